What follows belongs to an exercise in optimizing a design on an open flow for small area, a short achievable clock period and few clock cycles per item; a production flow would make more cautious choices. RTL that was checked went through simulation tests only; none was proved equivalent to the original. The runs stand in the order in which they began. Some may have run side by side, so a run need not build on the results above it, and the first need not be the original design. The series may have gaps, and a smaller design here may also do less where the tests do not look. For runs 1 and 2, only the layout was checked, not whether the RTL still works.

$ cat flow/config.mk
export PLATFORM = sky130hd
export DESIGN_NAME = te_check
export DESIGN_NICKNAME = te_check
export VERILOG_FILES = /design/flow/design.v
export SDC_FILE = /design/flow/constraint.sdc
export NUM_CORES = 4
export LEC_CHECK = 0
export ABC_CLOCK_PERIOD_IN_PS = 100
export CAP_MARGIN = 20
export CORE_MARGIN = 2
export CORE_UTILIZATION = 35
export PLACE_DENSITY = 0.42
export SLEW_MARGIN = 20
$ cat flow/constraint.sdc
create_clock -name core_clock -period 120.0 [get_ports {clk}]
set_input_delay 24.0000 -clock core_clock [delete_from_list [all_inputs] [get_ports {clk}]]
set_output_delay 24.0000 -clock core_clock [all_outputs]
set_load 0.01 [all_outputs]
$ cat flow/design.v
module te_check (
    input  wire         clk,
    input  wire         rst,
    input  wire         cmd_valid,
    output wire         cmd_ready,
    input  wire [7:0]   cmd_alg,
    input  wire [7:0]   cmd_mode,
    input  wire [7:0]   cmd_fold_kind,
    input  wire [63:0]  cmd_fold_value,
    input  wire [63:0]  cmd_expected,
    input  wire         in_valid,
    output wire         in_ready,
    input  wire [127:0] in_data,
    input  wire [4:0]   in_nbytes,
    input  wire         in_last,
    output reg          res_valid,
    output reg  [1:0]   res_status,
    output reg  [63:0]  res_value
);
    reg          st_data;     
    reg  [127:0] stg;
    reg  [4:0]   stg_n;
    reg          stg_last;
    reg          stg_beat;    
    reg          stg_cmd;     
    assign cmd_ready = !st_data;
    assign in_ready  = st_data;
    wire [106:0] cmd_pack = {
        ~|cmd_fold_value[7:0],       
        ~|cmd_fold_value[31:8],      
        ~|cmd_fold_value[63:32],     
        ~|cmd_fold_kind[7:2],        
        ~|cmd_mode[7:1],             
        ~|cmd_alg[7:2],              
        cmd_fold_kind[1:0],          
        cmd_mode[0],                 
        cmd_alg[1:0],                
        cmd_fold_value[31:0],        
        cmd_expected                 
    };
    wire [1:0] s_fk = stg[100:99];
    wire s_fold_ok = stg[104] & ((s_fk == 2'd0) ? (stg[105] & stg[106]) :
                                 (s_fk == 2'd1) ?  stg[105] : 1'b1);
    wire s_ok = stg[101] & stg[102] & stg[103] & s_fold_ok;
    always @(posedge clk) begin
        stg      <= st_data ? in_data : {in_data[127:107], cmd_pack};
        stg_n    <= in_nbytes;
        stg_last <= in_last;
        if (rst) begin
            st_data  <= 1'b0;
            stg_beat <= 1'b0;
            stg_cmd  <= 1'b0;
        end else begin
            stg_beat <= st_data & in_valid;
            stg_cmd  <= !st_data & cmd_valid;
            if (stg_cmd && !s_ok)
                st_data <= 1'b0;
            else if (st_data)
                st_data <= !(in_valid && in_last);
            else
                st_data <= cmd_valid;
        end
    end
    reg        sel0, sel1, sel2, sel3;    
    reg        verify;
    reg        inv;
    reg        fold1;                     
    reg        fold4;                     
    reg [31:0] fold_value;
    reg [63:0] expected;
    reg [63:0] crc;
    reg        fold_pend;                 
    wire [127:0] dd = {stg[127:32], fold_pend ? fold_value : stg[31:0]};
    wire [4:0]   dn = fold_pend ? {2'b00, fold4, 1'b0, fold1} : stg_n;
    wire u8 = dn[3] | dn[4];
    wire u4 = dn[2] | dn[4];
    wire u2 = dn[1] | dn[4];
    wire u1 = dn[0] | dn[4];
    wire ux = dn[4];
    wire [3:0] o4 = {u8, 3'b000};
    wire [3:0] o2 = {u8, u4, 2'b00};
    wire [3:0] o1 = {u8, u4, u2, 1'b0};
    function [63:0] merge;
        input [63:0] sh;
        input [31:0] a0;
        input [31:0] a1;
        input [63:0] a2;
        input [15:0] a3;
        merge = sh ^ (({64{sel0}} & {32'd0, a0}) |
                      ({64{sel1}} & {32'd0, a1}) |
                      ({64{sel2}} & a2) |
                      ({64{sel3}} & {48'd0, a3}));
    endfunction
    wire [63:0] x8 = crc ^ dd[63:0];
    wire [31:0] t8_0, t8_1; wire [63:0] t8_2; wire [15:0] t8_3;
    te_check_tab8 tab8 (.x(x8), .t0(t8_0), .t1(t8_1), .t2(t8_2), .t3(t8_3));
    wire [63:0] c8 = u8 ? merge(64'd0, t8_0, t8_1, t8_2, t8_3) : crc;
    wire [31:0] x4 = c8[31:0] ^ dd[8*o4 +: 32];
    wire [31:0] t4_0, t4_1; wire [63:0] t4_2; wire [15:0] t4_3;
    te_check_tab4 tab4 (.x(x4), .t0(t4_0), .t1(t4_1), .t2(t4_2), .t3(t4_3));
    wire [63:0] c4 = u4 ? merge({32'd0, c8[63:32]}, t4_0, t4_1, t4_2, t4_3) : c8;
    wire [15:0] x2 = c4[15:0] ^ dd[8*o2 +: 16];
    wire [31:0] t2_0, t2_1; wire [63:0] t2_2; wire [15:0] t2_3;
    te_check_tab2 tab2 (.x(x2), .t0(t2_0), .t1(t2_1), .t2(t2_2), .t3(t2_3));
    wire [63:0] c2 = u2 ? merge({16'd0, c4[63:16]}, t2_0, t2_1, t2_2, t2_3) : c4;
    wire [7:0] x1 = c2[7:0] ^ dd[8*o1 +: 8];
    wire [31:0] t1_0, t1_1; wire [63:0] t1_2; wire [15:0] t1_3;
    te_check_tab1 tab1 (.x(x1), .t0(t1_0), .t1(t1_1), .t2(t1_2), .t3(t1_3));
    wire [63:0] c1 = u1 ? merge({8'd0, c2[63:8]}, t1_0, t1_1, t1_2, t1_3) : c2;
    wire [7:0] xx = c1[7:0] ^ dd[127:120];
    wire [31:0] tx_0, tx_1; wire [63:0] tx_2; wire [15:0] tx_3;
    te_check_tab1 tabx (.x(xx), .t0(tx_0), .t1(tx_1), .t2(tx_2), .t3(tx_3));
    wire [63:0] cx = ux ? merge({8'd0, c1[63:8]}, tx_0, tx_1, tx_2, tx_3) : c1;
    wire [63:0] value = sel2 ? ~cx :
                        sel3 ? {48'd0, cx[7:0], cx[15:8]} :
                               {32'd0, ~cx[31:0]};
    wire [1:0] s_alg = s_ok ? stg[97:96] : 2'd3;
    always @(posedge clk) begin
        if (stg_cmd) begin
            sel0       <= (s_alg == 2'd0);
            sel1       <= (s_alg == 2'd1);
            sel2       <= (s_alg == 2'd2);
            sel3       <= (s_alg == 2'd3);
            verify     <= s_ok & stg[98];
            inv        <= !s_ok;
            fold1      <= s_ok & (s_fk == 2'd1);
            fold4      <= s_ok & s_fk[1];
            fold_value <= stg[95:64];
            expected   <= stg[63:0];
            crc        <= (s_alg == 2'd2) ? 64'hFFFF_FFFF_FFFF_FFFF :
                          (s_alg == 2'd3) ? 64'd0 :
                                            64'h0000_0000_FFFF_FFFF;
        end else if (stg_beat) begin
            crc <= cx;
        end
        fold_pend  <= !rst && ((stg_beat && stg_last) || (stg_cmd && !s_ok));
        res_valid  <= !rst && fold_pend;
        res_status <= {inv, verify && (value != expected)};
        res_value  <= value;
    end
endmodule
module te_check_tab8 (
    input  wire [63:0] x,
    output wire [31:0] t0,
    output wire [31:0] t1,
    output wire [63:0] t2,
    output wire [15:0] t3
);
    wire g64 = x[12] ^ x[55];
    wire g65 = x[39] ^ x[59];
    wire g66 = x[0] ^ x[56];
    wire g67 = x[8] ^ x[43];
    wire g68 = x[13] ^ x[18];
    wire g69 = x[16] ^ x[63];
    wire g70 = x[32] ^ x[45];
    wire g71 = x[47] ^ x[54];
    wire g72 = x[10] ^ x[46];
    wire g73 = x[4] ^ x[62];
    wire g74 = x[22] ^ x[35];
    wire g75 = x[41] ^ x[58];
    wire g76 = x[9] ^ x[44];
    wire g77 = x[15] ^ x[51];
    wire g78 = x[28] ^ x[50];
    wire g79 = x[6] ^ x[19];
    wire g80 = x[26] ^ x[53];
    wire g81 = x[5] ^ x[11];
    wire g82 = x[14] ^ x[42];
    wire g83 = x[20] ^ x[34];
    wire g84 = x[23] ^ x[60];
    wire g85 = x[17] ^ x[52];
    wire g86 = x[40] ^ x[49];
    wire g87 = x[21] ^ x[61];
    wire g88 = x[29] ^ x[31];
    wire g89 = x[33] ^ x[38];
    wire g90 = x[1] ^ x[57];
    wire g91 = x[7] ^ x[30];
    wire g92 = x[24] ^ x[27];
    wire g93 = x[36] ^ x[48];
    wire g94 = x[3] ^ x[25];
    wire g95 = x[37] ^ g69;
    wire g96 = x[2] ^ g68;
    wire g97 = g65 ^ g66;
    wire g98 = g64 ^ g77;
    wire g99 = x[7] ^ g72;
    wire g100 = g76 ^ g80;
    wire g101 = g70 ^ g79;
    wire g102 = x[48] ^ g82;
    wire g103 = x[59] ^ g67;
    wire g104 = g71 ^ g78;
    wire g105 = x[2] ^ x[13];
    wire g106 = x[16] ^ g81;
    wire g107 = x[21] ^ x[37];
    wire g108 = x[34] ^ g84;
    wire g109 = x[36] ^ g74;
    wire g110 = g73 ^ g88;
    wire g111 = g75 ^ g87;
    wire g112 = x[5] ^ g85;
    wire g113 = x[40] ^ g83;
    wire g114 = x[57] ^ x[61];
    wire g115 = x[3] ^ x[30];
    wire g116 = x[12] ^ x[54];
    wire g117 = x[22] ^ x[27];
    wire g118 = x[25] ^ g89;
    wire g119 = x[29] ^ g90;
    wire g120 = x[33] ^ x[35];
    wire g121 = x[52] ^ g86;
    wire g122 = x[58] ^ g82;
    wire g123 = x[0] ^ x[24];
    wire g124 = x[6] ^ x[51];
    wire g125 = x[14] ^ g91;
    wire g126 = x[23] ^ g78;
    wire g127 = x[46] ^ g92;
    wire g128 = x[4] ^ x[9];
    wire g129 = x[11] ^ x[55];
    wire g130 = x[15] ^ x[38];
    wire g131 = x[26] ^ g73;
    wire g132 = x[28] ^ x[42];
    wire g133 = x[41] ^ g64;
    wire g134 = x[43] ^ g75;
    wire g135 = x[53] ^ g65;
    wire g136 = x[17] ^ x[50];
    wire g137 = x[18] ^ g70;
    wire g138 = x[19] ^ g66;
    wire g139 = x[31] ^ x[56];
    wire g140 = x[10] ^ g97;
    wire g141 = x[14] ^ x[39];
    wire g142 = x[20] ^ g84;
    wire g143 = x[27] ^ g72;
    wire g144 = x[32] ^ g91;
    wire g145 = x[34] ^ g89;
    wire g146 = x[45] ^ g93;
    wire g147 = x[47] ^ x[60];
    wire g148 = g76 ^ g83;
    wire g149 = x[4] ^ g86;
    wire g150 = x[8] ^ x[63];
    wire g151 = x[13] ^ g104;
    wire g152 = x[22] ^ g65;
    wire g153 = x[24] ^ g67;
    wire g154 = x[26] ^ x[44];
    wire g155 = x[29] ^ g71;
    wire g156 = x[48] ^ g67;
    wire g157 = x[49] ^ g68;
    wire g158 = g69 ^ g81;
    wire g159 = x[0] ^ g64;
    wire g160 = x[1] ^ x[56];
    wire g161 = x[2] ^ x[18];
    wire g162 = x[3] ^ x[62];
    wire g163 = x[8] ^ g95;
    wire g164 = x[11] ^ x[63];
    wire g165 = x[17] ^ g78;
    wire g166 = x[19] ^ x[51];
    wire g167 = x[32] ^ g80;
    wire g168 = x[38] ^ g74;
    wire g169 = x[41] ^ g87;
    wire g170 = x[43] ^ g98;
    wire g171 = x[50] ^ g71;
    wire g172 = x[54] ^ g85;
    wire g173 = x[55] ^ g100;
    wire g174 = x[62] ^ g94;
    wire g175 = g77 ^ g101;
    wire g176 = x[1] ^ g81;
    wire g177 = x[5] ^ x[9];
    wire g178 = x[6] ^ x[39];
    wire g179 = x[10] ^ x[35];
    wire g180 = x[10] ^ g92;
    wire g181 = x[12] ^ x[61];
    wire g182 = x[15] ^ x[16];
    wire g183 = x[18] ^ x[47];
    wire g184 = x[21] ^ x[41];
    wire g185 = x[23] ^ x[52];
    wire g186 = x[25] ^ x[33];
    wire g187 = x[28] ^ x[53];
    wire g188 = x[30] ^ x[45];
    wire g189 = x[31] ^ x[42];
    wire g190 = x[36] ^ x[44];
    wire g191 = x[37] ^ x[49];
    wire g192 = x[40] ^ g74;
    wire g193 = x[46] ^ g79;
    wire g194 = x[57] ^ g70;
    wire g195 = x[58] ^ g135;
    wire g196 = g73 ^ g93;
    wire g197 = g75 ^ g105;
    wire g198 = g85 ^ g106;
    wire g199 = g88 ^ g99;
    wire g200 = x[5] ^ g114;
    wire g201 = x[7] ^ x[22];
    wire g202 = x[11] ^ x[42];
    wire g203 = x[19] ^ x[57];
    wire g204 = x[20] ^ x[31];
    wire g205 = x[20] ^ g128;
    wire g206 = x[25] ^ g68;
    wire g207 = x[28] ^ g94;
    wire g208 = x[35] ^ g90;
    wire g209 = x[44] ^ g102;
    wire g210 = x[47] ^ g118;
    wire g211 = x[49] ^ g120;
    wire g212 = x[60] ^ g73;
    wire g213 = g66 ^ g109;
    wire g214 = g69 ^ g96;
    wire g215 = g76 ^ g90;
    wire g216 = g79 ^ g91;
    wire g217 = g81 ^ g84;
    wire g218 = g83 ^ g89;
    wire g219 = g107 ^ g116;
    wire g220 = x[1] ^ g152;
    wire g221 = x[2] ^ x[4];
    wire g222 = x[9] ^ x[33];
    wire g223 = x[11] ^ g130;
    wire g224 = x[12] ^ g72;
    wire g225 = x[13] ^ g74;
    wire g226 = x[15] ^ x[48];
    wire g227 = x[23] ^ x[25];
    wire g228 = x[26] ^ g88;
    wire g229 = x[27] ^ g71;
    wire g230 = x[29] ^ g94;
    wire g231 = x[30] ^ g68;
    wire g232 = x[31] ^ x[60];
    wire g233 = x[32] ^ x[60];
    wire g234 = x[33] ^ x[37];
    wire g235 = x[34] ^ g75;
    wire g236 = x[36] ^ g83;
    wire g237 = x[38] ^ g79;
    wire g238 = x[40] ^ x[58];
    wire g239 = x[45] ^ g80;
    wire g240 = x[46] ^ g85;
    wire g241 = x[50] ^ x[55];
    wire g242 = x[52] ^ x[61];
    wire g243 = x[56] ^ g132;
    wire g244 = x[59] ^ g99;
    wire g245 = x[62] ^ g86;
    wire g246 = g64 ^ g111;
    wire g247 = g67 ^ g77;
    wire g248 = g74 ^ g108;
    wire g249 = g78 ^ g180;
    wire g250 = g82 ^ g109;
    wire g251 = g86 ^ g96;
    wire g252 = g87 ^ g99;
    wire g253 = g93 ^ g145;
    wire g254 = g95 ^ g166;
    wire g255 = g96 ^ g113;
    wire g256 = g98 ^ g103;
    wire g257 = g100 ^ g136;
    wire g258 = g110 ^ g143;
    wire g259 = g117 ^ g175;
    wire g260 = g121 ^ g125;
    wire g261 = g124 ^ g133;
    wire g262 = x[0] ^ g77;
    wire g263 = x[1] ^ g115;
    wire g264 = x[2] ^ x[29];
    wire g265 = x[3] ^ g68;
    wire g266 = x[3] ^ g82;
    wire g267 = x[4] ^ x[20];
    wire g268 = x[4] ^ g199;
    wire g269 = x[6] ^ x[50];
    wire g270 = x[6] ^ g66;
    wire g271 = x[6] ^ g92;
    wire g272 = x[7] ^ x[17];
    wire g273 = x[9] ^ g113;
    wire g274 = x[10] ^ x[63];
    wire g275 = x[12] ^ x[49];
    wire g276 = x[12] ^ g95;
    wire g277 = x[14] ^ g94;
    wire g278 = x[15] ^ x[27];
    wire g279 = x[15] ^ x[42];
    wire g280 = x[17] ^ x[37];
    wire g281 = x[18] ^ g88;
    wire g282 = x[19] ^ x[59];
    wire g283 = x[21] ^ x[59];
    wire g284 = x[23] ^ g67;
    wire g285 = x[24] ^ x[30];
    wire g286 = x[24] ^ x[48];
    wire g287 = x[24] ^ g167;
    wire g288 = x[26] ^ g137;
    wire g289 = x[28] ^ g127;
    wire g290 = x[31] ^ x[35];
    wire g291 = x[32] ^ g92;
    wire g292 = x[34] ^ g119;
    wire g293 = x[39] ^ g105;
    wire g294 = x[40] ^ g102;
    wire g295 = x[42] ^ g147;
    wire g296 = x[43] ^ g108;
    wire g297 = x[44] ^ g69;
    wire g298 = x[46] ^ g111;
    wire g299 = x[52] ^ g70;
    wire g300 = x[53] ^ g76;
    wire g301 = x[55] ^ g114;
    wire g302 = x[56] ^ g119;
    wire g303 = x[58] ^ g79;
    wire g304 = x[62] ^ g155;
    wire g305 = x[63] ^ g140;
    wire g306 = g64 ^ g72;
    wire g307 = g66 ^ g259;
    wire g308 = g67 ^ g174;
    wire g309 = g69 ^ g131;
    wire g310 = g70 ^ g80;
    wire g311 = g71 ^ g103;
    wire g312 = g72 ^ g173;
    wire g313 = g75 ^ g102;
    wire g314 = g77 ^ g126;
    wire g315 = g83 ^ g84;
    wire g316 = g83 ^ g93;
    wire g317 = g87 ^ g115;
    wire g318 = g87 ^ g154;
    wire g319 = g88 ^ g149;
    wire g320 = g89 ^ g113;
    wire g321 = g89 ^ g205;
    wire g322 = g90 ^ g134;
    wire g323 = g92 ^ g94;
    wire g324 = g97 ^ g134;
    wire g325 = g98 ^ g127;
    wire g326 = g99 ^ g126;
    wire g327 = g100 ^ g112;
    wire g328 = g101 ^ g157;
    wire g329 = g106 ^ g135;
    wire g330 = g107 ^ g146;
    wire g331 = g108 ^ g110;
    wire g332 = g110 ^ g142;
    wire g333 = g112 ^ g138;
    wire g334 = g119 ^ g142;
    wire g335 = g120 ^ g148;
    wire g336 = g122 ^ g163;
    wire g337 = g150 ^ g191;
    wire g338 = g158 ^ g273;
    wire g339 = g164 ^ g240;
    wire g340 = x[0] ^ x[62];
    wire g341 = x[0] ^ g103;
    wire g342 = x[0] ^ g144;
    wire g343 = x[1] ^ g237;
    wire g344 = x[2] ^ x[8];
    wire g345 = x[2] ^ x[46];
    wire g346 = x[3] ^ x[58];
    wire g347 = x[3] ^ g72;
    wire g348 = x[4] ^ g151;
    wire g349 = x[5] ^ x[7];
    wire g350 = x[5] ^ g86;
    wire g351 = x[5] ^ g101;
    wire g352 = x[7] ^ g97;
    wire g353 = x[7] ^ g132;
    wire g354 = x[8] ^ x[37];
    wire g355 = x[8] ^ g70;
    wire g356 = x[9] ^ g90;
    wire g357 = x[10] ^ x[60];
    wire g358 = x[10] ^ g123;
    wire g359 = x[11] ^ x[44];
    wire g360 = x[11] ^ g222;
    wire g361 = x[13] ^ x[53];
    wire g362 = x[13] ^ g93;
    wire g363 = x[14] ^ g109;
    wire g364 = x[14] ^ g206;
    wire g365 = x[15] ^ g66;
    wire g366 = x[16] ^ x[30];
    wire g367 = x[16] ^ x[45];
    wire g368 = x[16] ^ g320;
    wire g369 = x[18] ^ x[42];
    wire g370 = x[19] ^ g91;
    wire g371 = x[19] ^ g182;
    wire g372 = x[20] ^ g111;
    wire g373 = x[21] ^ x[32];
    wire g374 = x[21] ^ x[45];
    wire g375 = x[23] ^ x[61];
    wire g376 = x[23] ^ g197;
    wire g377 = x[24] ^ x[37];
    wire g378 = x[25] ^ x[61];
    wire g379 = x[25] ^ g122;
    wire g380 = x[27] ^ g129;
    wire g381 = x[28] ^ x[55];
    wire g382 = x[29] ^ g73;
    wire g383 = x[29] ^ g80;
    wire g384 = x[30] ^ x[57];
    wire g385 = x[30] ^ g158;
    wire g386 = x[31] ^ g81;
    wire g387 = x[33] ^ x[51];
    wire g388 = x[33] ^ g74;
    wire g389 = x[33] ^ g189;
    wire g390 = x[35] ^ x[40];
    wire g391 = x[35] ^ g121;
    wire g392 = x[36] ^ x[47];
    wire g393 = x[36] ^ g94;
    wire g394 = x[36] ^ g143;
    wire g395 = x[37] ^ g77;
    wire g396 = x[38] ^ x[47];
    wire g397 = x[38] ^ g217;
    wire g398 = x[39] ^ g96;
    wire g399 = x[39] ^ g224;
    wire g400 = x[40] ^ x[41];
    wire g401 = x[43] ^ x[51];
    wire g402 = x[43] ^ x[63];
    wire g403 = x[45] ^ x[58];
    wire g404 = x[46] ^ x[55];
    wire g405 = x[48] ^ g123;
    wire g406 = x[48] ^ g165;
    wire g407 = x[49] ^ g74;
    wire g408 = x[50] ^ g79;
    wire g409 = x[51] ^ g93;
    wire g410 = x[51] ^ g159;
    wire g411 = x[52] ^ g91;
    wire g412 = x[52] ^ g141;
    wire g413 = x[52] ^ g188;
    wire g414 = x[53] ^ x[62];
    wire g415 = x[54] ^ g118;
    wire g416 = x[54] ^ g216;
    wire g417 = x[56] ^ g65;
    wire g418 = x[56] ^ g246;
    wire g419 = x[57] ^ g125;
    wire g420 = x[57] ^ g191;
    wire g421 = x[59] ^ g202;
    wire g422 = x[59] ^ g212;
    wire g423 = x[60] ^ g133;
    wire g424 = g64 ^ g119;
    wire g425 = g64 ^ g172;
    wire g426 = g65 ^ g111;
    wire g427 = g65 ^ g184;
    wire g428 = g65 ^ g193;
    wire g429 = g65 ^ g200;
    wire g430 = g66 ^ g336;
    wire g431 = g67 ^ g146;
    wire g432 = g68 ^ g84;
    wire g433 = g68 ^ g213;
    wire g434 = g71 ^ g72;
    wire g435 = g74 ^ g264;
    wire g436 = g76 ^ g85;
    wire g437 = g79 ^ g80;
    wire g438 = g80 ^ g126;
    wire g439 = g80 ^ g286;
    wire g440 = g81 ^ g114;
    wire g441 = g84 ^ g96;
    wire g442 = g84 ^ g160;
    wire g443 = g85 ^ g87;
    wire g444 = g85 ^ g137;
    wire g445 = g86 ^ g90;
    wire g446 = g86 ^ g115;
    wire g447 = g86 ^ g436;
    wire g448 = g88 ^ g145;
    wire g449 = g90 ^ g116;
    wire g450 = g91 ^ g307;
    wire g451 = g92 ^ g101;
    wire g452 = g92 ^ g176;
    wire g453 = g93 ^ g126;
    wire g454 = g94 ^ g234;
    wire g455 = g95 ^ g98;
    wire g456 = g95 ^ g104;
    wire g457 = g95 ^ g156;
    wire g458 = g95 ^ g277;
    wire g459 = g96 ^ g260;
    wire g460 = g97 ^ g113;
    wire g461 = g98 ^ g168;
    wire g462 = g100 ^ g138;
    wire g463 = g101 ^ g176;
    wire g464 = g102 ^ g178;
    wire g465 = g103 ^ g123;
    wire g466 = g104 ^ g186;
    wire g467 = g105 ^ g122;
    wire g468 = g105 ^ g181;
    wire g469 = g106 ^ g139;
    wire g470 = g106 ^ g219;
    wire g471 = g106 ^ g384;
    wire g472 = g107 ^ g140;
    wire g473 = g107 ^ g253;
    wire g474 = g109 ^ g271;
    wire g475 = g110 ^ g117;
    wire g476 = g112 ^ g118;
    wire g477 = g112 ^ g131;
    wire g478 = g112 ^ g187;
    wire g479 = g114 ^ g311;
    wire g480 = g115 ^ g192;
    wire g481 = g115 ^ g432;
    wire g482 = g116 ^ g124;
    wire g483 = g117 ^ g148;
    wire g484 = g117 ^ g214;
    wire g485 = g120 ^ g160;
    wire g486 = g121 ^ g131;
    wire g487 = g121 ^ g183;
    wire g488 = g122 ^ g130;
    wire g489 = g123 ^ g251;
    wire g490 = g124 ^ g189;
    wire g491 = g127 ^ g162;
    wire g492 = g129 ^ g160;
    wire g493 = g129 ^ g171;
    wire g494 = g129 ^ g192;
    wire g495 = g130 ^ g370;
    wire g496 = g131 ^ g316;
    wire g497 = g132 ^ g134;
    wire g498 = g133 ^ g139;
    wire g499 = g136 ^ g162;
    wire g500 = g136 ^ g482;
    wire g501 = g137 ^ g312;
    wire g502 = g141 ^ g169;
    wire g503 = g141 ^ g170;
    wire g504 = g141 ^ g380;
    wire g505 = g144 ^ g225;
    wire g506 = g145 ^ g313;
    wire g507 = g146 ^ g208;
    wire g508 = g147 ^ g256;
    wire g509 = g147 ^ g257;
    wire g510 = g150 ^ g241;
    wire g511 = g153 ^ g190;
    wire g512 = g153 ^ g215;
    wire g513 = g156 ^ g159;
    wire g514 = g156 ^ g232;
    wire g515 = g161 ^ g187;
    wire g516 = g163 ^ g350;
    wire g517 = g165 ^ g170;
    wire g518 = g166 ^ g174;
    wire g519 = g169 ^ g229;
    wire g520 = g170 ^ g172;
    wire g521 = g173 ^ g218;
    wire g522 = g175 ^ g301;
    wire g523 = g177 ^ g179;
    wire g524 = g181 ^ g197;
    wire g525 = g184 ^ g341;
    wire g526 = g185 ^ g223;
    wire g527 = g193 ^ g195;
    wire g528 = g207 ^ g339;
    wire g529 = g208 ^ g243;
    wire g530 = g209 ^ g280;
    wire g531 = g211 ^ g239;
    wire g532 = g227 ^ g304;
    wire g533 = g231 ^ g283;
    wire g534 = g249 ^ g331;
    wire g535 = g250 ^ g321;
    wire g536 = g282 ^ g335;
    wire g537 = g306 ^ g440;
    wire g538 = g310 ^ g442;
    wire g539 = g367 ^ g514;
    assign t0[0] = x[29] ^ g72 ^ g96 ^ g117 ^ g147 ^ g198 ^ g203 ^ g324 ^ g381 ^ g473;
    assign t0[1] = x[11] ^ g97 ^ g119 ^ g168 ^ g181 ^ g183 ^ g187 ^ g303 ^ g315 ^ g446 ^ g530;
    assign t0[2] = x[43] ^ x[50] ^ g116 ^ g332 ^ g426 ^ g489 ^ g495 ^ g507;
    assign t0[3] = g82 ^ g105 ^ g190 ^ g204 ^ g220 ^ g233 ^ g241 ^ g285 ^ g298 ^ g516 ^ g518;
    assign t0[4] = x[26] ^ x[39] ^ g68 ^ g94 ^ g122 ^ g258 ^ g338 ^ g453 ^ g522;
    assign t0[5] = x[63] ^ g178 ^ g233 ^ g419 ^ g461 ^ g489 ^ g496;
    assign t0[6] = x[47] ^ x[61] ^ x[63] ^ g103 ^ g129 ^ g130 ^ g161 ^ g199 ^ g248 ^ g277 ^ g406 ^ g445;
    assign t0[7] = g72 ^ g76 ^ g126 ^ g145 ^ g225 ^ g256 ^ g291 ^ g317 ^ g420 ^ g477;
    assign t0[8] = g124 ^ g158 ^ g210 ^ g300 ^ g403 ^ g412 ^ g433 ^ g534;
    assign t0[9] = g71 ^ g111 ^ g118 ^ g125 ^ g170 ^ g192 ^ g214 ^ g271 ^ g538;
    assign t0[10] = x[7] ^ x[37] ^ g71 ^ g217 ^ g281 ^ g308 ^ g318 ^ g358 ^ g488;
    assign t0[11] = x[30] ^ g76 ^ g220 ^ g223 ^ g309 ^ g378 ^ g451 ^ g513;
    assign t0[12] = x[38] ^ x[62] ^ g148 ^ g159 ^ g164 ^ g201 ^ g227 ^ g228 ^ g282 ^ g322 ^ g330 ^ g487;
    assign t0[13] = x[42] ^ x[47] ^ g67 ^ g83 ^ g123 ^ g190 ^ g211 ^ g385 ^ g424 ^ g438 ^ g444;
    assign t0[14] = x[25] ^ g104 ^ g168 ^ g215 ^ g232 ^ g261 ^ g329 ^ g358 ^ g413;
    assign t0[15] = g93 ^ g124 ^ g199 ^ g202 ^ g238 ^ g293 ^ g378 ^ g425 ^ g538;
    assign t0[16] = x[11] ^ x[56] ^ g133 ^ g167 ^ g234 ^ g459 ^ g479 ^ g491;
    assign t0[17] = g64 ^ g94 ^ g139 ^ g150 ^ g151 ^ g203 ^ g212 ^ g278 ^ g300 ^ g506;
    assign t0[18] = x[2] ^ x[19] ^ x[60] ^ g191 ^ g262 ^ g288 ^ g339 ^ g519 ^ g535;
    assign t0[19] = x[53] ^ g334 ^ g365 ^ g421 ^ g499 ^ g524;
    assign t0[20] = g122 ^ g123 ^ g214 ^ g317 ^ g401 ^ g422 ^ g449;
    assign t0[21] = g90 ^ g95 ^ g183 ^ g207 ^ g253 ^ g258 ^ g359 ^ g365 ^ g502;
    assign t0[22] = g70 ^ g279 ^ g394 ^ g402 ^ g423 ^ g485 ^ g486 ^ g533;
    assign t0[23] = x[38] ^ g195 ^ g209 ^ g241 ^ g274 ^ g281 ^ g443;
    assign t0[24] = x[55] ^ g143 ^ g155 ^ g194 ^ g197 ^ g245 ^ g262 ^ g366 ^ g473 ^ g478;
    assign t0[25] = x[6] ^ g115 ^ g135 ^ g240 ^ g281 ^ g407 ^ g456 ^ g492 ^ g506;
    assign t0[26] = x[4] ^ x[53] ^ g75 ^ g121 ^ g143 ^ g314 ^ g389 ^ g470 ^ g505;
    assign t0[27] = x[22] ^ x[23] ^ x[32] ^ x[36] ^ x[53] ^ g82 ^ g151 ^ g198 ^ g261 ^ g448 ^ g465;
    assign t0[28] = x[29] ^ g108 ^ g144 ^ g206 ^ g300 ^ g377 ^ g464 ^ g485 ^ g520;
    assign t0[29] = x[34] ^ g139 ^ g179 ^ g239 ^ g301 ^ g371 ^ g415 ^ g459 ^ g511;
    assign t0[30] = x[46] ^ x[54] ^ g75 ^ g138 ^ g174 ^ g182 ^ g194 ^ g236 ^ g257 ^ g290 ^ g354 ^ g504;
    assign t0[31] = x[17] ^ g71 ^ g238 ^ g283 ^ g288 ^ g321 ^ g394 ^ g455 ^ g529;
    assign t1[0] = x[32] ^ g93 ^ g128 ^ g172 ^ g179 ^ g263 ^ g303 ^ g368 ^ g504;
    assign t1[1] = x[15] ^ g120 ^ g133 ^ g149 ^ g236 ^ g272 ^ g386 ^ g472 ^ g515;
    assign t1[2] = x[8] ^ x[42] ^ x[50] ^ g213 ^ g233 ^ g237 ^ g265 ^ g292 ^ g400 ^ g470;
    assign t1[3] = g216 ^ g280 ^ g293 ^ g322 ^ g375 ^ g410 ^ g535;
    assign t1[4] = x[1] ^ x[31] ^ g162 ^ g185 ^ g255 ^ g349 ^ g472 ^ g488 ^ g511;
    assign t1[5] = x[60] ^ g101 ^ g135 ^ g184 ^ g192 ^ g221 ^ g223 ^ g458 ^ g512;
    assign t1[6] = x[25] ^ g91 ^ g102 ^ g133 ^ g154 ^ g242 ^ g248 ^ g278 ^ g345 ^ g463;
    assign t1[7] = g182 ^ g204 ^ g270 ^ g284 ^ g353 ^ g392 ^ g468 ^ g491 ^ g531;
    assign t1[8] = g67 ^ g76 ^ g127 ^ g151 ^ g196 ^ g272 ^ g292 ^ g373 ^ g458;
    assign t1[9] = x[39] ^ g121 ^ g154 ^ g155 ^ g161 ^ g163 ^ g176 ^ g207 ^ g236 ^ g259;
    assign t1[10] = x[1] ^ x[11] ^ x[36] ^ g141 ^ g219 ^ g235 ^ g264 ^ g310 ^ g326;
    assign t1[11] = g89 ^ g105 ^ g155 ^ g325 ^ g354 ^ g421 ^ g480;
    assign t1[12] = g128 ^ g207 ^ g296 ^ g362 ^ g366 ^ g396 ^ g412 ^ g498;
    assign t1[13] = x[13] ^ x[15] ^ x[39] ^ x[56] ^ g179 ^ g200 ^ g287 ^ g319 ^ g530;
    assign t1[14] = x[14] ^ x[36] ^ g134 ^ g137 ^ g245 ^ g269 ^ g278 ^ g415 ^ g471;
    assign t1[15] = x[7] ^ g154 ^ g165 ^ g235 ^ g389 ^ g428 ^ g455;
    assign t1[16] = g65 ^ g122 ^ g128 ^ g155 ^ g216 ^ g265 ^ g357 ^ g387 ^ g431 ^ g492;
    assign t1[17] = x[37] ^ g103 ^ g138 ^ g148 ^ g221 ^ g226 ^ g232 ^ g260 ^ g537;
    assign t1[18] = g130 ^ g147 ^ g162 ^ g179 ^ g215 ^ g269 ^ g275 ^ g355 ^ g361 ^ g372 ^ g469;
    assign t1[19] = x[0] ^ g69 ^ g152 ^ g194 ^ g196 ^ g252 ^ g360 ^ g467 ^ g500;
    assign t1[20] = g142 ^ g144 ^ g157 ^ g168 ^ g177 ^ g196 ^ g229 ^ g247 ^ g276 ^ g428;
    assign t1[21] = x[44] ^ g87 ^ g108 ^ g290 ^ g337 ^ g342 ^ g346 ^ g348 ^ g452;
    assign t1[22] = x[58] ^ x[61] ^ g88 ^ g113 ^ g116 ^ g152 ^ g188 ^ g198 ^ g249 ^ g344 ^ g518;
    assign t1[23] = x[0] ^ x[9] ^ g167 ^ g261 ^ g332 ^ g390 ^ g528 ^ g533;
    assign t1[24] = g88 ^ g168 ^ g178 ^ g265 ^ g272 ^ g295 ^ g338 ^ g418 ^ g439;
    assign t1[25] = x[16] ^ g103 ^ g157 ^ g174 ^ g185 ^ g201 ^ g202 ^ g218 ^ g356 ^ g418;
    assign t1[26] = x[12] ^ x[21] ^ g73 ^ g153 ^ g203 ^ g248 ^ g257 ^ g305 ^ g467;
    assign t1[27] = x[4] ^ g152 ^ g231 ^ g296 ^ g297 ^ g405 ^ g476 ^ g522;
    assign t1[28] = x[49] ^ x[54] ^ x[61] ^ g91 ^ g139 ^ g196 ^ g323 ^ g397 ^ g501;
    assign t1[29] = x[39] ^ g131 ^ g139 ^ g337 ^ g451 ^ g466 ^ g537;
    assign t1[30] = x[35] ^ x[51] ^ g119 ^ g125 ^ g151 ^ g309 ^ g333 ^ g393 ^ g399;
    assign t1[31] = x[3] ^ g71 ^ g163 ^ g167 ^ g203 ^ g262 ^ g398 ^ g448 ^ g523;
    assign t2[0] = g117 ^ g131 ^ g146 ^ g231 ^ g238 ^ g269 ^ g302 ^ g397 ^ g503;
    assign t2[1] = x[44] ^ g77 ^ g79 ^ g139 ^ g260 ^ g276 ^ g289 ^ g376 ^ g429;
    assign t2[2] = g80 ^ g132 ^ g144 ^ g183 ^ g198 ^ g220 ^ g267 ^ g284 ^ g323 ^ g409 ^ g498;
    assign t2[3] = x[57] ^ g79 ^ g156 ^ g186 ^ g219 ^ g243 ^ g291 ^ g319 ^ g327 ^ g441;
    assign t2[4] = x[22] ^ x[54] ^ g125 ^ g134 ^ g200 ^ g230 ^ g249 ^ g328 ^ g521;
    assign t2[5] = x[8] ^ g83 ^ g120 ^ g129 ^ g154 ^ g258 ^ g314 ^ g374 ^ g379 ^ g416 ^ g417;
    assign t2[6] = x[21] ^ g194 ^ g213 ^ g228 ^ g289 ^ g338 ^ g411 ^ g508;
    assign t2[7] = x[37] ^ x[40] ^ g73 ^ g78 ^ g198 ^ g210 ^ g247 ^ g290 ^ g501 ^ g502;
    assign t2[8] = g85 ^ g100 ^ g158 ^ g253 ^ g304 ^ g307 ^ g369 ^ g399 ^ g400;
    assign t2[9] = x[49] ^ g75 ^ g77 ^ g99 ^ g212 ^ g218 ^ g250 ^ g333 ^ g383 ^ g456;
    assign t2[10] = x[12] ^ g71 ^ g113 ^ g225 ^ g239 ^ g422 ^ g430 ^ g443;
    assign t2[11] = g97 ^ g128 ^ g164 ^ g188 ^ g298 ^ g383 ^ g390 ^ g500;
    assign t2[12] = x[6] ^ x[26] ^ x[45] ^ g102 ^ g171 ^ g268 ^ g324 ^ g526;
    assign t2[13] = x[44] ^ g144 ^ g156 ^ g295 ^ g325 ^ g329 ^ g445;
    assign t2[14] = g270 ^ g447 ^ g466 ^ g524 ^ g539;
    assign t2[15] = x[41] ^ x[51] ^ x[61] ^ g70 ^ g102 ^ g157 ^ g173 ^ g244 ^ g292 ^ g499;
    assign t2[16] = g122 ^ g138 ^ g143 ^ g161 ^ g164 ^ g171 ^ g211 ^ g212 ^ g247 ^ g413;
    assign t2[17] = x[14] ^ x[28] ^ g69 ^ g100 ^ g193 ^ g242 ^ g396 ^ g403 ^ g460 ^ g475 ^ g481;
    assign t2[18] = x[17] ^ g104 ^ g164 ^ g204 ^ g237 ^ g244 ^ g246 ^ g287 ^ g401 ^ g433;
    assign t2[19] = g103 ^ g107 ^ g118 ^ g154 ^ g171 ^ g238 ^ g267 ^ g279 ^ g351 ^ g411;
    assign t2[20] = x[46] ^ g117 ^ g124 ^ g349 ^ g427 ^ g521 ^ g539;
    assign t2[21] = g178 ^ g229 ^ g243 ^ g248 ^ g252 ^ g355 ^ g447;
    assign t2[22] = x[29] ^ x[41] ^ g114 ^ g146 ^ g153 ^ g183 ^ g222 ^ g326 ^ g414 ^ g494;
    assign t2[23] = g76 ^ g138 ^ g202 ^ g224 ^ g235 ^ g285 ^ g337 ^ g409 ^ g532;
    assign t2[24] = g177 ^ g305 ^ g332 ^ g379 ^ g395 ^ g474 ^ g487;
    assign t2[25] = g92 ^ g140 ^ g187 ^ g201 ^ g246 ^ g254 ^ g299 ^ g364 ^ g382;
    assign t2[26] = x[27] ^ x[63] ^ g78 ^ g172 ^ g186 ^ g267 ^ g369 ^ g410 ^ g431 ^ g527;
    assign t2[27] = g73 ^ g104 ^ g275 ^ g330 ^ g419 ^ g483 ^ g526 ^ g527;
    assign t2[28] = g142 ^ g151 ^ g195 ^ g199 ^ g286 ^ g374 ^ g461 ^ g516;
    assign t2[29] = x[25] ^ g111 ^ g127 ^ g137 ^ g182 ^ g275 ^ g311 ^ g356 ^ g477;
    assign t2[30] = x[5] ^ x[59] ^ g186 ^ g295 ^ g303 ^ g312 ^ g340 ^ g406 ^ g484;
    assign t2[31] = x[17] ^ g73 ^ g86 ^ g151 ^ g152 ^ g159 ^ g200 ^ g236 ^ g274 ^ g346 ^ g495;
    assign t2[32] = x[26] ^ x[27] ^ x[57] ^ g109 ^ g130 ^ g188 ^ g204 ^ g276 ^ g525;
    assign t2[33] = x[46] ^ g76 ^ g107 ^ g110 ^ g270 ^ g288 ^ g294 ^ g471 ^ g517;
    assign t2[34] = x[47] ^ g88 ^ g89 ^ g112 ^ g157 ^ g224 ^ g297 ^ g322 ^ g450;
    assign t2[35] = g167 ^ g190 ^ g333 ^ g345 ^ g353 ^ g368 ^ g475 ^ g508;
    assign t2[36] = g70 ^ g178 ^ g302 ^ g335 ^ g457 ^ g478 ^ g481 ^ g519;
    assign t2[37] = g77 ^ g116 ^ g165 ^ g189 ^ g211 ^ g252 ^ g293 ^ g296 ^ g452 ^ g462;
    assign t2[38] = x[16] ^ g70 ^ g104 ^ g124 ^ g180 ^ g242 ^ g255 ^ g308 ^ g359 ^ g363 ^ g424;
    assign t2[39] = g98 ^ g120 ^ g125 ^ g330 ^ g376 ^ g382 ^ g462 ^ g528;
    assign t2[40] = g72 ^ g121 ^ g123 ^ g162 ^ g195 ^ g315 ^ g457 ^ g490 ^ g493;
    assign t2[41] = x[15] ^ x[63] ^ g125 ^ g157 ^ g194 ^ g327 ^ g426 ^ g474 ^ g532;
    assign t2[42] = g81 ^ g97 ^ g118 ^ g132 ^ g153 ^ g254 ^ g268 ^ g361 ^ g449;
    assign t2[43] = x[56] ^ g77 ^ g171 ^ g196 ^ g227 ^ g344 ^ g444 ^ g483;
    assign t2[44] = x[18] ^ x[21] ^ x[57] ^ g177 ^ g185 ^ g254 ^ g347 ^ g381 ^ g405 ^ g531;
    assign t2[45] = g112 ^ g188 ^ g203 ^ g206 ^ g245 ^ g315 ^ g434 ^ g439 ^ g503;
    assign t2[46] = g127 ^ g139 ^ g226 ^ g297 ^ g364 ^ g372 ^ g391 ^ g437 ^ g493;
    assign t2[47] = x[17] ^ x[21] ^ g142 ^ g149 ^ g155 ^ g206 ^ g329 ^ g342 ^ g343 ^ g497;
    assign t2[48] = x[5] ^ x[20] ^ x[33] ^ g88 ^ g136 ^ g153 ^ g161 ^ g220 ^ g294 ^ g318 ^ g416 ^ g423;
    assign t2[49] = x[55] ^ g84 ^ g148 ^ g169 ^ g189 ^ g251 ^ g308 ^ g450;
    assign t2[50] = g138 ^ g169 ^ g204 ^ g266 ^ g299 ^ g309 ^ g326 ^ g388 ^ g512;
    assign t2[51] = g66 ^ g118 ^ g150 ^ g255 ^ g285 ^ g306 ^ g373 ^ g464 ^ g509;
    assign t2[52] = x[49] ^ g89 ^ g111 ^ g159 ^ g171 ^ g216 ^ g331 ^ g393 ^ g523;
    assign t2[53] = x[61] ^ g140 ^ g176 ^ g377 ^ g490 ^ g496 ^ g505 ^ g510;
    assign t2[54] = x[58] ^ g91 ^ g107 ^ g128 ^ g186 ^ g226 ^ g228 ^ g299 ^ g398 ^ g407 ^ g510;
    assign t2[55] = x[34] ^ x[60] ^ g90 ^ g110 ^ g182 ^ g195 ^ g328 ^ g347 ^ g360 ^ g513;
    assign t2[56] = x[58] ^ g125 ^ g136 ^ g149 ^ g158 ^ g160 ^ g233 ^ g434 ^ g468 ^ g536;
    assign t2[57] = x[17] ^ x[27] ^ x[47] ^ g74 ^ g111 ^ g140 ^ g221 ^ g228 ^ g263 ^ g284 ^ g320;
    assign t2[58] = g108 ^ g132 ^ g161 ^ g196 ^ g215 ^ g291 ^ g386 ^ g427 ^ g480;
    assign t2[59] = x[2] ^ g84 ^ g109 ^ g123 ^ g181 ^ g274 ^ g319 ^ g351 ^ g454 ^ g497;
    assign t2[60] = x[60] ^ g75 ^ g114 ^ g137 ^ g201 ^ g209 ^ g325 ^ g454 ^ g460;
    assign t2[61] = x[13] ^ x[45] ^ g103 ^ g108 ^ g210 ^ g298 ^ g371 ^ g486 ^ g529;
    assign t2[62] = g69 ^ g82 ^ g127 ^ g134 ^ g316 ^ g340 ^ g429 ^ g435 ^ g509;
    assign t2[63] = x[17] ^ g64 ^ g81 ^ g82 ^ g168 ^ g230 ^ g305 ^ g318 ^ g348 ^ g420;
    assign t3[0] = x[3] ^ g87 ^ g173 ^ g198 ^ g226 ^ g289 ^ g417 ^ g435;
    assign t3[1] = x[18] ^ x[50] ^ g148 ^ g149 ^ g244 ^ g323 ^ g388 ^ g425 ^ g430 ^ g463;
    assign t3[2] = g128 ^ g184 ^ g210 ^ g217 ^ g244 ^ g255 ^ g437 ^ g507 ^ g517;
    assign t3[3] = x[54] ^ g90 ^ g140 ^ g222 ^ g245 ^ g261 ^ g317 ^ g438 ^ g484;
    assign t3[4] = x[3] ^ g90 ^ g129 ^ g150 ^ g166 ^ g172 ^ g197 ^ g201 ^ g294 ^ g534;
    assign t3[5] = g205 ^ g230 ^ g256 ^ g313 ^ g375 ^ g385 ^ g391 ^ g515;
    assign t3[6] = g110 ^ g116 ^ g279 ^ g327 ^ g357 ^ g362 ^ g408 ^ g446 ^ g525;
    assign t3[7] = x[28] ^ g185 ^ g213 ^ g235 ^ g258 ^ g328 ^ g387 ^ g479;
    assign t3[8] = x[52] ^ g78 ^ g144 ^ g217 ^ g302 ^ g336 ^ g392 ^ g404 ^ g414 ^ g536;
    assign t3[9] = x[2] ^ x[40] ^ x[45] ^ x[62] ^ g126 ^ g209 ^ g252 ^ g343 ^ g469 ^ g520;
    assign t3[10] = x[12] ^ g108 ^ g165 ^ g175 ^ g177 ^ g234 ^ g250 ^ g251 ^ g263 ^ g324;
    assign t3[11] = x[41] ^ g190 ^ g208 ^ g218 ^ g242 ^ g266 ^ g268 ^ g395 ^ g408 ^ g441 ^ g465;
    assign t3[12] = g87 ^ g89 ^ g97 ^ g194 ^ g221 ^ g230 ^ g314 ^ g402 ^ g404;
    assign t3[13] = g205 ^ g254 ^ g266 ^ g287 ^ g352 ^ g453 ^ g494;
    assign t3[14] = x[41] ^ g93 ^ g149 ^ g180 ^ g219 ^ g247 ^ g334 ^ g476;
    assign t3[15] = x[26] ^ x[32] ^ x[49] ^ x[62] ^ g169 ^ g193 ^ g210 ^ g214 ^ g334 ^ g352 ^ g363;
endmodule
module te_check_tab4 (
    input  wire [31:0] x,
    output wire [31:0] t0,
    output wire [31:0] t1,
    output wire [63:0] t2,
    output wire [15:0] t3
);
    wire g32 = x[7] ^ x[27];
    wire g33 = x[16] ^ x[23];
    wire g34 = x[0] ^ x[13];
    wire g35 = x[15] ^ x[22];
    wire g36 = x[14] ^ x[19];
    wire g37 = x[3] ^ x[24];
    wire g38 = x[9] ^ x[26];
    wire g39 = x[2] ^ x[12];
    wire g40 = x[1] ^ x[11];
    wire g41 = x[8] ^ x[28];
    wire g42 = x[25] ^ x[30];
    wire g43 = x[10] ^ x[18];
    wire g44 = x[17] ^ x[29];
    wire g45 = x[20] ^ x[21];
    wire g46 = x[5] ^ x[31];
    wire g47 = x[4] ^ x[6];
    wire g48 = g32 ^ g33;
    wire g49 = x[10] ^ g41;
    wire g50 = x[20] ^ g34;
    wire g51 = g35 ^ g46;
    wire g52 = g36 ^ g43;
    wire g53 = g38 ^ g42;
    wire g54 = x[25] ^ g40;
    wire g55 = x[29] ^ x[31];
    wire g56 = x[4] ^ g37;
    wire g57 = x[6] ^ x[21];
    wire g58 = x[14] ^ g39;
    wire g59 = x[18] ^ g44;
    wire g60 = x[23] ^ x[27];
    wire g61 = x[30] ^ g45;
    wire g62 = x[2] ^ g47;
    wire g63 = x[3] ^ x[9];
    wire g64 = x[7] ^ g33;
    wire g65 = x[13] ^ x[26];
    wire g66 = x[5] ^ x[8];
    wire g67 = x[23] ^ g32;
    wire g68 = x[28] ^ g39;
    wire g69 = x[6] ^ x[12];
    wire g70 = x[11] ^ x[24];
    wire g71 = x[24] ^ g36;
    wire g72 = x[1] ^ x[17];
    wire g73 = x[1] ^ x[31];
    wire g74 = x[8] ^ x[22];
    wire g75 = x[16] ^ g32;
    wire g76 = g35 ^ g40;
    wire g77 = g37 ^ g38;
    wire g78 = g37 ^ g44;
    wire g79 = x[0] ^ x[3];
    wire g80 = x[4] ^ g34;
    wire g81 = x[11] ^ x[17];
    wire g82 = x[14] ^ x[15];
    wire g83 = x[26] ^ g42;
    wire g84 = x[27] ^ g33;
    wire g85 = x[0] ^ g43;
    wire g86 = x[2] ^ g41;
    wire g87 = x[5] ^ x[22];
    wire g88 = x[9] ^ g42;
    wire g89 = x[10] ^ x[19];
    wire g90 = x[13] ^ g36;
    wire g91 = x[18] ^ x[19];
    wire g92 = x[18] ^ x[21];
    wire g93 = x[23] ^ g34;
    wire g94 = x[28] ^ x[30];
    wire g95 = g35 ^ g45;
    wire g96 = g36 ^ g60;
    wire g97 = g38 ^ g46;
    wire g98 = x[0] ^ g49;
    wire g99 = x[3] ^ x[11];
    wire g100 = x[4] ^ g39;
    wire g101 = x[12] ^ g41;
    wire g102 = x[13] ^ x[20];
    wire g103 = x[15] ^ g58;
    wire g104 = x[17] ^ x[19];
    wire g105 = x[22] ^ g52;
    wire g106 = g39 ^ g47;
    wire g107 = g45 ^ g48;
    wire g108 = x[1] ^ g51;
    wire g109 = x[2] ^ x[6];
    wire g110 = x[5] ^ x[20];
    wire g111 = x[7] ^ x[16];
    wire g112 = x[12] ^ x[14];
    wire g113 = x[17] ^ x[31];
    wire g114 = x[20] ^ g32;
    wire g115 = x[21] ^ g43;
    wire g116 = x[27] ^ g53;
    wire g117 = x[29] ^ g40;
    wire g118 = x[30] ^ g56;
    wire g119 = g35 ^ g50;
    wire g120 = g37 ^ g65;
    wire g121 = g38 ^ g54;
    wire g122 = g45 ^ g54;
    wire g123 = g55 ^ g77;
    wire g124 = x[0] ^ x[4];
    wire g125 = x[1] ^ g39;
    wire g126 = x[2] ^ x[29];
    wire g127 = x[3] ^ x[23];
    wire g128 = x[5] ^ x[29];
    wire g129 = x[6] ^ g55;
    wire g130 = x[7] ^ g93;
    wire g131 = x[8] ^ x[31];
    wire g132 = x[9] ^ g62;
    wire g133 = x[10] ^ x[26];
    wire g134 = x[10] ^ g44;
    wire g135 = x[10] ^ g71;
    wire g136 = x[11] ^ x[25];
    wire g137 = x[12] ^ x[25];
    wire g138 = x[13] ^ g63;
    wire g139 = x[15] ^ g49;
    wire g140 = x[15] ^ g61;
    wire g141 = x[16] ^ x[24];
    wire g142 = x[17] ^ x[18];
    wire g143 = x[19] ^ g48;
    wire g144 = x[21] ^ g34;
    wire g145 = x[22] ^ g43;
    wire g146 = x[24] ^ x[28];
    wire g147 = x[24] ^ g73;
    wire g148 = x[26] ^ g43;
    wire g149 = x[26] ^ g64;
    wire g150 = x[28] ^ g83;
    wire g151 = x[30] ^ g70;
    wire g152 = x[31] ^ g86;
    wire g153 = g32 ^ g57;
    wire g154 = g33 ^ g53;
    wire g155 = g34 ^ g37;
    wire g156 = g35 ^ g38;
    wire g157 = g40 ^ g49;
    wire g158 = g40 ^ g68;
    wire g159 = g41 ^ g47;
    wire g160 = g41 ^ g57;
    wire g161 = g42 ^ g64;
    wire g162 = g44 ^ g84;
    wire g163 = g44 ^ g97;
    wire g164 = g45 ^ g60;
    wire g165 = g46 ^ g72;
    wire g166 = g46 ^ g85;
    wire g167 = g51 ^ g61;
    wire g168 = g66 ^ g72;
    wire g169 = x[0] ^ g35;
    wire g170 = x[0] ^ g66;
    wire g171 = x[1] ^ g56;
    wire g172 = x[1] ^ g62;
    wire g173 = x[2] ^ x[7];
    wire g174 = x[2] ^ g56;
    wire g175 = x[2] ^ g64;
    wire g176 = x[3] ^ g80;
    wire g177 = x[3] ^ g165;
    wire g178 = x[4] ^ g65;
    wire g179 = x[5] ^ g75;
    wire g180 = x[6] ^ g59;
    wire g181 = x[7] ^ g47;
    wire g182 = x[7] ^ g78;
    wire g183 = x[8] ^ x[15];
    wire g184 = x[8] ^ g42;
    wire g185 = x[9] ^ x[16];
    wire g186 = x[9] ^ g48;
    wire g187 = x[9] ^ g111;
    wire g188 = x[11] ^ g55;
    wire g189 = x[12] ^ g33;
    wire g190 = x[12] ^ g53;
    wire g191 = x[14] ^ x[24];
    wire g192 = x[14] ^ g43;
    wire g193 = x[15] ^ x[28];
    wire g194 = x[15] ^ g50;
    wire g195 = x[16] ^ g51;
    wire g196 = x[18] ^ g36;
    wire g197 = x[19] ^ g67;
    wire g198 = x[19] ^ g76;
    wire g199 = x[21] ^ g137;
    wire g200 = x[22] ^ g59;
    wire g201 = x[24] ^ x[29];
    wire g202 = x[25] ^ g41;
    wire g203 = x[25] ^ g57;
    wire g204 = x[25] ^ g67;
    wire g205 = x[26] ^ g59;
    wire g206 = x[26] ^ g139;
    wire g207 = x[27] ^ g47;
    wire g208 = x[28] ^ g47;
    wire g209 = x[29] ^ g33;
    wire g210 = x[29] ^ g68;
    wire g211 = x[30] ^ g67;
    wire g212 = x[30] ^ g91;
    wire g213 = x[31] ^ g32;
    wire g214 = x[31] ^ g41;
    wire g215 = g33 ^ g112;
    wire g216 = g34 ^ g38;
    wire g217 = g34 ^ g61;
    wire g218 = g36 ^ g48;
    wire g219 = g36 ^ g50;
    wire g220 = g37 ^ g50;
    wire g221 = g37 ^ g87;
    wire g222 = g38 ^ g45;
    wire g223 = g39 ^ g93;
    wire g224 = g40 ^ g43;
    wire g225 = g40 ^ g53;
    wire g226 = g42 ^ g58;
    wire g227 = g44 ^ g76;
    wire g228 = g46 ^ g136;
    wire g229 = g47 ^ g94;
    wire g230 = g47 ^ g96;
    wire g231 = g47 ^ g142;
    wire g232 = g48 ^ g146;
    wire g233 = g49 ^ g71;
    wire g234 = g51 ^ g79;
    wire g235 = g52 ^ g167;
    wire g236 = g53 ^ g75;
    wire g237 = g54 ^ g63;
    wire g238 = g54 ^ g129;
    wire g239 = g55 ^ g80;
    wire g240 = g59 ^ g131;
    wire g241 = g66 ^ g69;
    wire g242 = g69 ^ g204;
    wire g243 = g72 ^ g77;
    wire g244 = g73 ^ g82;
    wire g245 = g81 ^ g86;
    wire g246 = g81 ^ g98;
    wire g247 = g83 ^ g239;
    wire g248 = g85 ^ g132;
    wire g249 = g87 ^ g92;
    wire g250 = g90 ^ g92;
    wire g251 = g99 ^ g236;
    wire g252 = g100 ^ g119;
    wire g253 = g101 ^ g145;
    wire g254 = g143 ^ g166;
    assign t0[0] = g62 ^ g82 ^ g110 ^ g121 ^ g232;
    assign t0[1] = g39 ^ g78 ^ g179 ^ g203 ^ g206;
    assign t0[2] = x[13] ^ g159 ^ g200 ^ g251;
    assign t0[3] = g52 ^ g101 ^ g124 ^ g163 ^ g211;
    assign t0[4] = x[8] ^ g52 ^ g175 ^ g247;
    assign t0[5] = g62 ^ g79 ^ g104 ^ g161 ^ g214;
    assign t0[6] = x[25] ^ g82 ^ g84 ^ g99 ^ g152 ^ g180;
    assign t0[7] = g39 ^ g40 ^ g42 ^ g79 ^ g96 ^ g110 ^ g180;
    assign t0[8] = g68 ^ g73 ^ g91 ^ g120 ^ g140 ^ g181;
    assign t0[9] = g93 ^ g123 ^ g160 ^ g198;
    assign t0[10] = x[11] ^ g35 ^ g69 ^ g94 ^ g128 ^ g133;
    assign t0[11] = x[30] ^ g34 ^ g48 ^ g69 ^ g188;
    assign t0[12] = g46 ^ g53 ^ g81 ^ g84 ^ g102 ^ g106 ^ g183;
    assign t0[13] = x[15] ^ g39 ^ g43 ^ g80 ^ g113 ^ g122 ^ g127;
    assign t0[14] = x[28] ^ g91 ^ g95 ^ g138 ^ g242;
    assign t0[15] = x[22] ^ x[29] ^ g45 ^ g80 ^ g149 ^ g233;
    assign t0[16] = g88 ^ g164 ^ g170 ^ g191 ^ g227;
    assign t0[17] = g35 ^ g43 ^ g57 ^ g68 ^ g147 ^ g154;
    assign t0[18] = g63 ^ g108 ^ g134 ^ g208 ^ g219;
    assign t0[19] = x[29] ^ g115 ^ g116 ^ g146;
    assign t0[20] = x[22] ^ x[27] ^ g89 ^ g150 ^ g188;
    assign t0[21] = x[1] ^ g46 ^ g47 ^ g88 ^ g103 ^ g111 ^ g201;
    assign t0[22] = x[9] ^ x[14] ^ g50 ^ g60 ^ g113 ^ g118 ^ g157;
    assign t0[23] = g55 ^ g69 ^ g107 ^ g148;
    assign t0[24] = g34 ^ g36 ^ g62 ^ g95 ^ g154 ^ g168;
    assign t0[25] = g51 ^ g107 ^ g109 ^ g192 ^ g243;
    assign t0[26] = g79 ^ g105 ^ g168 ^ g222;
    assign t0[27] = g164 ^ g198 ^ g248;
    assign t0[28] = x[0] ^ g45 ^ g64 ^ g89 ^ g158 ^ g221;
    assign t0[29] = x[13] ^ x[23] ^ g74 ^ g78 ^ g106 ^ g122;
    assign t0[30] = g53 ^ g56 ^ g58 ^ g130 ^ g249;
    assign t0[31] = x[8] ^ x[25] ^ g108 ^ g133 ^ g155 ^ g230;
    assign t1[0] = x[20] ^ g74 ^ g79 ^ g149 ^ g172;
    assign t1[1] = x[9] ^ x[21] ^ g67 ^ g168 ^ g174;
    assign t1[2] = g202 ^ g221 ^ g248;
    assign t1[3] = g89 ^ g121 ^ g127 ^ g128 ^ g181;
    assign t1[4] = g66 ^ g106 ^ g114 ^ g133 ^ g151;
    assign t1[5] = g34 ^ g63 ^ g101 ^ g153 ^ g228;
    assign t1[6] = x[10] ^ x[28] ^ g50 ^ g58 ^ g63 ^ g209;
    assign t1[7] = x[13] ^ x[21] ^ g40 ^ g82 ^ g118 ^ g134;
    assign t1[8] = x[11] ^ x[18] ^ g124 ^ g195 ^ g226;
    assign t1[9] = x[7] ^ x[8] ^ g50 ^ g51 ^ g100 ^ g104;
    assign t1[10] = x[14] ^ g38 ^ g80 ^ g173 ^ g249;
    assign t1[11] = x[1] ^ x[3] ^ x[6] ^ x[10] ^ g35 ^ g66 ^ g96;
    assign t1[12] = x[20] ^ g64 ^ g70 ^ g132 ^ g193;
    assign t1[13] = x[10] ^ g78 ^ g111 ^ g170 ^ g199;
    assign t1[14] = g34 ^ g74 ^ g225 ^ g231;
    assign t1[15] = g52 ^ g67 ^ g97 ^ g125;
    assign t1[16] = g76 ^ g89 ^ g178 ^ g232;
    assign t1[17] = g58 ^ g70 ^ g110 ^ g162 ^ g202;
    assign t1[18] = g57 ^ g59 ^ g155 ^ g190 ^ g193;
    assign t1[19] = x[1] ^ g75 ^ g105 ^ g247;
    assign t1[20] = g36 ^ g75 ^ g81 ^ g229 ^ g234;
    assign t1[21] = g68 ^ g205 ^ g234;
    assign t1[22] = g65 ^ g74 ^ g114 ^ g126 ^ g212;
    assign t1[23] = x[0] ^ g61 ^ g63 ^ g96 ^ g214;
    assign t1[24] = g57 ^ g123 ^ g139 ^ g175;
    assign t1[25] = x[20] ^ x[24] ^ g60 ^ g109 ^ g134 ^ g225;
    assign t1[26] = x[11] ^ g37 ^ g68 ^ g83 ^ g115 ^ g213;
    assign t1[27] = g50 ^ g68 ^ g143 ^ g238;
    assign t1[28] = x[22] ^ x[24] ^ g44 ^ g144 ^ g215 ^ g229;
    assign t1[29] = g42 ^ g59 ^ g108 ^ g130 ^ g191;
    assign t1[30] = x[7] ^ x[20] ^ x[31] ^ g35 ^ g42 ^ g56 ^ g196;
    assign t1[31] = x[19] ^ g79 ^ g108 ^ g173 ^ g203;
    assign t2[0] = g65 ^ g70 ^ g91 ^ g159 ^ g161;
    assign t2[1] = x[8] ^ g71 ^ g114 ^ g137 ^ g163;
    assign t2[2] = x[9] ^ x[15] ^ g70 ^ g89 ^ g107 ^ g124;
    assign t2[3] = x[12] ^ x[17] ^ g87 ^ g98 ^ g122 ^ g141;
    assign t2[4] = g57 ^ g121 ^ g200 ^ g223;
    assign t2[5] = g105 ^ g120 ^ g125 ^ g211;
    assign t2[6] = g56 ^ g96 ^ g136 ^ g152 ^ g194;
    assign t2[7] = g63 ^ g117 ^ g130 ^ g140 ^ g196 ^ g241;
    assign t2[8] = x[8] ^ g35 ^ g73 ^ g106 ^ g135 ^ g187 ^ g217;
    assign t2[9] = x[28] ^ g62 ^ g235 ^ g243;
    assign t2[10] = x[27] ^ g49 ^ g120 ^ g126 ^ g167;
    assign t2[11] = g32 ^ g74 ^ g123 ^ g250;
    assign t2[12] = x[6] ^ g70 ^ g75 ^ g102 ^ g156 ^ g192;
    assign t2[13] = x[15] ^ g199 ^ g218 ^ g246;
    assign t2[14] = g38 ^ g59 ^ g76 ^ g101 ^ g102 ^ g141;
    assign t2[15] = g39 ^ g52 ^ g88 ^ g144 ^ g162;
    assign t2[16] = x[20] ^ g52 ^ g76 ^ g94 ^ g113 ^ g120;
    assign t2[17] = x[24] ^ g32 ^ g41 ^ g61 ^ g65 ^ g103 ^ g129;
    assign t2[18] = x[11] ^ g92 ^ g123 ^ g169 ^ g230;
    assign t2[19] = x[27] ^ g50 ^ g76 ^ g148 ^ g241;
    assign t2[20] = g57 ^ g90 ^ g158 ^ g186;
    assign t2[21] = g49 ^ g58 ^ g119 ^ g182;
    assign t2[22] = x[4] ^ g33 ^ g82 ^ g92 ^ g117 ^ g138 ^ g184;
    assign t2[23] = x[17] ^ x[30] ^ g38 ^ g100 ^ g135 ^ g195;
    assign t2[24] = g46 ^ g104 ^ g114 ^ g118 ^ g206;
    assign t2[25] = g97 ^ g197 ^ g201 ^ g217;
    assign t2[26] = x[31] ^ g40 ^ g105 ^ g107 ^ g178;
    assign t2[27] = g65 ^ g95 ^ g179 ^ g226 ^ g231;
    assign t2[28] = x[3] ^ g51 ^ g65 ^ g142 ^ g160 ^ g218;
    assign t2[29] = x[11] ^ x[14] ^ g44 ^ g116 ^ g119;
    assign t2[30] = x[12] ^ x[26] ^ g84 ^ g94 ^ g115 ^ g244;
    assign t2[31] = g35 ^ g62 ^ g67 ^ g83 ^ g240;
    assign t2[32] = g138 ^ g207 ^ g228;
    assign t2[33] = g34 ^ g42 ^ g52 ^ g66 ^ g70 ^ g189;
    assign t2[34] = g69 ^ g71 ^ g113 ^ g121 ^ g194;
    assign t2[35] = g40 ^ g60 ^ g71 ^ g98 ^ g106 ^ g140;
    assign t2[36] = g51 ^ g122 ^ g155 ^ g187 ^ g210;
    assign t2[37] = x[21] ^ g105 ^ g158 ^ g182;
    assign t2[38] = x[23] ^ x[29] ^ g91 ^ g99 ^ g184 ^ g252;
    assign t2[39] = g61 ^ g90 ^ g97 ^ g171 ^ g189;
    assign t2[40] = x[26] ^ g48 ^ g235 ^ g245;
    assign t2[41] = g44 ^ g95 ^ g176 ^ g190 ^ g213;
    assign t2[42] = x[22] ^ g46 ^ g54 ^ g135 ^ g153;
    assign t2[43] = g141 ^ g212 ^ g252;
    assign t2[44] = x[25] ^ g33 ^ g45 ^ g90 ^ g177;
    assign t2[45] = g90 ^ g95 ^ g161 ^ g245;
    assign t2[46] = g77 ^ g95 ^ g215 ^ g240;
    assign t2[47] = g153 ^ g156 ^ g246;
    assign t2[48] = g117 ^ g186 ^ g253;
    assign t2[49] = x[9] ^ x[19] ^ g44 ^ g49 ^ g151 ^ g223;
    assign t2[50] = g55 ^ g88 ^ g112 ^ g220 ^ g224;
    assign t2[51] = g64 ^ g85 ^ g103 ^ g147 ^ g160;
    assign t2[52] = g59 ^ g94 ^ g127 ^ g156 ^ g172;
    assign t2[53] = g118 ^ g126 ^ g254;
    assign t2[54] = x[18] ^ g50 ^ g149 ^ g177;
    assign t2[55] = x[2] ^ x[14] ^ x[17] ^ g40 ^ g48 ^ g144 ^ g150;
    assign t2[56] = x[27] ^ g37 ^ g41 ^ g58 ^ g73 ^ g169 ^ g205;
    assign t2[57] = g32 ^ g77 ^ g109 ^ g117 ^ g183;
    assign t2[58] = g42 ^ g63 ^ g75 ^ g98 ^ g100;
    assign t2[59] = g157 ^ g163 ^ g176;
    assign t2[60] = x[25] ^ g48 ^ g125 ^ g128 ^ g216 ^ g233;
    assign t2[61] = g78 ^ g82 ^ g102 ^ g109 ^ g116 ^ g157;
    assign t2[62] = x[4] ^ x[28] ^ g55 ^ g103 ^ g115 ^ g251;
    assign t2[63] = g43 ^ g51 ^ g78 ^ g242;
    assign t3[0] = x[29] ^ g37 ^ g107 ^ g112;
    assign t3[1] = g58 ^ g60 ^ g74 ^ g148 ^ g165 ^ g220;
    assign t3[2] = x[15] ^ g41 ^ g62 ^ g84 ^ g237 ^ g250;
    assign t3[3] = x[21] ^ g59 ^ g74 ^ g88 ^ g147 ^ g197;
    assign t3[4] = x[19] ^ x[20] ^ g145 ^ g152 ^ g154;
    assign t3[5] = g89 ^ g99 ^ g131 ^ g162 ^ g222;
    assign t3[6] = x[4] ^ x[27] ^ g61 ^ g81 ^ g185 ^ g253;
    assign t3[7] = g116 ^ g174 ^ g219 ^ g227;
    assign t3[8] = g103 ^ g150 ^ g164 ^ g166 ^ g171;
    assign t3[9] = g52 ^ g69 ^ g74 ^ g102 ^ g151 ^ g209;
    assign t3[10] = x[5] ^ g32 ^ g56 ^ g86 ^ g104 ^ g216 ^ g224;
    assign t3[11] = g52 ^ g110 ^ g207 ^ g210 ^ g237;
    assign t3[12] = x[18] ^ g34 ^ g67 ^ g71 ^ g238;
    assign t3[13] = x[8] ^ x[21] ^ g56 ^ g254;
    assign t3[14] = x[20] ^ g54 ^ g87 ^ g104 ^ g159 ^ g185;
    assign t3[15] = x[0] ^ g32 ^ g78 ^ g88 ^ g208 ^ g244;
endmodule
module te_check_tab2 (
    input  wire [15:0] x,
    output wire [31:0] t0,
    output wire [31:0] t1,
    output wire [63:0] t2,
    output wire [15:0] t3
);
    wire g16 = x[7] ^ x[11];
    wire g17 = x[2] ^ x[6];
    wire g18 = x[10] ^ x[15];
    wire g19 = x[4] ^ x[8];
    wire g20 = x[9] ^ x[14];
    wire g21 = x[0] ^ x[12];
    wire g22 = x[1] ^ x[13];
    wire g23 = x[3] ^ x[5];
    wire g24 = g16 ^ g23;
    wire g25 = g17 ^ g18;
    wire g26 = x[10] ^ x[11];
    wire g27 = x[14] ^ g19;
    wire g28 = g20 ^ g22;
    wire g29 = x[1] ^ x[4];
    wire g30 = x[3] ^ x[13];
    wire g31 = x[5] ^ x[8];
    wire g32 = x[7] ^ g21;
    wire g33 = x[9] ^ x[15];
    wire g34 = x[0] ^ x[7];
    wire g35 = x[2] ^ g18;
    wire g36 = x[3] ^ x[6];
    wire g37 = x[11] ^ x[12];
    wire g38 = g16 ^ g19;
    wire g39 = x[6] ^ g23;
    wire g40 = x[9] ^ g21;
    wire g41 = x[10] ^ g17;
    wire g42 = x[12] ^ g22;
    wire g43 = x[5] ^ x[6];
    wire g44 = x[8] ^ g16;
    wire g45 = x[0] ^ x[15];
    wire g46 = x[1] ^ x[3];
    wire g47 = x[2] ^ g20;
    wire g48 = x[4] ^ g17;
    wire g49 = x[5] ^ x[13];
    wire g50 = x[8] ^ x[13];
    wire g51 = x[12] ^ g27;
    wire g52 = g16 ^ g21;
    wire g53 = g18 ^ g27;
    wire g54 = x[0] ^ g24;
    wire g55 = x[1] ^ g25;
    wire g56 = x[8] ^ g17;
    wire g57 = x[9] ^ g22;
    wire g58 = x[11] ^ g21;
    wire g59 = x[12] ^ g26;
    wire g60 = g20 ^ g29;
    wire g61 = g20 ^ g30;
    wire g62 = g31 ^ g32;
    wire g63 = x[0] ^ g17;
    wire g64 = x[2] ^ x[4];
    wire g65 = x[2] ^ g33;
    wire g66 = x[3] ^ x[8];
    wire g67 = x[3] ^ g16;
    wire g68 = x[7] ^ x[14];
    wire g69 = x[13] ^ g19;
    wire g70 = x[15] ^ g28;
    wire g71 = x[15] ^ g36;
    wire g72 = g20 ^ g35;
    wire g73 = g21 ^ g24;
    wire g74 = g26 ^ g28;
    wire g75 = g30 ^ g44;
    wire g76 = g32 ^ g39;
    wire g77 = g37 ^ g53;
    wire g78 = x[0] ^ g16;
    wire g79 = x[0] ^ g38;
    wire g80 = x[1] ^ x[14];
    wire g81 = x[1] ^ g16;
    wire g82 = x[1] ^ g20;
    wire g83 = x[1] ^ g40;
    wire g84 = x[2] ^ x[8];
    wire g85 = x[2] ^ g28;
    wire g86 = x[3] ^ g19;
    wire g87 = x[4] ^ x[6];
    wire g88 = x[4] ^ g18;
    wire g89 = x[4] ^ g25;
    wire g90 = x[5] ^ x[7];
    wire g91 = x[5] ^ x[14];
    wire g92 = x[6] ^ x[14];
    wire g93 = x[8] ^ g37;
    wire g94 = x[9] ^ x[12];
    wire g95 = x[9] ^ g18;
    wire g96 = x[9] ^ g30;
    wire g97 = x[10] ^ x[12];
    wire g98 = x[10] ^ g34;
    wire g99 = x[10] ^ g38;
    wire g100 = x[11] ^ g25;
    wire g101 = x[11] ^ g33;
    wire g102 = x[12] ^ g38;
    wire g103 = x[14] ^ g45;
    wire g104 = x[15] ^ g20;
    wire g105 = g19 ^ g22;
    wire g106 = g19 ^ g43;
    wire g107 = g20 ^ g45;
    wire g108 = g22 ^ g31;
    wire g109 = g23 ^ g29;
    wire g110 = g23 ^ g51;
    wire g111 = g24 ^ g48;
    wire g112 = g26 ^ g48;
    wire g113 = g26 ^ g63;
    wire g114 = g28 ^ g43;
    wire g115 = g34 ^ g35;
    wire g116 = g34 ^ g47;
    wire g117 = g35 ^ g67;
    wire g118 = g36 ^ g44;
    wire g119 = g42 ^ g68;
    wire g120 = g56 ^ g70;
    assign t0[0] = g40 ^ g99;
    assign t0[1] = g26 ^ g40 ^ g108;
    assign t0[2] = g17 ^ g21 ^ g74;
    assign t0[3] = x[14] ^ g42 ^ g117;
    assign t0[4] = g61 ^ g115;
    assign t0[5] = g32 ^ g46 ^ g104;
    assign t0[6] = g22 ^ g52 ^ g65;
    assign t0[7] = g28 ^ g64 ^ g67;
    assign t0[8] = g35 ^ g110;
    assign t0[9] = x[7] ^ x[12] ^ g18 ^ g39 ^ g50;
    assign t0[10] = x[13] ^ g92 ^ g97;
    assign t0[11] = x[13] ^ g16 ^ g103;
    assign t0[12] = g18 ^ g60 ^ g78;
    assign t0[13] = g29 ^ g65 ^ g90;
    assign t0[14] = g94 ^ g111;
    assign t0[15] = x[10] ^ g69 ^ g76;
    assign t0[16] = g38 ^ g114;
    assign t0[17] = g20 ^ g25 ^ g62;
    assign t0[18] = x[4] ^ g42 ^ g71;
    assign t0[19] = x[13] ^ g31 ^ g47 ^ g59;
    assign t0[20] = x[6] ^ g18 ^ g37 ^ g61;
    assign t0[21] = g50 ^ g107;
    assign t0[22] = x[15] ^ g51 ^ g81;
    assign t0[23] = x[4] ^ g35 ^ g49 ^ g78;
    assign t0[24] = g39 ^ g60 ^ g98;
    assign t0[25] = x[5] ^ g55 ^ g79;
    assign t0[26] = g41 ^ g109;
    assign t0[27] = g111;
    assign t0[28] = g19 ^ g76;
    assign t0[29] = x[7] ^ g57 ^ g106;
    assign t0[30] = x[7] ^ g20 ^ g31 ^ g41;
    assign t0[31] = g95 ^ g118;
    assign t1[0] = g87 ^ g98;
    assign t1[1] = g31 ^ g81;
    assign t1[2] = g56 ^ g94;
    assign t1[3] = x[7] ^ x[10] ^ g96;
    assign t1[4] = g26 ^ g27;
    assign t1[5] = x[5] ^ g33 ^ g37;
    assign t1[6] = x[4] ^ x[13] ^ g32;
    assign t1[7] = x[14] ^ g108;
    assign t1[8] = g17 ^ g107;
    assign t1[9] = g29 ^ g71;
    assign t1[10] = x[5] ^ g41;
    assign t1[11] = g16 ^ g36;
    assign t1[12] = g19 ^ g32;
    assign t1[13] = x[0] ^ g31 ^ g57;
    assign t1[14] = g41 ^ g82;
    assign t1[15] = g117;
    assign t1[16] = x[10] ^ g21 ^ g118;
    assign t1[17] = g22 ^ g38 ^ g40;
    assign t1[18] = g31 ^ g85 ^ g97;
    assign t1[19] = x[0] ^ g61 ^ g100;
    assign t1[20] = g58 ^ g71 ^ g80;
    assign t1[21] = g25 ^ g42;
    assign t1[22] = x[14] ^ g30 ^ g112;
    assign t1[23] = x[4] ^ x[12] ^ x[14] ^ x[15] ^ g24;
    assign t1[24] = x[13] ^ g18 ^ g62;
    assign t1[25] = g28 ^ g99;
    assign t1[26] = g31 ^ g37 ^ g72;
    assign t1[27] = x[4] ^ g30 ^ g33 ^ g52;
    assign t1[28] = g22 ^ g62 ^ g92;
    assign t1[29] = x[7] ^ g120;
    assign t1[30] = g17 ^ g86 ^ g104;
    assign t1[31] = g33 ^ g39;
    assign t2[0] = x[10] ^ g32 ^ g47 ^ g66;
    assign t2[1] = x[11] ^ g18 ^ g57 ^ g86;
    assign t2[2] = g19 ^ g54;
    assign t2[3] = g83 ^ g106;
    assign t2[4] = g41 ^ g57 ^ g90;
    assign t2[5] = x[3] ^ x[14] ^ g41 ^ g44;
    assign t2[6] = x[3] ^ g33 ^ g102;
    assign t2[7] = x[13] ^ g23 ^ g64 ^ g68;
    assign t2[8] = g27 ^ g39 ^ g45;
    assign t2[9] = g55 ^ g110;
    assign t2[10] = x[13] ^ g43 ^ g77;
    assign t2[11] = g23 ^ g50 ^ g100;
    assign t2[12] = g19 ^ g113;
    assign t2[13] = g24 ^ g83;
    assign t2[14] = g21 ^ g41 ^ g105;
    assign t2[15] = g54 ^ g85;
    assign t2[16] = g25 ^ g46 ^ g51;
    assign t2[17] = g49 ^ g77;
    assign t2[18] = g24 ^ g25 ^ g50;
    assign t2[19] = g112;
    assign t2[20] = g73;
    assign t2[21] = x[6] ^ g19 ^ g42;
    assign t2[22] = g49 ^ g116;
    assign t2[23] = x[0] ^ x[8] ^ g18 ^ g36 ^ g80;
    assign t2[24] = g46 ^ g77;
    assign t2[25] = x[13] ^ g24 ^ g53;
    assign t2[26] = g54 ^ g89;
    assign t2[27] = x[5] ^ g60 ^ g113;
    assign t2[28] = g55 ^ g73;
    assign t2[29] = g74 ^ g87;
    assign t2[30] = g35 ^ g52 ^ g91;
    assign t2[31] = g16 ^ g25 ^ g28;
    assign t2[32] = g101;
    assign t2[33] = g66 ^ g116;
    assign t2[34] = g19 ^ g46 ^ g95;
    assign t2[35] = g24 ^ g51;
    assign t2[36] = g21 ^ g33 ^ g43 ^ g69;
    assign t2[37] = g23 ^ g42 ^ g56;
    assign t2[38] = x[7] ^ g48 ^ g61;
    assign t2[39] = g23 ^ g34 ^ g53;
    assign t2[40] = x[14] ^ g25 ^ g29 ^ g73;
    assign t2[41] = x[11] ^ g88 ^ g114;
    assign t2[42] = x[8] ^ g39 ^ g101;
    assign t2[43] = x[3] ^ g27 ^ g63;
    assign t2[44] = g33 ^ g34 ^ g109;
    assign t2[45] = g60 ^ g76;
    assign t2[46] = x[5] ^ g25 ^ g34 ^ g105;
    assign t2[47] = x[1] ^ g43 ^ g59;
    assign t2[48] = x[13] ^ g17 ^ g52;
    assign t2[49] = g66 ^ g119;
    assign t2[50] = x[15] ^ g47 ^ g69;
    assign t2[51] = x[2] ^ x[15] ^ g62;
    assign t2[52] = g41 ^ g119;
    assign t2[53] = x[2] ^ g75 ^ g103;
    assign t2[54] = g29 ^ g115;
    assign t2[55] = x[5] ^ x[10] ^ g52 ^ g82;
    assign t2[56] = g22 ^ g25 ^ g93;
    assign t2[57] = g26 ^ g50;
    assign t2[58] = g20 ^ g58;
    assign t2[59] = g18 ^ g42;
    assign t2[60] = x[10] ^ g40 ^ g75;
    assign t2[61] = g19 ^ g28 ^ g59;
    assign t2[62] = g49 ^ g58 ^ g72;
    assign t2[63] = g17 ^ g22 ^ g33 ^ g44;
    assign t3[0] = g49 ^ g79;
    assign t3[1] = g38 ^ g55;
    assign t3[2] = x[2] ^ g24 ^ g40;
    assign t3[3] = g24 ^ g120;
    assign t3[4] = x[3] ^ g20 ^ g32 ^ g89;
    assign t3[5] = g22 ^ g54 ^ g88;
    assign t3[6] = g17 ^ g29 ^ g58 ^ g91;
    assign t3[7] = g19 ^ g36 ^ g74;
    assign t3[8] = x[5] ^ g72 ^ g102;
    assign t3[9] = g17 ^ g27 ^ g30 ^ g34;
    assign t3[10] = g46 ^ g59 ^ g84;
    assign t3[11] = g37 ^ g64 ^ g96;
    assign t3[12] = g65 ^ g75;
    assign t3[13] = g24 ^ g45 ^ g84;
    assign t3[14] = g29 ^ g36 ^ g40;
    assign t3[15] = g70 ^ g93;
endmodule
module te_check_tab1 (
    input  wire [7:0] x,
    output wire [31:0] t0,
    output wire [31:0] t1,
    output wire [63:0] t2,
    output wire [15:0] t3
);
    wire g8 = x[2] ^ x[3];
    wire g9 = x[0] ^ x[5];
    wire g10 = x[1] ^ x[6];
    wire g11 = x[4] ^ x[7];
    wire g12 = g8 ^ g10;
    wire g13 = x[1] ^ x[3];
    wire g14 = x[0] ^ x[6];
    wire g15 = x[4] ^ g9;
    wire g16 = x[7] ^ g9;
    wire g17 = x[2] ^ g11;
    wire g18 = x[0] ^ x[4];
    wire g19 = g8 ^ g11;
    wire g20 = x[0] ^ x[7];
    wire g21 = x[5] ^ x[7];
    wire g22 = x[2] ^ g10;
    wire g23 = x[3] ^ g10;
    wire g24 = x[4] ^ x[5];
    wire g25 = x[1] ^ g8;
    wire g26 = x[3] ^ x[6];
    wire g27 = x[5] ^ g11;
    wire g28 = x[6] ^ g19;
    wire g29 = x[0] ^ g11;
    wire g30 = x[1] ^ x[2];
    wire g31 = x[1] ^ x[7];
    wire g32 = x[1] ^ g9;
    wire g33 = x[2] ^ x[7];
    wire g34 = x[4] ^ g13;
    wire g35 = g8 ^ g16;
    wire g36 = g10 ^ g16;
    wire g37 = g12 ^ g21;
    wire g38 = g14 ^ g17;
    wire g39 = x[0] ^ x[3];
    wire g40 = x[0] ^ g10;
    wire g41 = x[1] ^ g18;
    wire g42 = x[2] ^ x[6];
    wire g43 = x[2] ^ g15;
    wire g44 = x[3] ^ x[4];
    wire g45 = x[5] ^ x[6];
    wire g46 = x[5] ^ g10;
    wire g47 = x[5] ^ g17;
    wire g48 = x[5] ^ g23;
    wire g49 = x[5] ^ g30;
    wire g50 = x[6] ^ g9;
    wire g51 = x[6] ^ g15;
    wire g52 = x[7] ^ g8;
    wire g53 = g8 ^ g14;
    wire g54 = g8 ^ g18;
    wire g55 = g8 ^ g20;
    wire g56 = g8 ^ g21;
    wire g57 = g9 ^ g12;
    wire g58 = g9 ^ g17;
    wire g59 = g9 ^ g23;
    wire g60 = g9 ^ g28;
    wire g61 = g11 ^ g26;
    wire g62 = g12 ^ g15;
    wire g63 = g12 ^ g27;
    wire g64 = g12 ^ g29;
    wire g65 = g13 ^ g16;
    wire g66 = g13 ^ g27;
    wire g67 = g14 ^ g33;
    wire g68 = g15 ^ g25;
    wire g69 = g24 ^ g42;
    assign t0[0] = g18 ^ g25;
    assign t0[1] = g68;
    assign t0[2] = g12 ^ g24;
    assign t0[3] = x[5] ^ g28;
    assign t0[4] = g21 ^ g22;
    assign t0[5] = g10 ^ g11;
    assign t0[6] = g66;
    assign t0[7] = g48;
    assign t0[8] = g38;
    assign t0[9] = g58;
    assign t0[10] = g69;
    assign t0[11] = g21 ^ g26;
    assign t0[12] = x[7] ^ g12;
    assign t0[13] = g31;
    assign t0[14] = g34;
    assign t0[15] = g43;
    assign t0[16] = g59;
    assign t0[17] = g17 ^ g40;
    assign t0[18] = g27;
    assign t0[19] = g62;
    assign t0[20] = g63;
    assign t0[21] = g36;
    assign t0[22] = x[3] ^ g11 ^ g14;
    assign t0[23] = g56;
    assign t0[24] = g22;
    assign t0[25] = g55;
    assign t0[26] = x[2];
    assign t0[27] = x[3];
    assign t0[28] = g18;
    assign t0[29] = g32;
    assign t0[30] = x[0] ^ g22;
    assign t0[31] = g20 ^ g25;
    assign t1[0] = x[2];
    assign t1[1] = g39;
    assign t1[2] = g41;
    assign t1[3] = g49;
    assign t1[4] = g53;
    assign t1[5] = g11 ^ g13;
    assign t1[6] = g24;
    assign t1[7] = g50;
    assign t1[8] = x[7] ^ g10;
    assign t1[9] = x[7];
    assign t1[10] = x[2];
    assign t1[11] = x[3];
    assign t1[12] = g18;
    assign t1[13] = g32;
    assign t1[14] = g22;
    assign t1[15] = g52;
    assign t1[16] = g54;
    assign t1[17] = g13 ^ g15;
    assign t1[18] = g15 ^ g22;
    assign t1[19] = g37;
    assign t1[20] = g61;
    assign t1[21] = g47;
    assign t1[22] = g8 ^ g45;
    assign t1[23] = g61;
    assign t1[24] = g58;
    assign t1[25] = g57;
    assign t1[26] = g64;
    assign t1[27] = g66;
    assign t1[28] = g51;
    assign t1[29] = g36;
    assign t1[30] = g10 ^ g20;
    assign t1[31] = g31;
    assign t2[0] = g18 ^ g22;
    assign t2[1] = g16 ^ g25;
    assign t2[2] = g39;
    assign t2[3] = g41;
    assign t2[4] = g49;
    assign t2[5] = g53;
    assign t2[6] = g13 ^ g29;
    assign t2[7] = g45;
    assign t2[8] = x[7] ^ g14;
    assign t2[9] = g38;
    assign t2[10] = g60;
    assign t2[11] = g35;
    assign t2[12] = x[0] ^ g8;
    assign t2[13] = g34;
    assign t2[14] = g43;
    assign t2[15] = g48;
    assign t2[16] = g38;
    assign t2[17] = g60;
    assign t2[18] = g35;
    assign t2[19] = g8;
    assign t2[20] = g44;
    assign t2[21] = g15;
    assign t2[22] = g46;
    assign t2[23] = g67;
    assign t2[24] = g14 ^ g19;
    assign t2[25] = x[6] ^ g35;
    assign t2[26] = g52;
    assign t2[27] = g12;
    assign t2[28] = g19;
    assign t2[29] = x[5] ^ g12;
    assign t2[30] = g28;
    assign t2[31] = g37;
    assign t2[32] = x[7] ^ g13;
    assign t2[33] = g40;
    assign t2[34] = g20 ^ g30;
    assign t2[35] = g14 ^ g44;
    assign t2[36] = g11 ^ g32;
    assign t2[37] = g15;
    assign t2[38] = g46;
    assign t2[39] = g67;
    assign t2[40] = g28;
    assign t2[41] = g37;
    assign t2[42] = g13 ^ g20;
    assign t2[43] = g14;
    assign t2[44] = g31;
    assign t2[45] = x[4] ^ g10;
    assign t2[46] = x[2] ^ g16;
    assign t2[47] = x[4] ^ g8;
    assign t2[48] = x[3] ^ g24;
    assign t2[49] = g51;
    assign t2[50] = g36;
    assign t2[51] = g29;
    assign t2[52] = g69;
    assign t2[53] = g16 ^ g26;
    assign t2[54] = g33;
    assign t2[55] = x[4] ^ g12;
    assign t2[56] = g9 ^ g19;
    assign t2[57] = g8 ^ g9;
    assign t2[58] = x[4] ^ g23;
    assign t2[59] = g47;
    assign t2[60] = g68;
    assign t2[61] = g62;
    assign t2[62] = g63;
    assign t2[63] = g65;
    assign t3[0] = x[3] ^ g9;
    assign t3[1] = g55;
    assign t3[2] = g34;
    assign t3[3] = g16 ^ g23;
    assign t3[4] = g10 ^ g17;
    assign t3[5] = g56;
    assign t3[6] = x[4] ^ g26;
    assign t3[7] = g57;
    assign t3[8] = g64;
    assign t3[9] = g50;
    assign t3[10] = g54;
    assign t3[11] = g13 ^ g24;
    assign t3[12] = g65;
    assign t3[13] = x[3] ^ g20;
    assign t3[14] = x[1] ^ x[4];
    assign t3[15] = g11 ^ g59;
endmodule
$ cat flow/run.sh
#!/bin/bash
# synth_recipe.tcl (not shown) runs the flow's synth.tcl, then flattens the netlist and writes it again
# the make line also repeats each setting of config.mk as NAME=value (left out here)
make -C /OpenROAD-flow-scripts/flow DESIGN_CONFIG=/design/flow/config.mk WORK_HOME=/design/flow/orfs CLKGATE_MAP_FILE= SYNTH_SCRIPT=/design/flow/synth_recipe.tcl finish
==> reports/summary.txt, run 1 <==
status: no timing/DRC/antenna violations
CP max FO: 54
H-Tree Depth: 2
# resized after CTS: 0
Die H: 423 um
clk root buf: clkbuf_16
first-pass GRT wire length: 525000 um
Worst-Margin Slew: 1.32 ns
worst hold path class: flop to flop
EDFF count, synth: 168
Site Rows: 153
Hold Path End: res_status[1]
Clk pin slew, worst setup/hold paths: 0.07 ns
vias in the first global route: 49800
Layout Nets: 6681
CTS tree: built
CTS sink cnt: 373
post-synth top area share: 26.3%
r2r setup slk: 98.60 ns
IO buf count: 358
Synthesis Warnings: 1
CTS Buf Count: 40
1st-pass router iterations: 10
Critical R2R Capture: res_status[0]
sum of net half-perimeters after detailed placement: 325000 um
hold wc startpoint: inv
Avg Vias per Cell: 6.14
hold_buf cts: 0
crit end category: primary output
share of cells above drive strength 1: 13.8%
Setup Viol. Count Final: 0
Mapped Cells: 5949
Post-Syn Area: 61500 um^2
hold depth: 0
grt total ovfl: 0
Seq/Total Area, Yosys: 14.9%
Main synth FF type: dfxtp_1
Tot GR Track Use: 44.7%
via count: 53800
Mean Syn Cell Area: 10.3 um^2
Final Critical Period: 26.51 ns
RSZ-0062 raised after global routing: no
final max-slew violation count: 0
Worst Path Arrival: 2.51 ns
Die ar.: 179000 um^2
Worst Skew: 0.0395 ns
antenna-violating nets left: 0
Synth cell types: 99
largest net degree at the start of global routing: 120
Initial Utilization: 35.3%
area grow syn2layout: 16.3%
# IOs: 359
drt first-iter violations: 9411
Final Hold Vio Count: 0
RePlAce Congestion: 1.08
main area contributors after synthesis: xnor2_1 (26%), xnor3_1 (18%), xor2_1 (10%), edfxtp_1 (8.2%), dfxtp_1 (6.7%)
Slew HR: 11.0%
DR DRC count: 0
RR Startpoint: fold_pend
initial antenna violation count: 24
cell accounting for the most synthesized area: xnor2_1
maxcap violations: 0
WP data required: 96.00 ns
Post-Route WL: 412000 um
asr flop ratio synth: 0%
R2R depth: 48
insertion delay to the later sink of the worst-skew pair: 0.62 ns
syn_nets: 6239
deepest clock path buffer count: 3
total negative slack: 0 ns
die width: 423 um
crit path kind: flop to primary output
Post-CTS Setup Bufs: 0
core area: 174000 um^2
#FFs+latches synth: 373
fin crit share: 22.1%
drt wl/cell: 47.1 um
startpoint types: flop
Max Freq: 37.7 MHz
cells in the final DEF, fill, tap and decap left out, types with 93 or more instances in the layout:
| cell type | n |
|---|---|
| nor2_1 | 285 |
| edfxtp_1 | 168 |
| a21oi_1 | 253 |
| clkdlybuf4s50_1 | 358 |
| xnor2_1 | 1808 |
| o21ai_0 | 184 |
| nand2_1 | 304 |
| xnor2_2 | 113 |
| xor2_1 | 696 |
| a222oi_1 | 93 |
| buf_4 | 382 |
| xnor3_1 | 504 |
| dfxtp_1 | 202 |
| mux2_2 | 117 |
how the worst max path moves through the flow:
stage / startpoint / to / slack [ns]
finish: st_data / cmd_ready / 93.49
global route: st_data / cmd_ready / 93.38
CTS: st_data / cmd_ready / 93.45
detailed placement: st_data / cmd_ready / 94.12
global placement: st_data / cmd_ready / 94.09
floorplan: st_data / cmd_ready / 94.68
final cells by class:
cell class	instances	area, um^2
Multi-Input combinational cell	5189	51400
Inverter	38	144
Clock buffer	47	1080
Fill cell	17300	103000
Sequential cell	373	9160
Tap cell	2325	2910
Timing Repair Buffer	749	6550
Clock inverter	27	282
Antenna cell	17	42.5
kinds of logic (layout without fill, tap and decap cells):
| group | after synthesis | after routing | synth area share (%) |
|---|---|---|---|
| flip-flops | 373 | 373 | 14.9 |
| AND/OR/NAND/NOR | 773 | 773 | 5.39 |
| buffers and inverters | 387 | 861 | 2.71 |
| other | 0 | 17 | 0 |
| multiplexers | 255 | 255 | 4.99 |
| XOR/XNOR | 3278 | 3278 | 62.2 |
| AO/OA/AOI/OAI | 883 | 883 | 9.79 |
synthesized netlist by cell type (16+ instances only):
cell / n
xnor2_4: 18
mux2i_1: 93
buf_2: 70
a211oi_1: 35
buf_1: 47
xor3_1: 76
a21oi_1: 256
mux2_2: 117
nor3_1: 30
nand2_1: 304
xnor3_1: 505
xnor2_1: 1845
inv_1: 34
and2_1: 26
nor2_1: 289
xnor2_2: 91
a22oi_1: 43
mux2i_2: 21
buf_4: 26
edfxtp_1: 168
clkbuf_1: 201
and3_1: 23
xor2_2: 26
o221ai_1: 23
nand3_1: 25
o21ai_0: 191
a222oi_1: 93
dfxtp_1: 205
o22ai_1: 18
nor4_1: 30
a31oi_1: 16
a221oi_1: 29
xor2_1: 702
o21ai_1: 18
metal layers:
layer	global-route usage, %	vias to the layer above	share of wire (%)
met2	64.3	4335	41
met1	57.3	27100	38
met5	0	-	0.013
met3	12.2	1046	12
li1	-	21300	-
met4	32.2	8	8.8
stage by stage:
stage,std cells,utilization [%],worst slack [ns],instance area (um^2),hold slack [ns]
floorplan,5949,-,94.68,61500,0.323
global placement,8664,40.2,94.09,70000,0.330
detailed placement,8668,40.2,94.12,70100,0.333
CTS,8742,41.0,93.45,71400,0.338
global route,8752,41.0,93.38,71500,0.340
finish,8765,41.1,93.49,71500,0.335
flip-flops by register name (all words and copies together) (netlist names), 2 cells and up:
register / flops
stg_n: 5
stg: 128
expected: 64
crc: 64
res_status: 2
res_value: 64
fold_value: 32
worst max-delay path: stages, from the launching register on:
cell             delay [ns]
dfxtp_4                0.56
buf_4                  0.60
inv_1                  0.14
clkdlybuf4s50_1        0.52
Power of run 1 is not shown: default switching activity piles up to over one toggle a cycle in this logic, so the estimate is an artifact.
==> run 2: changes to the inputs <==
--- a/flow/design.v
+++ b/flow/design.v
@@ -18,13 +18,14 @@
     output reg  [63:0]  res_value
 );
     reg          st_data;     
+    reg          st_cmd;      
     reg  [127:0] stg;
     reg  [4:0]   stg_n;
     reg          stg_last;
     reg          stg_beat;    
     reg          stg_cmd;     
-    assign cmd_ready = !st_data;
-    assign in_ready  = st_data;
+    assign cmd_ready = st_cmd;
+    assign in_ready  = !st_cmd;
     wire [106:0] cmd_pack = {
         ~|cmd_fold_value[7:0],       
         ~|cmd_fold_value[31:8],      
@@ -48,17 +49,22 @@
         stg_last <= in_last;
         if (rst) begin
             st_data  <= 1'b0;
+            st_cmd   <= 1'b1;
             stg_beat <= 1'b0;
             stg_cmd  <= 1'b0;
         end else begin
             stg_beat <= st_data & in_valid;
             stg_cmd  <= !st_data & cmd_valid;
-            if (stg_cmd && !s_ok)
+            if (stg_cmd && !s_ok) begin
                 st_data <= 1'b0;
-            else if (st_data)
+                st_cmd  <= 1'b1;
+            end else if (st_data) begin
                 st_data <= !(in_valid && in_last);
-            else
+                st_cmd  <= in_valid && in_last;
+            end else begin
                 st_data <= cmd_valid;
+                st_cmd  <= !cmd_valid;
+            end
         end
     end
     reg        sel0, sel1, sel2, sel3;    
--- a/flow/config.mk
+++ b/flow/config.mk
@@ -9,5 +9,6 @@
 export CAP_MARGIN = 20
 export CORE_MARGIN = 2
 export CORE_UTILIZATION = 35
+export MIN_ROUTING_LAYER = met2
 export PLACE_DENSITY = 0.42
 export SLEW_MARGIN = 20
==> reports/summary.txt, run 2 <==
status: did not finish
failing step: global routing (5_1_grt)
First Err: [ERROR GRT-0116] Global routing finished with congestion. Check the congestion regions in the DRC Viewer.
#FFs+latches synth: 374
vias in the first global route: 89700
dpl ws: 94.41 ns
Seq/Total Area, Yosys: 14.5%
# IOs: 359
IO buf count: 358
Initial Utilization: 35.1%
RePlAce Congestion: 1.29
H-Tree Depth: 2
Synth cell types: 104
largest net degree at the start of global routing: 120
clk root buf: clkbuf_16
Post-Syn Area: 63300 um^2
Main synth FF type: dfxtp_1
Mean Syn Cell Area: 10.2 um^2
Die H: 429 um
Mapped Cells: 6204
CTS sink cnt: 374
main area contributors after synthesis: xnor2_1 (26%), xnor3_1 (20%), xor2_1 (9.3%), edfxtp_1 (8.0%), dfxtp_1 (6.5%)
die width: 429 um
first-pass GRT wire length: 686000 um
hold_buf cts: 0
sum of net half-perimeters after detailed placement: 350000 um
DP Area: 72400 um^2
Synthesis Warnings: 1
most common cell in the netlist: xnor2_1
EDFF count, synth: 168
Tot GR Track Use: 81.2%
deepest clock path buffer count: 3
synth cell count leaders: xnor2_1 (1883), xor2_1 (673), xnor3_1 (567)
post-synth top area share: 26.0%
CTS Buf Count: 43
syn_nets: 6494
asr flop ratio synth: 0%
grt total ovfl: 962
Post-CTS Setup Bufs: 0
# resized after CTS: 0
cell accounting for the most synthesized area: xnor2_1
Site Rows: 156
## run 2: cell families after synthesis
kind of cell    count (synthesis)  share of synthesized area, %
xor+xnor                     3307                          61.3
simple gates                  950                          6.56
compound gates                912                          10.2
buf+inv                       421                          2.87
flops                         374                          14.5
mux                           240                          4.65
## run 2: metrics by stage
stage          hold WS, ns  cells
2_1_floorplan        0.323   6204
3_3_place_gp         0.330   8963
3_5_place_dp         0.333   8969
4_1_cts              0.347   9048
## run 2: metal layers
metal / track usage, % / GRT overflow
met3: 88.9 / 671
met5: 69.7 / 128
met1: - / -
met2: 84.6 / 89
met4: 63.8 / 74
## run 2: worst max-delay path by stage
stage | start | end | slack [ns] | depth (start not counted)
floorplan | cmd_fold_value[39] | stg[104] | 95.10 | 4
global placement | cmd_fold_value[58] | stg[104] | 94.23 | 6
detailed placement | cmd_fold_value[61] | stg[104] | 94.41 | 6
CTS | res_value[6] | res_value[6] | 94.40 | 1
==> run 3: changes to the inputs <==
--- a/flow/design.v
+++ b/flow/design.v
@@ -77,7 +77,8 @@
     reg [63:0] crc;
     reg        fold_pend;                 
     wire [127:0] dd = {stg[127:32], fold_pend ? fold_value : stg[31:0]};
-    wire [4:0]   dn = fold_pend ? {2'b00, fold4, 1'b0, fold1} : stg_n;
+    wire [4:0]   dn = fold_pend ? {2'b00, fold4, 1'b0, fold1} :
+                      stg_beat  ? stg_n : 5'd0;
     wire u8 = dn[3] | dn[4];
     wire u4 = dn[2] | dn[4];
     wire u2 = dn[1] | dn[4];
@@ -136,7 +137,7 @@
             crc        <= (s_alg == 2'd2) ? 64'hFFFF_FFFF_FFFF_FFFF :
                           (s_alg == 2'd3) ? 64'd0 :
                                             64'h0000_0000_FFFF_FFFF;
-        end else if (stg_beat) begin
+        end else begin
             crc <= cx;
         end
         fold_pend  <= !rst && ((stg_beat && stg_last) || (stg_cmd && !s_ok));
--- a/flow/config.mk
+++ b/flow/config.mk
@@ -9,6 +9,5 @@
 export CAP_MARGIN = 20
 export CORE_MARGIN = 2
 export CORE_UTILIZATION = 35
-export MIN_ROUTING_LAYER = met2
 export PLACE_DENSITY = 0.42
 export SLEW_MARGIN = 20
==> reports/summary.txt, run 3 <==
Max Freq: 39.1 MHz
crit-path leading delay family: buffers and inverters
multiplexer share of the synthesized area: 4.70%
slowest stage cell, crit path: clkdlybuf4s50_1
Post-CTS Setup Bufs: 0
compound-gate portion of the synthesized area: 10.0%
filler instances: 17200
Main synth FF type: dfxtp_1
core area: 174000 um^2
synth cell count leaders: xnor2_1 (1810), xor2_1 (645), xnor3_1 (563)
Die H: 423 um
area grow syn2layout: 16.5%
most common cell in the netlist: xnor2_1
drt wl/cell: 46.4 um
CTS Buf Count: 41
DP Area: 70000 um^2
fin util: 41.1%
XOR/XNOR Fraction of Synth Area: 62.2%
Tot GR Track Use: 44.3%
Worst-Margin Slew: 1.39 ns
fin crit share: 21.3%
IO buf count: 358
Final Hold Vio Count: 0
RSZ-0062 raised after global routing: no
CTS sink cnt: 374
1st-pass router iterations: 10
largest register by flop count: stg
Setup Viol. Count Final: 0
Mapped Cells: 5995
CTS tree: built
EDFF count, synth: 104
# IOs: 359
Worst Skew: 0.0580 ns
deepest clock path buffer count: 3
maxcap violations: 0
die width: 423 um
Adder-Cell Fraction of Synth Area: 0%
Layout Nets: 6736
crit path kind: flop to primary output
critical path's largest stage delay: 0.63 ns
final max-slew violation count: 0
antenna-violating nets left: 0
hold_buf cts: 0
total negative slack: 0 ns
sum of net half-perimeters after detailed placement: 319000 um
cells along the critical path: clkdlybuf4s50_1
Final Critical Period: 25.56 ns
vias in the first global route: 49900
dpl ws: 94.41 ns
Post-Route WL: 408000 um
cell area after layout: 71500 um^2
Die ar.: 179000 um^2
CP bufs+invs: 1
worst hold path class: flop to flop
status: no timing/DRC/antenna violations
DR DRC count: 0
CP max FO: 2
asr flop ratio synth: 0%
cell accounting for the most synthesized area: xnor2_1
WP data required: 96.00 ns
Slew HR: 7.32%
Clk pin slew, worst setup/hold paths: 0.06 ns
largest family of logic cells by synthesized area: XOR/XNOR gates
PnR worst setup slack: 94.44 ns
Mean Syn Cell Area: 10.2 um^2
RePlAce Congestion: 1.07
simple-gate area share of the yosys netlist: 6.30%
#FFs+latches synth: 374
Site Rows: 153
initial antenna violation count: 17
insertion delay to the later sink of the worst-skew pair: 0.64 ns
max reg flops: 128
H-Tree Depth: 2
# resized after CTS: 0
Seq/Total Area, Yosys: 13.9%
Worst Path Arrival: 1.56 ns
Avg Vias per Cell: 6.07
drt first-iter violations: 9057
Initial Utilization: 35.3%
largest net degree at the start of global routing: 121
grt total ovfl: 0
syn_nets: 6285
startpoint types: flop
clk root buf: clkbuf_16
Post-Syn Area: 61400 um^2
commonest non-fill, non-tap cell in the layout: xnor2_1
most frequent cells in the layout: xnor2_1 (1768), xor2_1 (642), xnor3_1 (558)
first-pass GRT wire length: 521000 um
share of cells above drive strength 1: 13.9%
post-synth top area share: 25.8%
via count: 53400
Synthesis Warnings: 1
crit end category: primary output
main area contributors after synthesis: xnor2_1 (26%), xnor3_1 (21%), xor2_1 (9.2%), dfxtp_1 (8.8%), edfxtp_1 (5.1%)
Synth cell types: 99
-- run 3: cell types whose count changed after synthesis, moves of 13 or more --
cell / change
xnor2_1: -73
dfxtp_1: +64
edfxtp_1: -64
clkbuf_1: -35
nand2_1: -34
nor2_1: -31
xor2_1: -28
a21oi_1: -14
a31oi_1: -14
o22ai_1: +13
-- run 3: kinds of logic (layout without fill, tap and decap cells) --
family	Yosys count	after routing
AOI/OAI and AO/OA	875	875
DFF	374	374
muxes	238	238
buffers and inverters	402	885
other	0	2
xor gates and xnor gates	3222	3222
and+or+nand+nor	884	884
-- run 3: final cells by class --
| type | instances | area (um^2) | share of cell area, % |
|---|---|---|---|
| Sequential cell | 374 | 8540 | 11.9 |
| Clock inverter | 21 | 256 | 0.359 |
| Multi-Input combinational cell | 5219 | 51800 | 72.5 |
| Tap cell | 2325 | 2910 | 4.07 |
| Antenna cell | 2 | 5.00 | 0.00700 |
| Clock buffer | 54 | 1160 | 1.62 |
| Timing Repair Buffer | 760 | 6650 | 9.29 |
| Inverter | 50 | 190 | 0.266 |
-- run 3: path summary, 6_finish.rpt --
check,slack (ns),start,cells after the start,endpoint
max,94.44,st_cmd,1,cmd_ready
max reg2reg,99.20,fold_pend,47,res_status[0]
min,0.35,inv,0,res_status[1]
min reg2reg,0.35,inv,0,res_status[1]
-- run 3: metrics by stage --
step / hold slack, ns / cells
after global routing: 0.362 / 8804
final: 0.352 / 8805
after global placement: 0.333 / 8720
after detailed placement: 0.335 / 8722
after floorplan: 0.323 / 5995
after CTS: 0.357 / 8797
-- run 3: per-layer routing --
metal,track usage (%),part of all wire [%]
met5,0,0.0054
met4,32.2,9.3
met3,11.9,11
met2,64.2,41
met1,56.5,39
Testbench counts for the RTL of run 3, summed over its fixed seeds: cycles 8,179, bytes 122,967.
Power of run 3 is left out for the same reason.
==> run 4: changes to the inputs <==
==> flow/flow/run.sh (new file) <==
#!/bin/bash
set -o pipefail
cp standard.sh standard_copy.sh.txt 2>/dev/null
echo 'export BUFFER_PORTS_ARGS = -buffer_cell sky130_fd_sc_hd__buf_1' >> config.mk
bash standard.sh > standard.log 2>&1
==> flow/standard.sh (new file) <==
#!/bin/bash
# synth_recipe.tcl (not shown) runs the flow's synth.tcl, then flattens the netlist and writes it again
# the make line also repeats each setting of config.mk as NAME=value (left out here)
make -C /OpenROAD-flow-scripts/flow DESIGN_CONFIG=/design/flow/config.mk WORK_HOME=/design/flow/orfs CLKGATE_MAP_FILE= SYNTH_SCRIPT=/design/flow/synth_recipe.tcl "${@:-finish}"
--- a/flow/config.mk
+++ b/flow/config.mk
@@ -11,3 +11,4 @@
 export CORE_UTILIZATION = 35
 export PLACE_DENSITY = 0.42
 export SLEW_MARGIN = 20
+export BUFFER_PORTS_ARGS = -buffer_cell sky130_fd_sc_hd__buf_1
removed: flow/run.sh
==> reports/summary.txt, run 4 <==
status: no timing/DRC/antenna violations
Max Freq: 39.7 MHz
most frequent cells in the layout: xnor2_1 (1766), xor2_1 (638), xnor3_1 (558)
filler instances: 17500
clk root buf: clkbuf_16
initial antenna violation count: 26
Clk pin slew, worst setup/hold paths: 0.06 ns
antenna-violating nets left: 0
Final Hold Vio Count: 0
slowest stage cell, crit path: dfxtp_1
Tot GR Track Use: 44.9%
CTS sink cnt: 374
first-pass GRT wire length: 526000 um
Worst Path Arrival: 1.21 ns
share of cells above drive strength 1: 14.2%
insertion delay to the later sink of the worst-skew pair: 0.65 ns
IO buf count: 358
RePlAce Congestion: 1.06
worst hold path class: flop to flop
DR DRC count: 0
via count: 54000
fin crit share: 21.0%
cells along the critical path: buf_1
vias in the first global route: 49800
Die ar.: 179000 um^2
max reg flops: 128
Avg Vias per Cell: 6.11
# resized after CTS: 0
Synth cell types: 99
sum of net half-perimeters after detailed placement: 326000 um
CTS Buf Count: 39
H-Tree Depth: 2
total negative slack: 0 ns
CP bufs+invs: 1
largest register by flop count: stg
Setup Viol. Count Final: 0
Post-Route WL: 414000 um
Worst Skew: 0.0640 ns
drt first-iter violations: 8823
core area: 174000 um^2
critical path's largest stage delay: 0.36 ns
Mapped Cells: 5995
Seq/Total Area, Yosys: 13.9%
Critical Path Source: st_cmd
CTS tree: built
main area contributors after synthesis: xnor2_1 (26%), xnor3_1 (21%), xor2_1 (9.2%), dfxtp_1 (8.8%), edfxtp_1 (5.1%)
largest net degree at the start of global routing: 100
end point of the critical path: cmd_ready
Mean Syn Cell Area: 10.2 um^2
crit-path leading delay family: flip-flops
Worst path depth: 1
Post-Syn Area: 61400 um^2
Final Critical Period: 25.21 ns
#FFs+latches synth: 374
Worst-Margin Slew: 1.34 ns
die width: 423 um
syn_nets: 6285
r2r setup slk: 99.13 ns
Critical R2R Capture: res_status[0]
RSZ-0062 raised after global routing: no
most common cell in the netlist: xnor2_1
post-synth top area share: 25.8%
Die H: 423 um
RR Startpoint: fold_pend
hold_buf cts: 0
drt wl/cell: 46.9 um
area grow syn2layout: 13.1%
Site Rows: 153
Layout Nets: 6753
cell accounting for the most synthesized area: xnor2_1
EDFF count, synth: 104
grt total ovfl: 0
asr flop ratio synth: 0%
maxcap violations: 0
R2R depth: 47
synth cell count leaders: xnor2_1 (1810), xor2_1 (645), xnor3_1 (563)
final max-slew violation count: 0
Slew HR: 10.2%
commonest non-fill, non-tap cell in the layout: xnor2_1
startpoint types: flop
WP data required: 96.00 ns
Synthesis Warnings: 1
crit end category: primary output
deepest clock path buffer count: 3
Post-CTS Setup Bufs: 0
Main synth FF type: dfxtp_1
Initial Utilization: 35.3%
crit path kind: flop to primary output
1st-pass router iterations: 9
CP max FO: 2
# IOs: 359
-- run 4: cell types whose count changed in the layout (fill, tap and decap cells not counted), moves of 4 or more --
cell / change
buf_1: +358
buf_4: +23
clkbuf_16: -5
clkdlybuf4s50_1: -358
clkinv_1: +5
diode_2: +4
xnor2_2: -7
xnor2_4: +9
xor2_1: -4
xor2_2: +4
-- run 4: worst min path at each step --
stage	start	to	slack [ns]	cells past startpoint
floorplan	inv	res_status[1]	0.32	0
finish	inv	res_status[1]	0.36	0
global route	inv	res_status[1]	0.37	0
CTS	inv	res_status[1]	0.37	0
detailed placement	inv	res_status[1]	0.35	0
global placement	inv	res_status[1]	0.36	0
-- run 4: cells by family (layout without fill, tap and decap cells) --
kind of cell	count (synthesis)	count (layout)	synth area share, %
DFF	374	374	13.9
other	0	6	0
muxes	238	238	4.70
AOI/OAI and AO/OA	875	875	10.0
buffers and inverters	402	901	2.89
xor gates and xnor gates	3222	3222	62.2
and+or+nand+nor	884	884	6.30
-- run 4: area by class of cell --
class	instances	area, um^2	area share, %
multi-input cells	5219	52000	74.9
clock inverters	23	228	0.328
flip-flops and latches	374	8540	12.3
clock buffers	49	1040	1.50
repair buffers	779	4530	6.53
well taps	2325	2910	4.19
diodes	6	15.0	0.0216
inverters	50	190	0.274
-- run 4: per-layer routing --
| layer | share of wire [%] | GRT usage, % | up-vias |
|---|---|---|---|
| met5 | 0.029 | 0 | - |
| met1 | 39 | 58.0 | 27300 |
| li1 | - | - | 21600 |
| met2 | 41 | 64.8 | 4140 |
| met4 | 8.8 | 31.7 | 18 |
| met3 | 11 | 11.7 | 982 |
-- run 4: metrics by stage --
step	area (um^2)	hold slack [ns]	setup slack [ns]	utilization, %	std cells
5_1_grt	69400	0.374	94.77	39.9	8820
3_3_place_gp	68000	0.361	94.72	39.0	8740
2_1_floorplan	61400	0.323	95.10	-	5995
3_5_place_dp	68000	0.353	94.75	39.0	8740
6_report	69400	0.362	94.79	39.9	8825
4_1_cts	69300	0.373	94.77	39.8	8812
Power of run 4 is left out for the same reason.
==> run 5: changes to the inputs <==
--- a/flow/config.mk
+++ b/flow/config.mk
@@ -6,9 +6,10 @@
 export NUM_CORES = 4
 export LEC_CHECK = 0
 export ABC_CLOCK_PERIOD_IN_PS = 100
-export CAP_MARGIN = 20
+export CAP_MARGIN = 5
 export CORE_MARGIN = 2
-export CORE_UTILIZATION = 35
-export PLACE_DENSITY = 0.42
-export SLEW_MARGIN = 20
+export CORE_UTILIZATION = 45
+export GPL_TIMING_DRIVEN = 0
+export PLACE_DENSITY = 0.55
+export SLEW_MARGIN = 5
 export BUFFER_PORTS_ARGS = -buffer_cell sky130_fd_sc_hd__buf_1
==> reports/summary.txt, run 5 <==
critical path's largest stage delay: 0.31 ns
asr flop ratio synth: 0%
worst hold path class: flop to flop
drt wl/cell: 49.3 um
Max Freq: 39.7 MHz
Site Rows: 135
deepest clock path buffer count: 3
Synthesis Warnings: 1
first-pass GRT wire length: 520000 um
Post-Syn Area: 61400 um^2
PnR worst setup slack: 94.84 ns
vias in the first global route: 52900
share of cells above drive strength 1: 9.97%
Avg Vias per Cell: 7.04
crit end category: primary output
H-Tree Depth: 2
Post-CTS Setup Bufs: 0
synth cell count leaders: xnor2_1 (1810), xor2_1 (645), xnor3_1 (563)
CTS Buf Count: 42
area grow syn2layout: 11.1%
hold_buf cts: 0
Slew HR: -12.9%
maxcap violations: 17
crit path kind: flop to primary output
grt total ovfl: 0
via count: 58400
Seq/Total Area, Yosys: 13.9%
RePlAce Congestion: 1.24
CP bufs+invs: 1
final max-slew violation count: 78
Post-Route WL: 409000 um
total negative slack: 0 ns
fin util: 50.4%
IO buf count: 358
insertion delay to the later sink of the worst-skew pair: 0.65 ns
cells along the critical path: buf_1
fin crit share: 21.0%
WHS: 0.361 ns
Worst Skew: 0.0572 ns
Layout Nets: 6753
core area: 135000 um^2
Die ar.: 139000 um^2
Final Hold Vio Count: 0
drt first-iter violations: 12300
#FFs+latches synth: 374
# resized after CTS: 0
Setup Viol. Count Final: 0
initial antenna violation count: 24
max reg flops: 128
clk root buf: clkbuf_16
CP max FO: 1
1st-pass router iterations: 10
r2r setup slk: 97.34 ns
SO Viols: capacitance limit, slew limit
Initial Utilization: 45.3%
post-synth top area share: 25.8%
WP data required: 96.00 ns
crit-path leading delay family: flip-flops
CTS sink cnt: 374
Synth cell types: 99
largest register by flop count: stg
dpl ws: 94.62 ns
largest net degree at the start of global routing: 59
syn_nets: 6285
startpoint types: flop
RSZ-0062 raised after global routing: no
most common cell in the netlist: xnor2_1
CTS tree: built
Die H: 373 um
antenna-violating nets left: 0
EDFF count, synth: 104
main area contributors after synthesis: xnor2_1 (26%), xnor3_1 (21%), xor2_1 (9.2%), dfxtp_1 (8.8%), edfxtp_1 (5.1%)
Tot GR Track Use: 56.4%
DR DRC count: 0
cell accounting for the most synthesized area: xnor2_1
commonest non-fill, non-tap cell in the layout: xnor2_1
Worst Path Arrival: 1.16 ns
# IOs: 359
most frequent cells in the layout: xnor2_1 (1774), xor2_1 (640), xnor3_1 (563)
Final Critical Period: 25.16 ns
slowest stage cell, crit path: dfxtp_1
Main synth FF type: dfxtp_1
die width: 373 um
Mapped Cells: 5995
status: finished with violations
sum of net half-perimeters after detailed placement: 326000 um
Mean Syn Cell Area: 10.2 um^2
Clk pin slew, worst setup/hold paths: 0.06 ns
Worst-Margin Slew: 1.69 ns
==> run 5: kinds of logic after synthesis <==
logic type | count (synthesis) | synth area share, %
AO/OA/AOI/OAI | 875 | 10.0
XOR/XNOR | 3222 | 62.2
buffers and inverters | 402 | 2.89
flip-flops | 374 | 13.9
multiplexers | 238 | 4.70
AND/OR/NAND/NOR | 884 | 6.30
==> run 5: worst paths after layout <==
kind                              startpoint             to  depth (start not counted)
worst min-delay path                     inv  res_status[1]                          0
worst min register to register           inv  res_status[1]                          0
worst max-delay path            res_value[1]   res_value[1]                          1
worst max register to register       stg[50]  res_status[0]                         44
==> run 5: metal layers <==
layer	vias to the layer above	share of wire (%)	routed length (um)	GRT usage, %
li1	21600	-	-	-
met1	28200	34	139000	64.7
met2	6611	38	154000	75.8
met3	2002	17	67600	29.3
met4	26	12	47500	48.8
met5	-	0.23	960	4.36
==> run 5: metrics by stage <==
| stage | instances | instance area (um^2) |
|---|---|---|
| after floorplan | 5995 | 61400 |
| after global placement | 8134 | 65000 |
| after detailed placement | 8189 | 66400 |
| after CTS | 8267 | 68000 |
| after global routing | 8280 | 68200 |
| final | 8296 | 68200 |
==> run 5: layout make-up <==
cell class / count / area [um^2]
flip-flops and latches: 374 / 8530
inverters: 50 / 188
clock inverters: 24 / 363
fillers: 12700 / 67300
plain buffers: 352 / 1590
clock buffers: 54 / 1180
well taps: 1781 / 2230
repair buffers: 424 / 2290
diodes: 18 / 45.0
multi-input cells: 5219 / 51800
Power of run 5 is left out for the same reason.

==> separate check: timing with driven ports <==
The results above use ideal ports. As a check the final layouts listed here were re-extracted and re-timed, cells and wires unchanged. Step 1: set_driving_cell puts a clkbuf_16 on clk and a buf_2 on each other input, an assumption about the parent block. Step 2 also shifts input and output timing later by t, the mid clock arrival at the registers, as if the neighbouring blocks saw the same clock. Slacks: ideal ports / drivers / drivers and shift; pairs: ideal ports / drivers.
| run | t (ns) | setup slack, ns | worst register clock-pin slew, ns |
|---|---|---|---|
| run 1 | 0.680 | 93.490 / 93.411 / 94.091 | 0.08 / 0.08 |
| run 3 | 0.683 | 94.438 / 94.364 / 94.332 | 0.07 / 0.07 |
| run 4 | 0.702 | 94.790 / 94.707 / 94.680 | 0.10 / 0.10 |
| run 5 | 0.722 | 94.835 / 94.739 / 94.592 | 0.07 / 0.07 |
The setup slack of run 5, which loses most, moves by -0.096 ns with the drivers and by -0.243 ns with both steps.
